Source: an optimization exercise on an open RTL-to-GDS flow (aim: small area). Production flows keep margins and buffers that such runs may drop.
At most, simulation tests tie the RTL to the original design; equivalence was not proved.
The runs stand in the order in which they began. Some may have run side by side, so a run need not build on the results above it, and the first need not be the original design.
Not every run is shown, and edits may drop behaviour that the tests do not exercise.
Function not checked in run 1: the RTL went through the layout flow alone.

==> design.v <==
module drv_channel (
    input  wire        clk,
    input  wire        rst_n,
    input  wire        we,
    input  wire [4:0]  wsub,
    input  wire [15:0] wdata,
    output reg         wacc,        
    input  wire [4:0]  rsub,
    output reg  [31:0] rdata,       
    input  wire        flt_pin,
    output wire        drv_a,
    output wire        drv_b,
    output wire        flt_route,
    output reg         ev_latch,
    output reg         ev_rel,
    output reg         ev_trip
);
    localparam [1:0] ST_STOP  = 2'd0;
    localparam [1:0] ST_RUN   = 2'd1;
    localparam [1:0] ST_LATCH = 2'd2;
    localparam [4:0] S_CFG     = 5'h01;
    localparam [4:0] S_PERIOD  = 5'h02;
    localparam [4:0] S_COMPARE = 5'h03;
    localparam [4:0] S_CAP     = 5'h04;
    localparam [4:0] S_DTA     = 5'h05;
    localparam [4:0] S_DTB     = 5'h06;
    localparam [4:0] S_MINP    = 5'h07;
    localparam [4:0] S_BLANK   = 5'h08;
    localparam [4:0] S_GF      = 5'h09;
    localparam [4:0] S_TRIPN   = 5'h0A;
    localparam [4:0] S_CLEANM  = 5'h0B;
    localparam [4:0] S_STATE   = 5'h0C;
    localparam [4:0] S_FCOUNT  = 5'h0D;
    localparam [4:0] S_CLEAN   = 5'h0E;
    localparam [4:0] S_TRIPPED = 5'h0F;
    localparam [4:0] S_STRETCH = 5'h11;
    localparam [4:0] S_LATCHN  = 5'h12;
    localparam [4:0] S_ONTICKS = 5'h14;
    localparam [4:0] S_CTRL    = 5'h15;
    localparam [4:0] S_FLAGS   = 5'h16;
    localparam [4:0] S_CLEAR   = 5'h17;
    localparam [4:0] S_RUN     = 5'h18;
    reg        cfg_aonly;
    reg        cfg_pol;
    reg        cfg_byp;
    reg        cfg_en;
    reg [7:0]  dt_a, dt_b, minp, blank, trip_n;
    reg [3:0]  flt_gf;
    reg [15:0] clean_m;
    reg [15:0] per_act, cmp_act, cap_act;
    reg [15:0] per_sh,  cmp_sh,  cap_sh;
    reg        per_pend, cmp_pend, cap_pend;
    reg [1:0]  state;
    reg        rel_pend;        
    reg [15:0] cnt;
    reg        trp;             
    reg [7:0]  hi_prev, lo_prev;    
    reg        a_q, b_q;            
    reg        a1_q, b1_q;          
    reg [7:0]  a_len, b_len;        
    reg [7:0]  a_lo, b_lo;          
    reg        s1, s2, fcond;
    reg [3:0]  gcnt;
    reg [7:0]  fcount;
    reg [15:0] clean_run;
    reg [31:0] tripped_periods;
    reg [31:0] stretches;
    reg [15:0] latch_count;
    wire stopped = (state == ST_STOP);
    reg  refuse;
    always @(*) begin
        case (wsub)
            S_CFG:     refuse = !stopped || (wdata[11:8] != 4'd0) || (wdata[7:6] > 2'd1);
            S_PERIOD:  refuse = (wdata < 16'd64);
            S_COMPARE: refuse = 1'b0;
            S_CAP:     refuse = 1'b0;
            S_DTA, S_DTB, S_MINP, S_BLANK, S_TRIPN:
                       refuse = !stopped || (wdata > 16'd255);
            S_GF:      refuse = !stopped || (wdata > 16'd15);
            S_CLEANM:  refuse = !stopped || (wdata == 16'd0);
            S_CTRL:    refuse = (wdata != 16'd1);
            S_CLEAR:   refuse = 1'b0;
            S_RUN:     refuse = (wdata > 16'd1);
            default:   refuse = 1'b1;
        endcase
        wacc = we && !refuse;
    end
    wire w_per = wacc && (wsub == S_PERIOD);
    wire w_cmp = wacc && (wsub == S_COMPARE);
    wire w_cap = wacc && (wsub == S_CAP);
    wire [15:0] per_sh_n  = w_per ? wdata : per_sh;
    wire [15:0] cmp_sh_n  = w_cmp ? wdata : cmp_sh;
    wire [15:0] cap_sh_n  = w_cap ? wdata : cap_sh;
    wire        per_pend_n = per_pend | w_per;
    wire        cmp_pend_n = cmp_pend | w_cmp;
    wire        cap_pend_n = cap_pend | w_cap;
    wire do_stop  = wacc && (wsub == S_RUN) && !wdata[0] && (state == ST_RUN);
    wire do_start = wacc && (wsub == S_RUN) &&  wdata[0] && stopped;
    wire do_rel   = wacc && (wsub == S_CTRL) && (state == ST_LATCH);
    wire do_clear = wacc && (wsub == S_CLEAR) && wdata[1];
    wire ctr_on = !stopped;
    wire wrap   = ctr_on && (cnt == per_act - 16'd1);
    wire [15:0] c_eff    = (cmp_act < cap_act) ? cmp_act : cap_act;
    wire [31:0] product  = c_eff * per_act;
    wire [15:0] q0       = product[31:16];
    wire [16:0] q_sum    = {1'b0, q0} + {1'b0, product[15:0]};
    wire [15:0] on_ticks = q0 + {15'd0, (q_sum >= 17'd65535)};
    wire out_en = (state == ST_RUN);
    wire x_raw  = (cnt < on_ticks);
    wire flt_p  = flt_pin ^ cfg_pol;
    wire flt_c  = (flt_gf == 4'd0) ? s2 : fcond;
    wire ch_flt = cfg_en && flt_c;
    assign flt_route = cfg_byp ? flt_p : flt_c;
    wire trip_now = out_en && ch_flt && x_raw && !trp && a_q && (a_len >= blank);
    wire trp_eff  = trp || trip_now;
    wire x        = out_en && x_raw && !trp_eff;
    wire count_trip = trip_now && !do_stop;
    wire [8:0] fcount_inc = {1'b0, fcount} + 9'd1;
    wire latch_now  = count_trip && (trip_n != 8'd0) && (fcount_inc >= {1'b0, trip_n});
    wire a_hold = out_en && a_q && (a_len < minp) && !trp_eff;
    wire b_hold = out_en && !cfg_aonly && b_q && (b_len < minp);
    wire a1 = x && (hi_prev >= dt_a) && (b_lo >= dt_a) && !b_hold;
    wire b1 = out_en && !cfg_aonly && !x && (lo_prev >= dt_b) && (a_lo >= dt_b) && !a_hold;
    wire a_nxt  = a1 || a_hold;
    wire b_nxt  = b1 || b_hold;
    wire st_a   = a1_q && !a1 && a_hold;
    wire st_b   = b1_q && !b1 && b_hold;
    assign drv_a = a_q;
    assign drv_b = b_q;
    function [7:0] sat8;
        input [7:0] v;
        sat8 = (v == 8'hFF) ? v : v + 8'd1;
    endfunction
    wire xfer = stopped || do_stop || wrap;
    always @(posedge clk) begin
        if (!rst_n) begin
            cfg_aonly <= 1'b0;
            cfg_pol   <= 1'b0;
            cfg_byp   <= 1'b0;
            cfg_en    <= 1'b1;
            dt_a      <= 8'd15;
            dt_b      <= 8'd15;
            minp      <= 8'd0;
            blank     <= 8'd0;
            trip_n    <= 8'd0;
            flt_gf    <= 4'd0;
            clean_m   <= 16'd16;
            per_act   <= 16'd1000;
            cmp_act   <= 16'h0000;
            cap_act   <= 16'hFFFF;
            per_sh    <= 16'd1000;
            cmp_sh    <= 16'h0000;
            cap_sh    <= 16'hFFFF;
            per_pend  <= 1'b0;
            cmp_pend  <= 1'b0;
            cap_pend  <= 1'b0;
            state     <= ST_STOP;
            rel_pend  <= 1'b0;
            cnt       <= 16'd0;
            trp       <= 1'b0;
            hi_prev   <= 8'd0;
            lo_prev   <= 8'd0;
            a_q       <= 1'b0;
            b_q       <= 1'b0;
            a1_q      <= 1'b0;
            b1_q      <= 1'b0;
            a_len     <= 8'd0;
            b_len     <= 8'd0;
            a_lo      <= 8'd0;
            b_lo      <= 8'd0;
            s1        <= 1'b0;
            s2        <= 1'b0;
            fcond     <= 1'b0;
            gcnt      <= 4'd0;
            fcount    <= 8'd0;
            clean_run <= 16'd0;
            tripped_periods <= 32'd0;
            stretches <= 32'd0;
            latch_count <= 16'd0;
            ev_latch  <= 1'b0;
            ev_rel    <= 1'b0;
            ev_trip   <= 1'b0;
        end else begin
            ev_latch <= 1'b0;
            ev_rel   <= 1'b0;
            ev_trip  <= 1'b0;
            if (wacc && wsub == S_CFG) begin
                cfg_aonly <= wdata[6];
                cfg_pol   <= wdata[4];
                cfg_byp   <= wdata[3];
                cfg_en    <= wdata[2];
            end
            if (wacc && wsub == S_DTA)    dt_a    <= wdata[7:0];
            if (wacc && wsub == S_DTB)    dt_b    <= wdata[7:0];
            if (wacc && wsub == S_MINP)   minp    <= wdata[7:0];
            if (wacc && wsub == S_BLANK)  blank   <= wdata[7:0];
            if (wacc && wsub == S_TRIPN)  trip_n  <= wdata[7:0];
            if (wacc && wsub == S_GF)     flt_gf  <= wdata[3:0];
            if (wacc && wsub == S_CLEANM) clean_m <= wdata;
            per_sh <= per_sh_n;
            cmp_sh <= cmp_sh_n;
            cap_sh <= cap_sh_n;
            if (xfer) begin
                if (per_pend_n) per_act <= per_sh_n;
                if (cmp_pend_n) cmp_act <= cmp_sh_n;
                if (cap_pend_n) cap_act <= cap_sh_n;
                per_pend <= 1'b0;
                cmp_pend <= 1'b0;
                cap_pend <= 1'b0;
            end else begin
                per_pend <= per_pend_n;
                cmp_pend <= cmp_pend_n;
                cap_pend <= cap_pend_n;
            end
            if (do_stop || stopped)
                cnt <= 16'd0;
            else if (wrap)
                cnt <= 16'd0;
            else
                cnt <= cnt + 16'd1;
            if (do_stop || wrap || !out_en)
                trp <= 1'b0;
            else
                trp <= trp_eff;
            if (do_stop) begin
                state    <= ST_STOP;
                rel_pend <= 1'b0;
            end else if (do_start) begin
                state <= ST_RUN;
            end else if (latch_now) begin
                state     <= ST_LATCH;
                fcount    <= trip_n;
                clean_run <= 16'd0;
                ev_latch  <= 1'b1;
                if (fcount == 8'd0) ev_trip <= 1'b1;
            end else if (state == ST_RUN && wrap) begin
                if (trp_eff) begin
                    fcount    <= sat8(fcount);
                    clean_run <= 16'd0;
                    if (fcount == 8'd0) ev_trip <= 1'b1;
                end else if ({1'b0, clean_run} + 17'd1 >= {1'b0, clean_m}) begin
                    fcount    <= 8'd0;
                    clean_run <= 16'd0;
                end else begin
                    clean_run <= clean_run + 16'd1;
                end
            end else if (state == ST_LATCH) begin
                if (do_rel) begin
                    fcount    <= 8'd0;
                    clean_run <= 16'd0;
                    ev_rel    <= 1'b1;
                end
                if ((rel_pend || do_rel) && wrap) begin
                    state    <= ST_RUN;
                    rel_pend <= 1'b0;
                end else if (do_rel) begin
                    rel_pend <= 1'b1;
                end
            end
            tripped_periods <= (do_clear ? 32'd0 : tripped_periods)
                             + {31'd0, latch_now || (!do_stop && state == ST_RUN && wrap && trp_eff)};
            stretches <= (do_clear ? 32'd0 : stretches) + {31'd0, st_a} + {31'd0, st_b};
            if (do_clear)
                latch_count <= {15'd0, latch_now};
            else if (latch_now && latch_count != 16'hFFFF)
                latch_count <= latch_count + 16'd1;
            if (!out_en) begin
                hi_prev <= 8'd0;
                lo_prev <= 8'd0;
            end else if (x) begin
                hi_prev <= sat8(hi_prev);
                lo_prev <= 8'd0;
            end else begin
                hi_prev <= 8'd0;
                lo_prev <= sat8(lo_prev);
            end
            a_q   <= a_nxt;
            b_q   <= b_nxt;
            a1_q  <= a1;
            b1_q  <= b1;
            a_len <= a_nxt ? sat8(a_len) : 8'd0;
            b_len <= b_nxt ? sat8(b_len) : 8'd0;
            a_lo  <= a_nxt ? 8'd0 : sat8(a_lo);
            b_lo  <= b_nxt ? 8'd0 : sat8(b_lo);
            s1 <= flt_p;
            s2 <= s1;
            if (s2 == fcond) begin
                gcnt <= 4'd0;
            end else if ({1'b0, gcnt} + 5'd1 >= {1'b0, flt_gf}) begin
                fcond <= s2;
                gcnt  <= 4'd0;
            end else begin
                gcnt <= gcnt + 4'd1;
            end
        end
    end
    always @(*) begin
        case (rsub)
            S_CFG:     rdata = {16'd0, 8'd0, 1'b0, cfg_aonly, 1'b0, cfg_pol, cfg_byp, cfg_en, 2'b00};
            S_PERIOD:  rdata = {16'd0, per_act};
            S_COMPARE: rdata = {16'd0, cmp_act};
            S_CAP:     rdata = {16'd0, cap_act};
            S_DTA:     rdata = {24'd0, dt_a};
            S_DTB:     rdata = {24'd0, dt_b};
            S_MINP:    rdata = {24'd0, minp};
            S_BLANK:   rdata = {24'd0, blank};
            S_GF:      rdata = {28'd0, flt_gf};
            S_TRIPN:   rdata = {24'd0, trip_n};
            S_CLEANM:  rdata = {16'd0, clean_m};
            S_STATE:   rdata = {30'd0, state};
            S_FCOUNT:  rdata = {24'd0, fcount};
            S_CLEAN:   rdata = {16'd0, clean_run};
            S_TRIPPED: rdata = tripped_periods;
            S_STRETCH: rdata = stretches;
            S_LATCHN:  rdata = {16'd0, latch_count};
            S_ONTICKS: rdata = {16'd0, on_ticks};
            S_FLAGS:   rdata = {24'd0, 5'd0, flt_c, (cap_act < cmp_act), 1'b0};
            default:   rdata = 32'd0;
        endcase
    end
endmodule
module drv_unit (
    input  wire        clk,
    input  wire        rst_n,
    input  wire        wr_en,
    input  wire [1:0]  wr_ch,
    input  wire [4:0]  wr_sub,
    input  wire [15:0] wr_data,
    output reg         wr_ack,
    output reg         wr_nak,
    input  wire [1:0]  rd_ch,
    input  wire [4:0]  rd_sub,
    output reg  [31:0] rd_data,
    input  wire [3:0]  flt,
    output wire [3:0]  drv_a,
    output wire [3:0]  drv_b,
    output wire [3:0]  flt_route,
    output wire [3:0]  evt_latched,
    output wire [3:0]  evt_released,
    output wire [3:0]  evt_tripping
);
    wire [3:0]  acc;
    wire [31:0] rdata [0:3];
    genvar i;
    generate
        for (i = 0; i < 4; i = i + 1) begin : g_ch
            drv_channel u_ch (
                .clk       (clk),
                .rst_n     (rst_n),
                .we        (wr_en && (wr_ch == i)),
                .wsub      (wr_sub),
                .wdata     (wr_data),
                .wacc      (acc[i]),
                .rsub      (rd_sub),
                .rdata     (rdata[i]),
                .flt_pin   (flt[i]),
                .drv_a     (drv_a[i]),
                .drv_b     (drv_b[i]),
                .flt_route (flt_route[i]),
                .ev_latch  (evt_latched[i]),
                .ev_rel    (evt_released[i]),
                .ev_trip   (evt_tripping[i])
            );
        end
    endgenerate
    always @(posedge clk) begin
        if (!rst_n) begin
            wr_ack  <= 1'b0;
            wr_nak  <= 1'b0;
            rd_data <= 32'd0;
        end else begin
            wr_ack  <= wr_en &&  acc[wr_ch];
            wr_nak  <= wr_en && !acc[wr_ch];
            rd_data <= rdata[rd_ch];
        end
    end
endmodule
==> run.sh <==
#!/bin/bash
# synth_recipe.tcl (not shown) runs the flow's synth.tcl, then flattens the netlist and writes it again
# the make line also repeats each setting of config.mk as NAME=value (left out here)
make -C /OpenROAD-flow-scripts/flow DESIGN_CONFIG=/design/flow/config.mk WORK_HOME=/design/flow/orfs CLKGATE_MAP_FILE= SYNTH_SCRIPT=/design/flow/synth_recipe.tcl finish
==> config.mk <==
export PLATFORM = sky130hd
export DESIGN_NAME = drv_unit
export DESIGN_NICKNAME = drv_unit
export VERILOG_FILES = /design/flow/design.v
export SDC_FILE = /design/flow/constraint.sdc
export NUM_CORES = 4
export LEC_CHECK = 0
export CAP_MARGIN = 50
export CORE_MARGIN = 2
export CORE_UTILIZATION = 40
export PLACE_DENSITY = 0.6
export SLEW_MARGIN = 50
==> constraint.sdc <==
create_clock -name core_clock -period 22.0 [get_ports {clk}]
set_input_delay 4.4000 -clock core_clock [delete_from_list [all_inputs] [get_ports {clk}]]
set_output_delay 4.4000 -clock core_clock [all_outputs]
set_load 0.01 [all_outputs]
==> out/qor.csv, run 1 <==
stage,metric,value,unit
status,status,finished clean,
yosys,xor and xnor fraction of the mapped netlist area,0.05454,
finish,nets@finish,15560,
worst_setup_path,"most used cell, CP",ha_1,
global_route,first-pass GRT wire length,626.9,mm
finish,share of layout cells above drive strength 1,0.06277,
yosys,mux cell area share after synthesis,0.04339,
route,vias,101600,
timing,max-slew violation count,0,
finish,Area Overhead vs Synth,9.825,%
route,DRT Pass-1 Iters,7,
clock_tree,TritonCTS buffer count,168,
yosys,syn_nets,15790,
worst_setup_path,Worst Path Required,22.68,ns
global_route,GR Util met1,0.3686,
global_route,all-layer global routing usage,0.2783,
floorplanning,initial cell density of the core,0.4026,
placement,Place WS,3.995,ns
clock_tree,H-Tree Depth,4,
timing,part of the cycle the worst path needs,0.8235,
global_route,number of global-route vias before repair,96930,
yosys,"Primary FF master, synth",dfxtp_1,
worst_setup_path,"slowest stage cell, crit path",or4b_2,
route,WL per Instance,23.67,um
worst_setup_path,type of element capturing the critical path,flip-flop,
floorplanning,die height,542.8,um
global_route,grt ovf,0,
route,Initial DRC Count,10510,
worst_setup_path,Buf/Inv on CP,6,
clock_tree,Root Buffer,clkbuf_16,
timing,fmax,55.19,MHz
yosys,Mapped Cells,13960,
finish,Post-Route Utilization,0.4422,
global_route,initial antenna violation count,43,
timing,final setup margin,3.882,ns
worst_setup_path,Crit path largest cell delay,0.67,ns
worst_setup_path,CP Max Fanout,20,
clock_tree,clock latency on the worst-skew pair,0.88,ns
yosys,adder-cell area share of the yosys netlist,0.2435,
route,remaining routing DRC violations,0,
timing,Fin. Hold Viols,0,
yosys,synthesized flop and latch total,1430,
route,Post-Route WL,418.0,mm
floorplanning,Core Area,288400,um2
placement,gpl congestion,0.9755,
timing,Setup Viol. Count Final,0,
timing,Slew @ Worst Pin,0.8802,ns
worst_setup_path,"delay-heaviest family, CP",simple AND/OR/NAND/NOR gates,
global_route,largest net degree at the start of global routing,97,
route,Detail Route Antenna Nets,0,
yosys,synth warn,2,
floorplanning,I/O pin count,95,
placement,DP Cell Count,17350,
global_route,busiest grt layer,met2,
worst_setup_path,crit path kind,reg2reg,
clock_tree,post-CTS setup buffer count,0,
yosys,sequential share of the synthesized area,0.2466,
yosys,post-synthesis simple-gate area fraction,0.2072,
yosys,syn avg cell area,8.316,um2
global_route,met2 GRT Util,0.4324,
clock_tree,CTS max path bufs,4,
yosys,synth top area cells,"dfxtp_1 (25%), fa_1 (14%), ha_1 (11%), nand2_1 (4.7%), inv_1 (4.6%)",
finish,"Cell Count, Final, Fillers Out",17660,
clock_tree,"Hold-fix buffers, CTS",0,
global_route,met3 usage,0.04963,
worst_setup_path,critical path data arrival time,18.79,ns
timing,Sum Neg Setup Slack,0,ns
floorplanning,Die ar.,294600,um2
yosys,Compound-Gate Fraction of Synth Area,0.1339,
yosys,share of the synthesized area in the top cell type,0.2466,
yosys,largest family of logic cells by synthesized area,adder cells,
yosys,Cell variety after synth,94,
yosys,asr flop ratio synth,0,
timing,clk_skew,0.09670,ns
clock_tree,CTS resizes,0,
worst_setup_path,startpoint class of the critical path,flip-flop,
yosys,dominant cell type by area after synthesis,dfxtp_1,
run,count of maximum capacitance violations,0,
placement,IO Port Bufs,94,
hold_path,Hold Path Class,reg2reg,
timing,slew margin rel.,0.4090,
clock_tree,Sink Count,1430,
timing,Tmin final,18.12,ns
yosys,number of synthesized flops with an enable pin,0,
route,drt via density,5.750,
clock_tree,CTS tree,built,
timing,RSZ-0062 raised after global routing,false,
yosys,Post-Synthesis Cell Area,116100,um2
floorplanning,die width,542.8,um
clock_tree,Worst-path clk slew,0.06,ns
floorplanning,row count,197,
placement,DPL Wire Length,313.6,mm
==> cells by family after synthesis <==
family                     Yosys count
and+or+nand+nor                   5058
muxes                              494
adders and majority gates         1789
DFF                               1430
buffers and inverters             2162
xor gates and xnor gates           723
AOI/OAI and AO/OA                 2306
==> flip-flops by register name (all words and copies together) (netlist names), 64 cells and up <==
register                   cells
g_ch.u_ch.latch_count         64
g_ch.u_ch.cmp_sh              64
g_ch.u_ch.clean_run           64
g_ch.u_ch.tripped_periods    128
g_ch.u_ch.clean_m             64
g_ch.u_ch.cmp_act             64
g_ch.u_ch.per_act             64
g_ch.u_ch.cap_act             64
g_ch.u_ch.stretches          128
g_ch.u_ch.cap_sh              64
g_ch.u_ch.cnt                 64
g_ch.u_ch.per_sh              64
==> cells in the mapped netlist (118+ instances only) <==
| cell type | instances |
|---|---|
| nand2_1 | 1461 |
| xnor2_1 | 378 |
| nor2_1 | 1371 |
| nand3_1 | 486 |
| a22oi_1 | 231 |
| nand4_1 | 194 |
| dfxtp_1 | 1430 |
| xor2_1 | 345 |
| o21ai_0 | 375 |
| clkbuf_1 | 646 |
| a21oi_1 | 511 |
| a21o_1 | 310 |
| inv_1 | 1429 |
| and3_1 | 190 |
| ha_1 | 1005 |
| fa_1 | 784 |
| mux2i_1 | 420 |
| nand2b_1 | 118 |
| nor3_1 | 258 |
| and2_1 | 444 |
==> through the flow <==
step,hold WS (ns),cell area (um2)
finish,0.4331,127500
global route,0.4604,127500
CTS,0.4338,127300
detailed placement,0.4199,121600
global placement,0.4133,120800
floorplan,0.4119,116100
==> cell type report <==
| type | instances | area (um2) |
|---|---|---|
| diodes | 20 | 50.05 |
| repair buffers | 334 | 2853 |
| well taps | 3781 | 4731 |
| multi-input cells | 10370 | 80180 |
| fillers | 28740 | 160900 |
| flip-flops and latches | 1430 | 28650 |
| clock inverters | 56 | 828.3 |
| clock buffers | 236 | 4832 |
| inverters | 1434 | 5390 |
==> path summary, 6_finish.rpt <==
check	startpoint	endpoint	slack [ns]	cells after the start
worst max-delay path	g_ch[2].u_ch.cmp_act[1]	g_ch[2].u_ch.tripped_periods[26]	3.88	65
worst min-delay path	g_ch[0].u_ch.s1	g_ch[0].u_ch.s2	0.43	1
worst max register to register	g_ch[2].u_ch.cmp_act[1]	g_ch[2].u_ch.tripped_periods[26]	3.88	65
worst min register to register	g_ch[0].u_ch.s1	g_ch[0].u_ch.s2	0.43	1
==> cell usage in the layout, fill, tap and decap left out, types with 194 or more instances in the layout <==
| cell | count |
|---|---|
| mux2i_1 | 416 |
| o21ai_0 | 357 |
| a22oi_1 | 231 |
| nand4_1 | 194 |
| nand2_1 | 1451 |
| a21o_1 | 310 |
| xnor2_1 | 370 |
| nand3_1 | 480 |
| fa_1 | 784 |
| a21oi_1 | 505 |
| dfxtp_1 | 1415 |
| and2_1 | 442 |
| inv_1 | 1427 |
| nor3_1 | 240 |
| buf_4 | 215 |
| ha_1 | 1005 |
| xor2_1 | 343 |
| nor2_1 | 1327 |
==> layer usage <==
layer / part of all wire / vias to the layer above
met5: 0.00027 / -
met4: 0.060 / 20
met3: 0.085 / 981
met2: 0.44 / 4086
met1: 0.42 / 49560
li1: - / 46910
Power of run 1 is not shown: the default activity estimate is doubtful for this run.
==> inputs of run 2 (changes only) <==
--- a/design.v
+++ b/design.v
@@ -1,10 +1,15 @@
 module drv_channel (
     input  wire        clk,
     input  wire        rst_n,
-    input  wire        we,
+    input  wire        wacc,
     input  wire [4:0]  wsub,
     input  wire [15:0] wdata,
-    output reg         wacc,        
+    input  wire [15:0] on_w,        
+    input  wire        capd_w,      
+    output wire        stopped,
+    output reg  [15:0] per_sh,
+    output reg  [15:0] cmp_sh,
+    output reg  [15:0] cap_sh,
     input  wire [4:0]  rsub,
     output reg  [31:0] rdata,       
     input  wire        flt_pin,
@@ -48,17 +53,17 @@
     reg [3:0]  flt_gf;
     reg [15:0] clean_m;
     reg [15:0] per_act, cmp_act, cap_act;
-    reg [15:0] per_sh,  cmp_sh,  cap_sh;
-    reg        per_pend, cmp_pend, cap_pend;
+    reg [15:0] on_act, on_sh;       
+    reg        capd_act, capd_sh;   
     reg [1:0]  state;
     reg        rel_pend;        
     reg [15:0] cnt;
     reg        trp;             
-    reg [7:0]  hi_prev, lo_prev;    
-    reg        a_q, b_q;            
-    reg        a1_q, b1_q;          
-    reg [7:0]  a_len, b_len;        
-    reg [7:0]  a_lo, b_lo;          
+    reg        x_q;             
+    reg [7:0]  x_len;           
+    reg        a_q, b_q;        
+    reg        a1_q, b1_q;      
+    reg [7:0]  a_len, b_len;    
     reg        s1, s2, fcond;
     reg [3:0]  gcnt;
     reg [7:0]  fcount;
@@ -66,47 +71,19 @@
     reg [31:0] tripped_periods;
     reg [31:0] stretches;
     reg [15:0] latch_count;
-    wire stopped = (state == ST_STOP);
-    reg  refuse;
-    always @(*) begin
-        case (wsub)
-            S_CFG:     refuse = !stopped || (wdata[11:8] != 4'd0) || (wdata[7:6] > 2'd1);
-            S_PERIOD:  refuse = (wdata < 16'd64);
-            S_COMPARE: refuse = 1'b0;
-            S_CAP:     refuse = 1'b0;
-            S_DTA, S_DTB, S_MINP, S_BLANK, S_TRIPN:
-                       refuse = !stopped || (wdata > 16'd255);
-            S_GF:      refuse = !stopped || (wdata > 16'd15);
-            S_CLEANM:  refuse = !stopped || (wdata == 16'd0);
-            S_CTRL:    refuse = (wdata != 16'd1);
-            S_CLEAR:   refuse = 1'b0;
-            S_RUN:     refuse = (wdata > 16'd1);
-            default:   refuse = 1'b1;
-        endcase
-        wacc = we && !refuse;
-    end
+    assign stopped = (state == ST_STOP);
     wire w_per = wacc && (wsub == S_PERIOD);
     wire w_cmp = wacc && (wsub == S_COMPARE);
     wire w_cap = wacc && (wsub == S_CAP);
-    wire [15:0] per_sh_n  = w_per ? wdata : per_sh;
-    wire [15:0] cmp_sh_n  = w_cmp ? wdata : cmp_sh;
-    wire [15:0] cap_sh_n  = w_cap ? wdata : cap_sh;
-    wire        per_pend_n = per_pend | w_per;
-    wire        cmp_pend_n = cmp_pend | w_cmp;
-    wire        cap_pend_n = cap_pend | w_cap;
+    wire w_sh  = w_per || w_cmp || w_cap;
     wire do_stop  = wacc && (wsub == S_RUN) && !wdata[0] && (state == ST_RUN);
     wire do_start = wacc && (wsub == S_RUN) &&  wdata[0] && stopped;
     wire do_rel   = wacc && (wsub == S_CTRL) && (state == ST_LATCH);
     wire do_clear = wacc && (wsub == S_CLEAR) && wdata[1];
-    wire ctr_on = !stopped;
-    wire wrap   = ctr_on && (cnt == per_act - 16'd1);
-    wire [15:0] c_eff    = (cmp_act < cap_act) ? cmp_act : cap_act;
-    wire [31:0] product  = c_eff * per_act;
-    wire [15:0] q0       = product[31:16];
-    wire [16:0] q_sum    = {1'b0, q0} + {1'b0, product[15:0]};
-    wire [15:0] on_ticks = q0 + {15'd0, (q_sum >= 17'd65535)};
+    wire [15:0] cnt_inc = cnt + 16'd1;
+    wire wrap   = !stopped && (cnt_inc == per_act);
     wire out_en = (state == ST_RUN);
-    wire x_raw  = (cnt < on_ticks);
+    wire x_raw  = (cnt < on_act);
     wire flt_p  = flt_pin ^ cfg_pol;
     wire flt_c  = (flt_gf == 4'd0) ? s2 : fcond;
     wire ch_flt = cfg_en && flt_c;
@@ -117,8 +94,14 @@
     wire count_trip = trip_now && !do_stop;
     wire [8:0] fcount_inc = {1'b0, fcount} + 9'd1;
     wire latch_now  = count_trip && (trip_n != 8'd0) && (fcount_inc >= {1'b0, trip_n});
-    wire a_hold = out_en && a_q && (a_len < minp) && !trp_eff;
-    wire b_hold = out_en && !cfg_aonly && b_q && (b_len < minp);
+    wire [7:0] hi_prev = x_q ? x_len : 8'd0;
+    wire [7:0] lo_prev = x_q ? 8'd0 : x_len;
+    wire [7:0] a_hi = a_q ? a_len : 8'd0;
+    wire [7:0] a_lo = a_q ? 8'd0 : a_len;
+    wire [7:0] b_hi = b_q ? b_len : 8'd0;
+    wire [7:0] b_lo = b_q ? 8'd0 : b_len;
+    wire a_hold = out_en && a_q && (a_hi < minp) && !trp_eff;
+    wire b_hold = out_en && !cfg_aonly && b_q && (b_hi < minp);
     wire a1 = x && (hi_prev >= dt_a) && (b_lo >= dt_a) && !b_hold;
     wire b1 = out_en && !cfg_aonly && !x && (lo_prev >= dt_b) && (a_lo >= dt_b) && !a_hold;
     wire a_nxt  = a1 || a_hold;
@@ -151,23 +134,22 @@
             per_sh    <= 16'd1000;
             cmp_sh    <= 16'h0000;
             cap_sh    <= 16'hFFFF;
-            per_pend  <= 1'b0;
-            cmp_pend  <= 1'b0;
-            cap_pend  <= 1'b0;
+            on_act    <= 16'd0;
+            on_sh     <= 16'd0;
+            capd_act  <= 1'b0;
+            capd_sh   <= 1'b0;
             state     <= ST_STOP;
             rel_pend  <= 1'b0;
             cnt       <= 16'd0;
             trp       <= 1'b0;
-            hi_prev   <= 8'd0;
-            lo_prev   <= 8'd0;
+            x_q       <= 1'b0;
+            x_len     <= 8'd0;
             a_q       <= 1'b0;
             b_q       <= 1'b0;
             a1_q      <= 1'b0;
             b1_q      <= 1'b0;
             a_len     <= 8'd0;
             b_len     <= 8'd0;
-            a_lo      <= 8'd0;
-            b_lo      <= 8'd0;
             s1        <= 1'b0;
             s2        <= 1'b0;
             fcond     <= 1'b0;
@@ -197,27 +179,24 @@
             if (wacc && wsub == S_TRIPN)  trip_n  <= wdata[7:0];
             if (wacc && wsub == S_GF)     flt_gf  <= wdata[3:0];
             if (wacc && wsub == S_CLEANM) clean_m <= wdata;
-            per_sh <= per_sh_n;
-            cmp_sh <= cmp_sh_n;
-            cap_sh <= cap_sh_n;
+            if (w_per) per_sh <= wdata;
+            if (w_cmp) cmp_sh <= wdata;
+            if (w_cap) cap_sh <= wdata;
+            if (w_sh) begin
+                on_sh   <= on_w;
+                capd_sh <= capd_w;
+            end
             if (xfer) begin
-                if (per_pend_n) per_act <= per_sh_n;
-                if (cmp_pend_n) cmp_act <= cmp_sh_n;
-                if (cap_pend_n) cap_act <= cap_sh_n;
-                per_pend <= 1'b0;
-                cmp_pend <= 1'b0;
-                cap_pend <= 1'b0;
-            end else begin
-                per_pend <= per_pend_n;
-                cmp_pend <= cmp_pend_n;
-                cap_pend <= cap_pend_n;
+                per_act  <= w_per ? wdata : per_sh;
+                cmp_act  <= w_cmp ? wdata : cmp_sh;
+                cap_act  <= w_cap ? wdata : cap_sh;
+                on_act   <= w_sh ? on_w : on_sh;
+                capd_act <= w_sh ? capd_w : capd_sh;
             end
-            if (do_stop || stopped)
-                cnt <= 16'd0;
-            else if (wrap)
+            if (do_stop || stopped || wrap)
                 cnt <= 16'd0;
             else
-                cnt <= cnt + 16'd1;
+                cnt <= cnt_inc;
             if (do_stop || wrap || !out_en)
                 trp <= 1'b0;
             else
@@ -259,29 +238,19 @@
             end
             tripped_periods <= (do_clear ? 32'd0 : tripped_periods)
                              + {31'd0, latch_now || (!do_stop && state == ST_RUN && wrap && trp_eff)};
-            stretches <= (do_clear ? 32'd0 : stretches) + {31'd0, st_a} + {31'd0, st_b};
+            stretches <= (do_clear ? 32'd0 : stretches) + {31'd0, st_a || st_b};
             if (do_clear)
                 latch_count <= {15'd0, latch_now};
             else if (latch_now && latch_count != 16'hFFFF)
                 latch_count <= latch_count + 16'd1;
-            if (!out_en) begin
-                hi_prev <= 8'd0;
-                lo_prev <= 8'd0;
-            end else if (x) begin
-                hi_prev <= sat8(hi_prev);
-                lo_prev <= 8'd0;
-            end else begin
-                hi_prev <= 8'd0;
-                lo_prev <= sat8(lo_prev);
-            end
+            x_q   <= x;
+            x_len <= !out_en ? 8'd0 : (x == x_q) ? sat8(x_len) : 8'd1;
             a_q   <= a_nxt;
             b_q   <= b_nxt;
             a1_q  <= a1;
             b1_q  <= b1;
-            a_len <= a_nxt ? sat8(a_len) : 8'd0;
-            b_len <= b_nxt ? sat8(b_len) : 8'd0;
-            a_lo  <= a_nxt ? 8'd0 : sat8(a_lo);
-            b_lo  <= b_nxt ? 8'd0 : sat8(b_lo);
+            a_len <= (a_nxt == a_q) ? sat8(a_len) : 8'd1;
+            b_len <= (b_nxt == b_q) ? sat8(b_len) : 8'd1;
             s1 <= flt_p;
             s2 <= s1;
             if (s2 == fcond) begin
@@ -313,8 +282,8 @@
             S_TRIPPED: rdata = tripped_periods;
             S_STRETCH: rdata = stretches;
             S_LATCHN:  rdata = {16'd0, latch_count};
-            S_ONTICKS: rdata = {16'd0, on_ticks};
-            S_FLAGS:   rdata = {24'd0, 5'd0, flt_c, (cap_act < cmp_act), 1'b0};
+            S_ONTICKS: rdata = {16'd0, on_act};
+            S_FLAGS:   rdata = {24'd0, 5'd0, flt_c, capd_act, 1'b0};
             default:   rdata = 32'd0;
         endcase
     end
@@ -339,18 +308,54 @@
     output wire [3:0]  evt_released,
     output wire [3:0]  evt_tripping
 );
-    wire [3:0]  acc;
+    wire [3:0]  stopped;
     wire [31:0] rdata [0:3];
+    wire [15:0] per_sh [0:3];
+    wire [15:0] cmp_sh [0:3];
+    wire [15:0] cap_sh [0:3];
+    wire st = stopped[wr_ch];
+    reg  refuse;
+    always @(*) begin
+        case (wr_sub)
+            5'h01:   refuse = !st || (wr_data[11:8] != 4'd0) || wr_data[7];
+            5'h02:   refuse = (wr_data[15:6] == 10'd0);
+            5'h03:   refuse = 1'b0;
+            5'h04:   refuse = 1'b0;
+            5'h05, 5'h06, 5'h07, 5'h08, 5'h0A:
+                     refuse = !st || (wr_data[15:8] != 8'd0);
+            5'h09:   refuse = !st || (wr_data[15:4] != 12'd0);
+            5'h0B:   refuse = !st || (wr_data == 16'd0);
+            5'h15:   refuse = (wr_data != 16'd1);
+            5'h17:   refuse = 1'b0;
+            5'h18:   refuse = (wr_data[15:1] != 15'd0);
+            default: refuse = 1'b1;
+        endcase
+    end
+    wire acc = wr_en && !refuse;
+    wire [15:0] per_w = (wr_sub == 5'h02) ? wr_data : per_sh[wr_ch];
+    wire [15:0] cmp_w = (wr_sub == 5'h03) ? wr_data : cmp_sh[wr_ch];
+    wire [15:0] cap_w = (wr_sub == 5'h04) ? wr_data : cap_sh[wr_ch];
+    wire        capd_w = (cap_w < cmp_w);
+    wire [15:0] c_eff  = capd_w ? cap_w : cmp_w;
+    wire [31:0] product = c_eff * per_w;
+    wire [15:0] q0      = product[31:16];
+    wire [16:0] q_sum   = {1'b0, q0} + {1'b0, product[15:0]};
+    wire [15:0] on_w    = q0 + {15'd0, (q_sum >= 17'd65535)};
     genvar i;
     generate
         for (i = 0; i < 4; i = i + 1) begin : g_ch
             drv_channel u_ch (
                 .clk       (clk),
                 .rst_n     (rst_n),
-                .we        (wr_en && (wr_ch == i)),
+                .wacc      (acc && (wr_ch == i)),
                 .wsub      (wr_sub),
                 .wdata     (wr_data),
-                .wacc      (acc[i]),
+                .on_w      (on_w),
+                .capd_w    (capd_w),
+                .stopped   (stopped[i]),
+                .per_sh    (per_sh[i]),
+                .cmp_sh    (cmp_sh[i]),
+                .cap_sh    (cap_sh[i]),
                 .rsub      (rd_sub),
                 .rdata     (rdata[i]),
                 .flt_pin   (flt[i]),
@@ -369,8 +374,8 @@
             wr_nak  <= 1'b0;
             rd_data <= 32'd0;
         end else begin
-            wr_ack  <= wr_en &&  acc[wr_ch];
-            wr_nak  <= wr_en && !acc[wr_ch];
+            wr_ack  <= acc;
+            wr_nak  <= wr_en && refuse;
             rd_data <= rdata[rd_ch];
         end
     end
==> config.mk (replaced) <==
export PLATFORM = sky130hd
export DESIGN_NAME = drv_unit
export DESIGN_NICKNAME = drv_unit
export VERILOG_FILES = /design/flow/design.v
export SDC_FILE = /design/flow/constraint.sdc
export NUM_CORES = 4
export LEC_CHECK = 0
export CAP_MARGIN = 20
export CORE_MARGIN = 2
export CORE_UTILIZATION = 60
export PLACE_DENSITY = 0.75
export SLEW_MARGIN = 20
==> run 2 against run 1 <==
  * Still clean on timing, DRC and antenna
  * Cell area fell by 25%
  * Non-clock buffer count is 72 lower
  * Fmax down 5.9%
  * Worst setup slack worse by 1.1 ns
  * Critical path type is now in2reg
==> out/qor.csv, run 2 <==
stage,metric,value,unit,change
clock_tree,post-CTS setup buffer count,0,,unchanged
worst_setup_path,type of element capturing the critical path,flip-flop,,
hold_path,Hold Path Class,reg2reg,,
worst_setup_path,Crit path largest cell delay,1.03,ns,+0.36 ns
clock_tree,CTS resizes,0,,unchanged
run,count of maximum capacitance violations,0,,unchanged
timing,Tmin final,19.24,ns,+1.126 ns
finish,nets@finish,10900,,-30%
hold_path,Min-Delay Endpoint,g_ch[0].u_ch.s2,,
finish,share of layout cells above drive strength 1,0.06817,,+0.005398
route,Detail Route Antenna Nets,0,,unchanged
finish,"commonest non-fill, non-tap cell in the layout",dfxtp_1,,
clock_tree,Worst-path clk slew,0.06,ns,about the same
hold_path,WHS Path Cells,1,,unchanged
timing,Slew @ Worst Pin,1.361,ns,+0.4813 ns
placement,DPL Wire Length,264.9,mm,-16%
floorplanning,Core Area,145600,um2,-50%
yosys,"Primary FF master, synth",dfxtp_1,,
yosys,syn_nets,11060,,-30%
yosys,Synth top cells by count,"dfxtp_1 (1462), nor2_1 (1193), nand2_1 (871)",,
global_route,largest net degree at the start of global routing,143,,+47%
floorplanning,initial cell density of the core,0.6040,,+0.2014
worst_setup_path,CP Max Fanout,49,,+150%
floorplanning,I/O pin count,95,,unchanged
global_route,initial antenna violation count,29,,-33%
yosys,sequential share of the synthesized area,0.3329,,+0.08630
yosys,Post-Synthesis Cell Area,87930,um2,-24%
timing,Sum Neg Setup Slack,0,ns,unchanged
clock_tree,Root Buffer,clkbuf_16,,
finish,fillcell total,12300,,-57%
timing,Fin. Hold Viols,0,,unchanged
yosys,synthesized flop and latch total,1462,,+2.2%
finish,Area Overhead vs Synth,9.042,%,
worst_setup_path,"most used cell, CP",fa_1,,
worst_setup_path,critical path data arrival time,19.97,ns,+1.18 ns
route,remaining routing DRC violations,0,,unchanged
clock_tree,"Hold-fix buffers, CTS",0,,unchanged
status,status,finished clean,,
placement,gpl congestion,1.100,,+13%
global_route,grt ovf,0,,unchanged
yosys,syn avg cell area,8.575,um2,+3.1%
yosys,synth top area cells,"dfxtp_1 (33%), ha_1 (8.2%), nor2_1 (5.1%), fa_1 (4.4%), mux2i_1 (3.9%)",,
worst_setup_path,R2R cell count,49,,-25%
yosys,most frequent cell after synthesis,dfxtp_1,,
worst_setup_path,Buf/Inv on CP,8,,+2
timing,slew margin rel.,0.08811,,-0.3209
route,vias,82230,,-19%
worst_setup_path,Worst Path Required,22.72,ns,+0.04 ns
timing,clk_skew,0.05905,ns,-0.03765 ns
floorplanning,die height,386.8,um,-29%
timing,Setup Viol. Count Final,0,,unchanged
placement,IO Port Bufs,94,,unchanged
route,DRT Pass-1 Iters,9,,+2
timing,RSZ-0062 raised after global routing,false,,
finish,"commonest cells after routing, fill and taps aside","dfxtp_1 (1462), nor2_1 (1170), nand2_1 (863)",,
yosys,dominant cell type by area after synthesis,dfxtp_1,,
floorplanning,row count,140,,-29%
global_route,all-layer global routing usage,0.4667,,+0.1883
worst_setup_path,FF-to-FF setup slack,7.35,ns,+3.47 ns
route,Initial DRC Count,12200,,+16%
worst_setup_path,"delay-heaviest family, CP",adder cells,,
clock_tree,H-Tree Depth,4,,unchanged
worst_setup_path,reg2reg end,g_ch[0].u_ch.on_act[2],,
timing,part of the cycle the worst path needs,0.8747,,+0.05119
yosys,asr flop ratio synth,0,,unchanged
worst_setup_path,crit path kind,in2reg,,
yosys,Mapped Cells,10250,,-27%
yosys,Cell variety after synth,104,,+11%
timing,fmax,51.96,MHz,-5.9%
global_route,first-pass GRT wire length,520.9,mm,-17%
worst_setup_path,Critical R2R Launch,g_ch[0].u_ch.cap_sh[9],,
yosys,share of the synthesized area in the top cell type,0.3329,,+0.08630
route,Post-Route WL,360.2,mm,-14%
clock_tree,CTS max path bufs,3,,-1
timing,max-slew violation count,0,,unchanged
clock_tree,CTS tree,built,,
floorplanning,Die ar.,149600,um2,-49%
clock_tree,Sink Count,1462,,+2.2%
route,drt via density,6.770,,+18%
finish,largest registers,"g_ch.u_ch.stretches: 128 flops, g_ch.u_ch.tripped_periods: 128 flops",,
hold_path,hold path start,g_ch[0].u_ch.s1,,
yosys,synth warn,2,,unchanged
route,WL per Instance,29.66,um,+25%
clock_tree,TritonCTS buffer count,160,,-4.8%
yosys,number of synthesized flops with an enable pin,0,,unchanged
global_route,number of global-route vias before repair,76680,,-21%
worst_setup_path,startpoint class of the critical path,input port,,
worst_setup_path,"slowest stage cell, crit path",xor2_1,,
clock_tree,clock latency on the worst-skew pair,0.82,ns,-0.06 ns
floorplanning,die width,386.8,um,-29%
run 2: changes by cell type in the layout (fill, tap and decap cells not counted), moves of 65 or more:
cell / delta
a22o_1: +152
a22oi_1: -69
mux2i_1: -71
nand2_1: -588
a21oi_1: -93
xnor2_1: -121
inv_1: -783
o22a_1: +104
nand3_1: -138
and2_1: -263
a31oi_1: -65
nor2_1: -157
ha_1: -427
fa_1: -589
run 2: per-stage QoR:
| step | instances | util | worst slack [ns] | area [um2] | hold WS (ns) |
|---|---|---|---|---|---|
| finish | 12150 | 0.6587 | 2.756 | 95880 | 0.4091 |
| global route | 12130 | 0.6583 | 2.213 | 95830 | 0.4424 |
| CTS | 12130 | 0.6581 | 3.041 | 95790 | 0.4114 |
| detailed placement | 11840 | 0.6206 | 2.248 | 90330 | 0.4221 |
| global placement | 11840 | 0.6203 | 2.240 | 90300 | 0.4155 |
| floorplan | 10250 | - | 4.904 | 87930 | 0.4119 |
run 2: area by class of cell:
type                            instances  area (um2)  area share
Antenna cell                           19       47.55   0.0004959
Tap cell                             1917        2399     0.02502
Timing Repair Buffer                  262        2172     0.02265
Sequential cell                      1462       29270      0.3053
Inverter                              645        2429     0.02533
Clock inverter                         63       940.9    0.009814
Multi-Input combinational cell       7556       54100      0.5643
Clock buffer                          222        4518     0.04712
run 2: cell families (layout without fill, tap and decap cells):
kind of cell    Yosys count  count (layout)  share of synthesized area
xor+xnor                589             589                    0.06230
flops                  1462            1462                     0.3329
other cells               0              19                          0
mux                     449             449                    0.05887
compound gates         1986            1986                     0.1583
fa+ha+maj               773             773                     0.1266
buf+inv                1236            1192                    0.05521
simple gates           3759            3759                     0.2058
run 2: worst register-to-register path: cells and delay by family, from the launching register on:
kind | cells | cell delay [ns]
AO/OA/AOI/OAI | 19 | 4.22
flip-flops | 1 | 0.43
adder cells (fa/ha/maj) | 11 | 4.76
buffers and inverters | 6 | 0.65
AND/OR/NAND/NOR | 9 | 1.70
multiplexers | 3 | 1.80
XOR/XNOR | 1 | 1.03
run 2: per-layer routing:
layer,wire length [um],share of wire,track usage
met1,136600,0.38,0.6077
met2,144700,0.40,0.6614
met3,51780,0.14,0.1673
met4,26820,0.074,0.2775
met5,340,0.00094,0
run 2: worst max-delay path by stage:
stage	slack (ns)	depth (start not counted)	endpoint	startpoint
final	2.76	49	g_ch[0].u_ch.on_act[2]	wr_sub[4]
after global routing	2.21	49	g_ch[1].u_ch.on_act[2]	wr_sub[4]
after CTS	3.04	48	g_ch[2].u_ch.on_act[2]	wr_sub[4]
after detailed placement	2.25	48	g_ch[1].u_ch.on_act[2]	wr_sub[4]
after floorplan	4.90	53	g_ch[3].u_ch.on_act[12]	wr_ch[1]
after global placement	2.24	48	g_ch[0].u_ch.on_act[7]	wr_sub[4]
Power of run 2 is not shown: the default activity estimate is doubtful for this run.
==> inputs of run 3 (changes only) <==
==> design.v (replaced) <==
module drv_channel (
    input  wire        clk,
    input  wire        rst_n,
    input  wire        wacc,
    input  wire [4:0]  wsub,
    input  wire [15:0] wdata,
    input  wire [15:0] on_w,        
    input  wire        capd_w,      
    output wire        stopped,
    output reg  [15:0] per_sh,
    output reg  [15:0] cmp_sh,
    output reg  [15:0] cap_sh,
    output reg         capd_sh,     
    input  wire        rsel,        
    input  wire [4:0]  rsub,
    output reg  [31:0] rdata,       
    input  wire        flt_pin,
    output wire        drv_a,
    output wire        drv_b,
    output wire        flt_route,
    output reg         ev_latch,
    output reg         ev_rel,
    output reg         ev_trip
);
    localparam [1:0] ST_STOP  = 2'd0;
    localparam [1:0] ST_RUN   = 2'd1;
    localparam [1:0] ST_LATCH = 2'd2;
    localparam [4:0] S_CFG     = 5'h01;
    localparam [4:0] S_PERIOD  = 5'h02;
    localparam [4:0] S_COMPARE = 5'h03;
    localparam [4:0] S_CAP     = 5'h04;
    localparam [4:0] S_DTA     = 5'h05;
    localparam [4:0] S_DTB     = 5'h06;
    localparam [4:0] S_MINP    = 5'h07;
    localparam [4:0] S_BLANK   = 5'h08;
    localparam [4:0] S_GF      = 5'h09;
    localparam [4:0] S_TRIPN   = 5'h0A;
    localparam [4:0] S_CLEANM  = 5'h0B;
    localparam [4:0] S_STATE   = 5'h0C;
    localparam [4:0] S_FCOUNT  = 5'h0D;
    localparam [4:0] S_CLEAN   = 5'h0E;
    localparam [4:0] S_TRIPPED = 5'h0F;
    localparam [4:0] S_STRETCH = 5'h11;
    localparam [4:0] S_LATCHN  = 5'h12;
    localparam [4:0] S_ONTICKS = 5'h14;
    localparam [4:0] S_CTRL    = 5'h15;
    localparam [4:0] S_FLAGS   = 5'h16;
    localparam [4:0] S_CLEAR   = 5'h17;
    localparam [4:0] S_RUN     = 5'h18;
    reg        cfg_aonly;
    reg        cfg_pol;
    reg        cfg_byp;
    reg        cfg_en;
    reg [7:0]  dt_a, dt_b, minp, blank, trip_n;
    reg [3:0]  flt_gf;
    reg [15:0] clean_m;
    reg [15:0] per_act, cmp_act, cap_act;
    reg [15:0] on_act, on_sh;       
    reg        capd_act;            
    reg [1:0]  state;
    reg        rel_pend;        
    reg [15:0] cnt;
    reg        trp;             
    reg        x_q;             
    reg [7:0]  dt_len;          
    reg        a_q, b_q;        
    reg        a1_q, b1_q;      
    reg [7:0]  hi_len;          
    reg        s1, s2, fcond;
    reg [3:0]  gcnt;
    reg [7:0]  fcount;
    reg [15:0] clean_run;
    reg [31:0] tripped_periods;
    reg [31:0] stretches;
    reg [15:0] latch_count;
    assign stopped = (state == ST_STOP);
    wire w_per = wacc && (wsub == S_PERIOD);
    wire w_cmp = wacc && (wsub == S_COMPARE);
    wire w_cap = wacc && (wsub == S_CAP);
    wire w_sh  = w_per || w_cmp || w_cap;
    wire do_stop  = wacc && (wsub == S_RUN) && !wdata[0] && (state == ST_RUN);
    wire do_start = wacc && (wsub == S_RUN) &&  wdata[0] && stopped;
    wire do_rel   = wacc && (wsub == S_CTRL) && (state == ST_LATCH);
    wire do_clear = wacc && (wsub == S_CLEAR) && wdata[1];
    function ge_c;
        input [16:0] a;
        input [16:0] b;
        input        ci;
        integer n;
        reg c;
        begin
            c = ci;
            for (n = 0; n < 17; n = n + 1)
                c = (a[n] & ~b[n]) | (a[n] & c) | (~b[n] & c);
            ge_c = c;
        end
    endfunction
    wire [15:0] cnt_inc = cnt + 16'd1;
    wire wrap   = !stopped && (cnt_inc == per_act);
    wire out_en = (state == ST_RUN);
    wire x_raw  = !ge_c({1'b0, cnt}, {1'b0, on_act}, 1'b1);
    wire flt_p  = flt_pin ^ cfg_pol;
    wire flt_c  = (flt_gf == 4'd0) ? s2 : fcond;
    wire ch_flt = cfg_en && flt_c;
    assign flt_route = cfg_byp ? flt_p : flt_c;
    wire trip_now = out_en && ch_flt && x_raw && !trp && a_q && ge_c({9'd0, hi_len}, {9'd0, blank}, 1'b1);
    wire trp_eff  = trp || trip_now;
    wire x        = out_en && x_raw && !trp_eff;
    wire count_trip = trip_now && !do_stop;
    wire [8:0] fcount_inc = {1'b0, fcount} + 9'd1;
    wire latch_now  = count_trip && (trip_n != 8'd0) && ge_c({8'd0, fcount_inc}, {9'd0, trip_n}, 1'b1);
    wire [7:0] fcount_sat = fcount_inc[7:0] | {8{fcount_inc[8]}};
    wire run_wrap = (state == ST_RUN) && wrap && !do_stop && !latch_now;
    wire rel_clr  = (state == ST_LATCH) && do_rel;
    wire [16:0] clean_inc = {1'b0, clean_run} + 17'd1;
    wire clean_reach = ge_c(clean_inc, {1'b0, clean_m}, 1'b1);
    wire clean_clr = latch_now || rel_clr || (run_wrap && (trp_eff || clean_reach));
    wire clean_up  = run_wrap && !trp_eff && !clean_reach;
    wire fcount_clr = rel_clr || (run_wrap && !trp_eff && clean_reach);
    wire fcount_up  = run_wrap && trp_eff;
    wire [4:0] gcnt_inc = {1'b0, gcnt} + 5'd1;
    wire       hi_short = !ge_c({9'd0, hi_len}, {9'd0, minp}, 1'b1);
    wire       dt_ok    = ge_c({9'd0, dt_len}, {9'd0, (x_q ? dt_a : dt_b)}, 1'b1);
    wire       dta_ok   = x_q ? dt_ok : (dt_a == 8'd0);
    wire       dtb_ok   = x_q ? (dt_b == 8'd0) : dt_ok;
    wire a_hold = out_en && a_q && hi_short && !trp_eff;
    wire b_hold = out_en && !cfg_aonly && b_q && hi_short;
    wire a1 = x && dta_ok && !b_hold;
    wire b1 = out_en && !cfg_aonly && !x && dtb_ok && !a_hold;
    wire a_nxt  = a1 || a_hold;
    wire b_nxt  = b1 || b_hold;
    wire dt_run = x ? !b_nxt : (out_en && !a_nxt);
    wire st_a   = a1_q && !a1 && a_hold;
    wire st_b   = b1_q && !b1 && b_hold;
    assign drv_a = a_q;
    assign drv_b = b_q;
    function [7:0] sat8;
        input [7:0] v;
        sat8 = (v == 8'hFF) ? v : v + 8'd1;
    endfunction
    wire xfer = stopped || do_stop || wrap;
    wire rs = !rst_n;
    wire ld_cfg   = (wacc && wsub == S_CFG)    || rs;
    wire ld_dta   = (wacc && wsub == S_DTA)    || rs;
    wire ld_dtb   = (wacc && wsub == S_DTB)    || rs;
    wire ld_minp  = (wacc && wsub == S_MINP)   || rs;
    wire ld_blank = (wacc && wsub == S_BLANK)  || rs;
    wire ld_tripn = (wacc && wsub == S_TRIPN)  || rs;
    wire ld_gf    = (wacc && wsub == S_GF)     || rs;
    wire ld_cleanm= (wacc && wsub == S_CLEANM) || rs;
    wire ld_per   = w_per || rs;
    wire ld_cmp   = w_cmp || rs;
    wire ld_cap   = w_cap || rs;
    wire ld_sh    = w_sh  || rs;
    wire ld_act   = xfer  || rs;
    wire [15:0] wd_per = rst_n ? wdata : 16'd1000;
    wire [15:0] wd_cmp = rst_n ? wdata : 16'h0000;
    wire [15:0] wd_cap = rst_n ? wdata : 16'hFFFF;
    wire [15:0] wd_cm  = rst_n ? wdata : 16'd16;
    wire [7:0]  wd_dt  = rst_n ? wdata[7:0] : 8'd15;
    wire [7:0]  wd_z8  = rst_n ? wdata[7:0] : 8'd0;
    wire [15:0] on_wr  = rst_n ? on_w : 16'd0;
    wire        capd_wr = rst_n && capd_w;
    always @(posedge clk) begin
        if (ld_cfg) begin
            cfg_aonly <= rst_n && wdata[6];
            cfg_pol   <= rst_n && wdata[4];
            cfg_byp   <= rst_n && wdata[3];
            cfg_en    <= rs || wdata[2];
        end
        if (ld_dta)    dt_a    <= wd_dt;
        if (ld_dtb)    dt_b    <= wd_dt;
        if (ld_minp)   minp    <= wd_z8;
        if (ld_blank)  blank   <= wd_z8;
        if (ld_tripn)  trip_n  <= wd_z8;
        if (ld_gf)     flt_gf  <= wd_z8[3:0];
        if (ld_cleanm) clean_m <= wd_cm;
        if (ld_per) per_sh <= wd_per;
        if (ld_cmp) cmp_sh <= wd_cmp;
        if (ld_cap) cap_sh <= wd_cap;
        if (ld_sh) begin
            on_sh   <= on_wr;
            capd_sh <= capd_wr;
        end
        if (ld_act) begin
            per_act  <= ld_per ? wd_per  : per_sh;
            cmp_act  <= ld_cmp ? wd_cmp  : cmp_sh;
            cap_act  <= ld_cap ? wd_cap  : cap_sh;
            on_act   <= ld_sh  ? on_wr   : on_sh;
            capd_act <= ld_sh  ? capd_wr : capd_sh;
        end
    end
    always @(posedge clk) begin
        if (!rst_n) begin
            state     <= ST_STOP;
            rel_pend  <= 1'b0;
            cnt       <= 16'd0;
            trp       <= 1'b0;
            x_q       <= 1'b0;
            dt_len    <= 8'd0;
            a_q       <= 1'b0;
            b_q       <= 1'b0;
            a1_q      <= 1'b0;
            b1_q      <= 1'b0;
            hi_len    <= 8'd0;
            s1        <= 1'b0;
            s2        <= 1'b0;
            fcond     <= 1'b0;
            gcnt      <= 4'd0;
            fcount    <= 8'd0;
            clean_run <= 16'd0;
            tripped_periods <= 32'd0;
            stretches <= 32'd0;
            latch_count <= 16'd0;
            ev_latch  <= 1'b0;
            ev_rel    <= 1'b0;
            ev_trip   <= 1'b0;
        end else begin
            if (do_stop || stopped || wrap)
                cnt <= 16'd0;
            else
                cnt <= cnt_inc;
            if (do_stop || wrap || !out_en)
                trp <= 1'b0;
            else
                trp <= trp_eff;
            if (do_stop) begin
                state    <= ST_STOP;
                rel_pend <= 1'b0;
            end else if (do_start) begin
                state <= ST_RUN;
            end else if (latch_now) begin
                state <= ST_LATCH;
            end else if (state == ST_LATCH) begin
                if ((rel_pend || do_rel) && wrap) begin
                    state    <= ST_RUN;
                    rel_pend <= 1'b0;
                end else if (do_rel) begin
                    rel_pend <= 1'b1;
                end
            end
            ev_latch <= latch_now;
            ev_rel   <= rel_clr;
            ev_trip  <= (latch_now || fcount_up) && (fcount == 8'd0);
            if (fcount_clr)
                fcount <= 8'd0;
            else if (latch_now)
                fcount <= trip_n;
            else if (fcount_up)
                fcount <= fcount_sat;
            if (clean_clr)
                clean_run <= 16'd0;
            else if (clean_up)
                clean_run <= clean_inc[15:0];
            tripped_periods <= (do_clear ? 32'd0 : tripped_periods)
                             + {31'd0, latch_now || (!do_stop && state == ST_RUN && wrap && trp_eff)};
            stretches <= (do_clear ? 32'd0 : stretches) + {31'd0, st_a || st_b};
            latch_count <= (do_clear ? 16'd0 : latch_count)
                         + {15'd0, latch_now && (do_clear || latch_count != 16'hFFFF)};
            x_q   <= x;
            dt_len <= !dt_run ? 8'd0 : (x == x_q) ? sat8(dt_len) : 8'd1;
            a_q   <= a_nxt;
            b_q   <= b_nxt;
            a1_q  <= a1;
            b1_q  <= b1;
            hi_len <= ((a_nxt && a_q) || (b_nxt && b_q)) ? sat8(hi_len) : 8'd1;
            s1 <= flt_p;
            s2 <= s1;
            if (s2 == fcond) begin
                gcnt <= 4'd0;
            end else if (ge_c({12'd0, gcnt_inc}, {13'd0, flt_gf}, 1'b1)) begin
                fcond <= s2;
                gcnt  <= 4'd0;
            end else begin
                gcnt <= gcnt_inc[3:0];
            end
        end
    end
    always @(*) begin
        case (rsel ? rsub : 5'h00)
            S_CFG:     rdata = {16'd0, 8'd0, 1'b0, cfg_aonly, 1'b0, cfg_pol, cfg_byp, cfg_en, 2'b00};
            S_PERIOD:  rdata = {16'd0, per_act};
            S_COMPARE: rdata = {16'd0, cmp_act};
            S_CAP:     rdata = {16'd0, cap_act};
            S_DTA:     rdata = {24'd0, dt_a};
            S_DTB:     rdata = {24'd0, dt_b};
            S_MINP:    rdata = {24'd0, minp};
            S_BLANK:   rdata = {24'd0, blank};
            S_GF:      rdata = {28'd0, flt_gf};
            S_TRIPN:   rdata = {24'd0, trip_n};
            S_CLEANM:  rdata = {16'd0, clean_m};
            S_STATE:   rdata = {30'd0, state};
            S_FCOUNT:  rdata = {24'd0, fcount};
            S_CLEAN:   rdata = {16'd0, clean_run};
            S_TRIPPED: rdata = tripped_periods;
            S_STRETCH: rdata = stretches;
            S_LATCHN:  rdata = {16'd0, latch_count};
            S_ONTICKS: rdata = {16'd0, on_act};
            S_FLAGS:   rdata = {24'd0, 5'd0, flt_c, capd_act, 1'b0};
            default:   rdata = 32'd0;
        endcase
    end
endmodule
module drv_unit (
    input  wire        clk,
    input  wire        rst_n,
    input  wire        wr_en,
    input  wire [1:0]  wr_ch,
    input  wire [4:0]  wr_sub,
    input  wire [15:0] wr_data,
    output reg         wr_ack,
    output reg         wr_nak,
    input  wire [1:0]  rd_ch,
    input  wire [4:0]  rd_sub,
    output reg  [31:0] rd_data,
    input  wire [3:0]  flt,
    output wire [3:0]  drv_a,
    output wire [3:0]  drv_b,
    output wire [3:0]  flt_route,
    output wire [3:0]  evt_latched,
    output wire [3:0]  evt_released,
    output wire [3:0]  evt_tripping
);
    wire [3:0]  stopped;
    wire [31:0] rdata [0:3];
    wire [15:0] per_sh [0:3];
    wire [15:0] cmp_sh [0:3];
    wire [15:0] cap_sh [0:3];
    wire [3:0]  capd_sh;
    wire st = stopped[wr_ch];
    reg  refuse;
    always @(*) begin
        case (wr_sub)
            5'h01:   refuse = !st || (wr_data[11:8] != 4'd0) || wr_data[7];
            5'h02:   refuse = (wr_data[15:6] == 10'd0);
            5'h03:   refuse = 1'b0;
            5'h04:   refuse = 1'b0;
            5'h05, 5'h06, 5'h07, 5'h08, 5'h0A:
                     refuse = !st || (wr_data[15:8] != 8'd0);
            5'h09:   refuse = !st || (wr_data[15:4] != 12'd0);
            5'h0B:   refuse = !st || (wr_data == 16'd0);
            5'h15:   refuse = (wr_data != 16'd1);
            5'h17:   refuse = 1'b0;
            5'h18:   refuse = (wr_data[15:1] != 15'd0);
            default: refuse = 1'b1;
        endcase
    end
    wire acc = wr_en && !refuse;
    function ge_c;
        input [16:0] a;
        input [16:0] b;
        input        ci;
        integer n;
        reg c;
        begin
            c = ci;
            for (n = 0; n < 17; n = n + 1)
                c = (a[n] & ~b[n]) | (a[n] & c) | (~b[n] & c);
            ge_c = c;
        end
    endfunction
    wire        is_per = (wr_sub == 5'h02);
    wire        is_cmp = (wr_sub == 5'h03);
    wire [15:0] per_c  = per_sh[wr_ch];
    wire [15:0] cmp_c  = cmp_sh[wr_ch];
    wire [15:0] cap_c  = cap_sh[wr_ch];
    wire        capd_c = capd_sh[wr_ch];
    wire [15:0] other  = is_cmp ? cap_c : cmp_c;
    wire        w_min  = ge_c({1'b0, other}, {1'b0, wr_data}, is_cmp);
    wire [15:0] per_w  = is_per ? wr_data : per_c;
    wire [15:0] c_eff  = is_per ? (capd_c ? cap_c : cmp_c) : (w_min ? wr_data : other);
    wire        capd_w = is_per ? capd_c : (w_min ^ is_cmp);
    reg [31:0] product;
    reg [15:0] ms, mc, ns, nc, pp, sh1;
    integer i, j;
    always @(*) begin
        ms = c_eff & {16{per_w[0]}};
        mc = 16'd0;
        product = 32'd0;
        product[0] = ms[0];
        for (i = 1; i < 16; i = i + 1) begin
            pp  = c_eff & {16{per_w[i]}};
            sh1 = {1'b0, ms[15:1]};
            for (j = 0; j < 16; j = j + 1) begin
                ns[j] = pp[j] ^ sh1[j] ^ mc[j];
                nc[j] = (pp[j] & sh1[j]) | (pp[j] & mc[j]) | (sh1[j] & mc[j]);
            end
            ms = ns;
            mc = nc;
            product[i] = ms[0];
        end
        product[31:16] = {1'b0, ms[15:1]} + mc;
    end
    wire [15:0] q0      = product[31:16];
    wire [15:0] q1      = q0 + 16'd1;
    wire        q_up    = ge_c({1'b0, product[15:0]}, {1'b0, ~q0}, 1'b1);    
    wire [15:0] on_w    = q_up ? q1 : q0;
    genvar k;
    generate
        for (k = 0; k < 4; k = k + 1) begin : g_ch
            drv_channel u_ch (
                .clk       (clk),
                .rst_n     (rst_n),
                .wacc      (acc && (wr_ch == k)),
                .wsub      (wr_sub),
                .wdata     (wr_data),
                .on_w      (on_w),
                .capd_w    (capd_w),
                .stopped   (stopped[k]),
                .per_sh    (per_sh[k]),
                .cmp_sh    (cmp_sh[k]),
                .cap_sh    (cap_sh[k]),
                .capd_sh   (capd_sh[k]),
                .rsel      (rd_ch == k),
                .rsub      (rd_sub),
                .rdata     (rdata[k]),
                .flt_pin   (flt[k]),
                .drv_a     (drv_a[k]),
                .drv_b     (drv_b[k]),
                .flt_route (flt_route[k]),
                .ev_latch  (evt_latched[k]),
                .ev_rel    (evt_released[k]),
                .ev_trip   (evt_tripping[k])
            );
        end
    endgenerate
    always @(posedge clk) begin
        if (!rst_n) begin
            wr_ack  <= 1'b0;
            wr_nak  <= 1'b0;
            rd_data <= 32'd0;
        end else begin
            wr_ack  <= acc;
            wr_nak  <= wr_en && refuse;
            rd_data <= rdata[0] | rdata[1] | rdata[2] | rdata[3];
        end
    end
endmodule
--- a/config.mk
+++ b/config.mk
@@ -8,5 +8,8 @@
 export CAP_MARGIN = 20
 export CORE_MARGIN = 2
 export CORE_UTILIZATION = 60
+export CTS_BUF_LIST = sky130_fd_sc_hd__clkbuf_8
+export CTS_CLUSTER_DIAMETER = 60
+export CTS_CLUSTER_SIZE = 12
 export PLACE_DENSITY = 0.75
 export SLEW_MARGIN = 20
==> run 3 against run 2 <==
  * Still clean on timing, DRC and antenna
  * Fmax is 2.2% lower
  * Worst hold slack better by 0.035 ns
  * Global-route usage grew 4.5 points
  * Core utilization fell by 0.55 points
  * Register-to-register slack worse by 0.61 ns
  * Cell count decreased by 21%
  * Sequential share of layout area increased by 11 points
  * Via count is 17% lower
  * Area after synthesis fell by 15%
  * Critical path depth up 1
  * Count of clock-buffer cells in the layout down 64
  * Sequential cell count decreased by 32
==> out/qor.csv, run 3 <==
stage,metric,value,unit,change
status,status,finished clean,,
timing,Slew @ Worst Pin,1.307,ns,-0.05422 ns
yosys,Cell variety after synth,103,,-0.96%
worst_setup_path,CP Max Fanout,56,,+14%
clock_tree,clock latency on the worst-skew pair,0.97,ns,+0.15 ns
clock_tree,CTS max path bufs,3,,unchanged
yosys,Mapped Cells,7819,,-24%
finish,"Cell Count, Final, Fillers Out",9602,,-21%
worst_setup_path,"slowest stage cell, crit path",clkdlybuf4s50_1,,
finish,"commonest non-fill, non-tap cell in the layout",nor2_1,,
yosys,Synth top cells by count,"nor2_1 (1064), dfxtp_1 (914), nand2_1 (736)",,
yosys,"Primary FF master, synth",dfxtp_1,,
clock_tree,"Hold-fix buffers, CTS",0,,unchanged
finish,largest registers,"g_ch.u_ch.stretches: 128 flops, g_ch.u_ch.tripped_periods: 128 flops",,
worst_setup_path,type of element capturing the critical path,flip-flop,,
worst_setup_path,"most used cell, CP",fa_1,,
timing,Sum Neg Setup Slack,0,ns,unchanged
global_route,grt ovf,0,,unchanged
clock_tree,Worst-path clk slew,0.08,ns,+0.02 ns
yosys,asr flop ratio synth,0,,unchanged
timing,Tmin final,19.67,ns,+0.4294 ns
yosys,synth top area cells,"dfxtp_1 (24%), edfxtp_1 (21%), fa_1 (5.6%), nor2_1 (5.3%), xor2_1 (4.0%)",,
finish,share of layout cells above drive strength 1,0.07497,,+0.006806
yosys,syn avg cell area,9.582,um2,+12%
timing,Setup Viol. Count Final,0,,unchanged
worst_setup_path,Critical R2R Launch,g_ch[3].u_ch.cap_sh[9],,
route,Detail Route Antenna Nets,0,,unchanged
route,vias,67960,,-17%
clock_tree,Root Buffer,clkbuf_8,,
clock_tree,TritonCTS buffer count,149,,-6.9%
floorplanning,die height,357.4,um,-7.6%
yosys,dominant cell type by area after synthesis,dfxtp_1,,
floorplanning,row count,129,,-7.9%
placement,DP Cell Count,9308,,-21%
timing,clk_skew,0.07692,ns,+0.01787 ns
timing,fmax,50.83,MHz,-2.2%
worst_setup_path,Crit path largest cell delay,0.93,ns,-0.10 ns
yosys,synthesized flop and latch total,1430,,-2.2%
timing,slew margin rel.,0.1285,,+0.04038
run,count of maximum capacitance violations,0,,unchanged
worst_setup_path,critical path data arrival time,20.28,ns,+0.31 ns
worst_setup_path,R2R cell count,48,,-2.0%
finish,Multi-input gate area,38650,um2,-29%
yosys,synth warn,2,,unchanged
global_route,number of global-route vias before repair,62520,,-18%
clock_tree,CTS resizes,0,,unchanged
finish,nets@finish,8156,,-25%
route,drt via density,7.078,,+4.5%
timing,Fin. Hold Viols,0,,unchanged
floorplanning,I/O pin count,95,,unchanged
worst_setup_path,crit path launch,wr_sub[1],,
timing,max-slew violation count,0,,unchanged
finish,Seq. cell area,33790,um2,+15%
floorplanning,Core Area,123800,um2,-15%
timing,RSZ-0062 raised after global routing,false,,
yosys,sequential share of the synthesized area,0.4510,,+0.1182
timing,part of the cycle the worst path needs,0.8942,,+0.01952
worst_setup_path,startpoint class of the critical path,input port,,
global_route,all-layer global routing usage,0.5118,,+0.04514
worst_setup_path,FF-to-FF setup slack,6.74,ns,-0.61 ns
yosys,share of the synthesized area in the top cell type,0.2442,,-0.08865
route,Initial DRC Count,12280,,+0.65%
global_route,first-pass GRT wire length,459.1,mm,-12%
global_route,largest net degree at the start of global routing,115,,-20%
finish,Area Overhead vs Synth,7.928,%,
floorplanning,Die ar.,127700,um2,-15%
clock_tree,CTS tree,built,,
finish,fillcell total,9899,,-20%
yosys,Post-Synthesis Cell Area,74920,um2,-15%
route,remaining routing DRC violations,0,,unchanged
worst_setup_path,crit path kind,in2reg,,
global_route,initial antenna violation count,44,,+52%
worst_setup_path,Worst Path Required,22.61,ns,-0.11 ns
floorplanning,die width,357.4,um,-7.6%
route,Post-Route WL,331.7,mm,-7.9%
yosys,number of synthesized flops with an enable pin,516,,+516
placement,gpl congestion,1.180,,+7.3%
placement,IO Port Bufs,94,,unchanged
clock_tree,Sink Count,1430,,-2.2%
hold_path,Hold Path Class,reg2reg,,
placement,DPL Wire Length,254.3,mm,-4.0%
yosys,most frequent cell after synthesis,nor2_1,,
yosys,syn_nets,8150,,-26%
worst_setup_path,reg2reg end,g_ch[2].u_ch.on_act[1],,
clock_tree,post-CTS setup buffer count,0,,unchanged
route,DRT Pass-1 Iters,8,,-1
floorplanning,initial cell density of the core,0.6052,,+0.001157
route,WL per Instance,34.54,um,+16%
clock_tree,H-Tree Depth,4,,unchanged
finish,"commonest cells after routing, fill and taps aside","nor2_1 (1047), dfxtp_1 (914), nand2_1 (732)",,
worst_setup_path,Worst Setup EP,g_ch[2].u_ch.on_act[1],,
run 3: cell types whose count changed after synthesis, sizes merged, moves of 108 or more:
cell    before   now
a21o       251    15
nor3       235   118
edfxtp       0   516
dfxtp     1462   914
inv        645   281
ha         578    83
a21oi      412   284
nand2      873   737
nor2      1217  1064
mux2i      345   124
maj3         0   108
run 3: cell type report:
cell class / instances / area share
clock inverter: 104 / 0.008913
multi-input combinational: 5684 / 0.4780
sequential: 1430 / 0.4179
antenna: 29 / 0.0008975
timing repair buffer: 274 / 0.02867
clock buffer: 158 / 0.02689
tap: 1637 / 0.02533
inverter: 286 / 0.01337
run 3: metal layers:
metal  part of all wire  track usage
met1               0.36       0.6493
met5            0.00083            0
met4              0.083       0.3395
met2               0.39       0.6891
met3               0.17       0.2448
run 3: logic make-up (layout without fill, tap and decap cells):
| logic type | after synthesis | in the layout | synth area share |
|---|---|---|---|
| flip-flops | 1430 | 1430 | 0.4510 |
| multiplexers | 193 | 193 | 0.03450 |
| XOR/XNOR | 572 | 572 | 0.06820 |
| buffers and inverters | 705 | 822 | 0.03692 |
| other | 0 | 29 | 0 |
| adder cells (fa/ha/maj) | 402 | 402 | 0.08474 |
| AO/OA/AOI/OAI | 1444 | 1444 | 0.1327 |
| AND/OR/NAND/NOR | 3073 | 3073 | 0.1919 |
run 3: critical path, delay by kind of cell:
| family | cells | cell delay, ns |
|---|---|---|
| fa+ha+maj | 21 | 8.98 |
| compound gates | 10 | 2.62 |
| buf+inv | 10 | 2.41 |
| simple gates | 7 | 1.18 |
| mux | 2 | 0.62 |
run 3: worst min-delay path by stage:
stage               slack [ns]                     end  cells after the start                   start
floorplan                 0.41  g_ch[2].u_ch.on_sh[15]                      2  g_ch[2].u_ch.on_sh[15]
global placement          0.41         g_ch[1].u_ch.s2                      1         g_ch[1].u_ch.s1
detailed placement        0.43         g_ch[1].u_ch.s2                      1         g_ch[1].u_ch.s1
CTS                       0.45         g_ch[1].u_ch.s2                      1         g_ch[1].u_ch.s1
global route              0.47         g_ch[1].u_ch.s2                      1         g_ch[1].u_ch.s1
finish                    0.44         g_ch[1].u_ch.s2                      1         g_ch[1].u_ch.s1
run 3: metrics by stage:
| stage | instance area, um2 | hold slack [ns] | setup slack (ns) | utilization |
|---|---|---|---|---|
| floorplan | 74920 | 0.4076 | 3.299 | - |
| global placement | 77810 | 0.4127 | 1.717 | 0.6285 |
| detailed placement | 77840 | 0.4288 | 1.385 | 0.6288 |
| CTS | 80740 | 0.4469 | 2.330 | 0.6522 |
| global route | 80800 | 0.4666 | 1.709 | 0.6527 |
| finish | 80860 | 0.4442 | 2.327 | 0.6532 |
Power of run 3 is not shown: the default activity estimate is doubtful for this run.
==> inputs of run 4 (changes only) <==
==> flow/run.sh (new file) <==
#!/bin/bash
# Own layout flow: the standard flow (standard.sh, all ORFS steps), with two
# changes in how the layout is made:
#  - Yosys's ABC mapping of the combinational logic uses an area-oriented script
#    (flow/abc_area.script) in place of ORFS's abc_speed.script; register
#    mapping, names and cell types are those of the standard synthesis;
#  - clock tree synthesis uses clkbuf_8 leaf clusters and inserts no dummy
#    loads.
set -euo pipefail
WORK="$(cd "$(dirname "${BASH_SOURCE[0]}")/.." && pwd)"
cd "$WORK"
rm -rf "$WORK/scripts_area"
cp -r "$FLOW_HOME/scripts" "$WORK/scripts_area"
cp "$WORK/flow/abc_area.script" "$WORK/scripts_area/abc_speed.script"
export CTS_ARGS="-sink_clustering_enable -repair_clock_nets -dont_use_dummy_load -buf_list sky130_fd_sc_hd__clkbuf_8 -sink_clustering_size 12 -sink_clustering_max_diameter 60"
bash "$WORK/standard.sh" SCRIPTS_DIR="$WORK/scripts_area" finish > "$WORK/standard_flow.log" 2>&1
==> flow/abc_area.script (new file) <==
&get -n
&st
&dch -f
&nf -a
&st
&syn2
&dch -f
&nf -a
&st
&syn2
&dch -f
&nf -a
&put
topo
stime -c
==> standard.sh (new file) <==
#!/bin/bash
# synth_recipe.tcl (not shown) runs the flow's synth.tcl, then flattens the netlist and writes it again
# the make line also repeats each setting of config.mk as NAME=value (left out here)
make -C /OpenROAD-flow-scripts/flow DESIGN_CONFIG=/design/flow/config.mk WORK_HOME=/design/flow/orfs CLKGATE_MAP_FILE= SYNTH_SCRIPT=/design/flow/synth_recipe.tcl "${@:-finish}"
removed: run.sh
==> run 4 against run 3 <==
  * Still clean
  * Core utilization rose by 0.53 points
  * Fmax decreased by 6.0%
  * Die area decreased by 5.7%
  * Highest routed layer unchanged
==> out/qor.csv, run 4 <==
stage,metric,value,unit,change
yosys,Post-Synthesis Cell Area,70600,um2,-5.8%
global_route,largest net degree at the start of global routing,71,,-38%
global_route,first-pass GRT wire length,424.0,mm,-7.6%
worst_setup_path,"slowest stage cell, crit path",clkdlybuf4s50_1,,
route,vias,64920,,-4.5%
placement,IO Port Bufs,94,,unchanged
placement,DPL Wire Length,229.5,mm,-9.8%
worst_setup_path,FF-to-FF setup slack,5.24,ns,-1.50 ns
timing,part of the cycle the worst path needs,0.9511,,+0.05682
timing,slew margin rel.,0.1265,,-0.002035
floorplanning,die height,347.0,um,-2.9%
global_route,grt ovf,0,,unchanged
yosys,Synth top cells by count,"nor2_1 (944), dfxtp_1 (914), nand2_1 (620)",,
finish,nets@finish,7796,,-4.4%
timing,Sum Neg Setup Slack,0,ns,unchanged
clock_tree,post-CTS setup buffer count,0,,unchanged
route,Detail Route Antenna Nets,0,,unchanged
route,WL per Instance,33.33,um,-3.5%
worst_setup_path,type of element capturing the critical path,flip-flop,,
yosys,synthesized flop and latch total,1430,,unchanged
yosys,asr flop ratio synth,0,,unchanged
timing,Slew @ Worst Pin,1.309,ns,+0.001645 ns
clock_tree,Sink Count,1430,,unchanged
clock_tree,clock latency on the worst-skew pair,0.94,ns,-0.03 ns
clock_tree,Root Buffer,clkbuf_8,,
yosys,sequential share of the synthesized area,0.4787,,+0.02764
yosys,Mapped Cells,7085,,-9.4%
finish,largest registers,"g_ch.u_ch.stretches: 128 flops, g_ch.u_ch.tripped_periods: 128 flops",,
yosys,synth warn,2,,unchanged
worst_setup_path,critical path data arrival time,21.53,ns,+1.25 ns
yosys,synth top area cells,"dfxtp_1 (26%), edfxtp_1 (22%), fa_1 (6.0%), nor2_1 (5.0%), a21oi_1 (3.7%)",,
worst_setup_path,Buf/Inv on CP,9,,-1
global_route,all-layer global routing usage,0.4907,,-0.02106
yosys,dominant cell type by area after synthesis,dfxtp_1,,
timing,RSZ-0062 raised after global routing,false,,
finish,"commonest cells after routing, fill and taps aside","nor2_1 (930), dfxtp_1 (914), nand2_1 (616)",,
finish,Area Overhead vs Synth,8.676,%,
yosys,share of the synthesized area in the top cell type,0.2592,,+0.01497
worst_setup_path,"most used cell, CP",fa_1,,
finish,Multi-input gate area,35790,um2,-7.4%
yosys,Cell variety after synth,69,,-33%
run,count of maximum capacitance violations,0,,unchanged
clock_tree,H-Tree Depth,4,,unchanged
timing,final hold slack,0.4324,ns,-0.01178 ns
timing,Fin. Hold Viols,0,,unchanged
worst_setup_path,"delay-heaviest family, CP",adder cells,,
timing,fmax,47.79,MHz,-6.0%
clock_tree,CTS max path bufs,3,,unchanged
clock_tree,CTS resizes,0,,unchanged
yosys,"Primary FF master, synth",dfxtp_1,,
global_route,number of global-route vias before repair,59730,,-4.5%
route,DRT Pass-1 Iters,12,,+4
floorplanning,initial cell density of the core,0.6059,,+0.0006769
route,Post-Route WL,300.3,mm,-9.5%
finish,"commonest non-fill, non-tap cell in the layout",nor2_1,,
floorplanning,Core Area,116500,um2,-5.9%
worst_setup_path,Worst Path Required,22.60,ns,about the same
yosys,most frequent cell after synthesis,nor2_1,,
worst_setup_path,crit path kind,in2reg,,
clock_tree,Worst-path clk slew,0.08,ns,about the same
floorplanning,I/O pin count,95,,unchanged
hold_path,hold path start,g_ch[2].u_ch.s1,,
floorplanning,Die ar.,120400,um2,-5.7%
status,status,finished clean,,
worst_setup_path,Crit path largest cell delay,0.64,ns,-0.29 ns
floorplanning,row count,125,,-3.1%
timing,Setup Viol. Count Final,0,,unchanged
yosys,syn avg cell area,9.964,um2,+4.0%
placement,gpl congestion,1.142,,-3.2%
timing,Tmin final,20.92,ns,+1.250 ns
worst_setup_path,crit path launch,wr_sub[4],,
global_route,initial antenna violation count,40,,-9.1%
yosys,number of synthesized flops with an enable pin,516,,unchanged
worst_setup_path,startpoint class of the critical path,input port,,
finish,fillcell total,9368,,-5.4%
route,remaining routing DRC violations,0,,unchanged
clock_tree,"Hold-fix buffers, CTS",0,,unchanged
yosys,syn_nets,7416,,-9.0%
timing,max-slew violation count,0,,unchanged
finish,share of layout cells above drive strength 1,0.05507,,-0.01990
clock_tree,TritonCTS buffer count,141,,-5.4%
route,drt via density,7.206,,+1.8%
hold_path,Hold Path Class,reg2reg,,
worst_setup_path,Critical R2R Launch,g_ch[3].u_ch.cmp_sh[1],,
timing,clk_skew,0.1070,ns,+0.03003 ns
worst_setup_path,CP Max Fanout,12,,-79%
floorplanning,die width,347.0,um,-2.9%
clock_tree,CTS tree,built,,
route,Initial DRC Count,11750,,-4.3%
finish,Seq. cell area,33790,um2,unchanged
[run 4: cell count changes in the layout (fill, tap and decap cells not counted), sizes merged, moves of 58 or more]
cell	delta
a222oi	+141
a21oi	+237
clkinv	+254
nand2	-117
a22o	-68
nor2	-120
xor2	-158
a22oi	-58
nor3	+75
inv	-358
a221oi	-81
[run 4: cells by family (layout without fill, tap and decap cells)]
kind of cell,after synthesis,count (layout),share of synthesized area
AND/OR/NAND/NOR,2768,2768,0.1824
AO/OA/AOI/OAI,1664,1664,0.1556
flip-flops,1430,1430,0.4787
adder cells (fa/ha/maj),396,396,0.08901
XOR/XNOR,370,370,0.04590
buffers and inverters,299,677,0.01717
multiplexers,158,158,0.03118
other,0,23,0
[run 4: layout make-up]
class | instances | area share
diodes | 23 | 0.0007502
clock buffers | 141 | 0.02529
inverters | 275 | 0.01355
multi-input cells | 5356 | 0.4665
flip-flops and latches | 1430 | 0.4405
well taps | 1524 | 0.02485
repair buffers | 261 | 0.02857
[run 4: metrics by stage]
stage,worst slack (ns),cell area [um2],util,cells
3_5_place_dp,0.4178,74680,0.6409,8842
2_1_floorplan,2.494,70600,-,7085
3_3_place_gp,0.7157,74650,0.6407,8840
6_report,1.077,76720,0.6584,9010
4_1_cts,1.305,76620,0.6576,8983
5_1_grt,0.09268,76670,0.6580,8990
[run 4: worst reg2reg max path: cells and delay by family, from the launching register on]
kind / cells / cell delay [ns]
XOR/XNOR: 1 / 0.31
flip-flops: 1 / 0.32
AND/OR/NAND/NOR: 2 / 0.50
multiplexers: 1 / 0.50
adder cells (fa/ha/maj): 17 / 7.65
AO/OA/AOI/OAI: 29 / 5.88
buffers and inverters: 9 / 1.23
[run 4: layer usage]
metal / global-route usage / vias up / part of all wire
met5: 0.003201 / - / 0.00093
met4: 0.3236 / 30 / 0.084
met3: 0.1837 / 1338 / 0.16
met2: 0.7033 / 5396 / 0.41
met1: 0.6203 / 31050 / 0.35
li1: - / 27100 / -
[run 4: worst paths after layout]
check	to	cells after the start
max reg2reg	g_ch[3].u_ch.on_act[14]	59
min reg2reg	g_ch[2].u_ch.s2	1
min	g_ch[2].u_ch.s2	1
max	g_ch[3].u_ch.on_act[14]	59
Power of run 4 is not shown: the default activity estimate is doubtful for this run.
==> inputs of run 5 (changes only) <==
--- a/flow/run.sh
+++ b/flow/run.sh
@@ -5,7 +5,9 @@
 #    (flow/abc_area.script) in place of ORFS's abc_speed.script; register
 #    mapping, names and cell types are those of the standard synthesis;
 #  - clock tree synthesis uses clkbuf_8 leaf clusters and inserts no dummy
-#    loads.
+#    loads;
+#  - every input and output port still gets its own buffer (buffer_ports), but
+#    the buffer is sky130_fd_sc_hd__buf_1.
 set -euo pipefail
 WORK="$(cd "$(dirname "${BASH_SOURCE[0]}")/.." && pwd)"
 cd "$WORK"
@@ -13,4 +15,5 @@
 cp -r "$FLOW_HOME/scripts" "$WORK/scripts_area"
 cp "$WORK/flow/abc_area.script" "$WORK/scripts_area/abc_speed.script"
 export CTS_ARGS="-sink_clustering_enable -repair_clock_nets -dont_use_dummy_load -buf_list sky130_fd_sc_hd__clkbuf_8 -sink_clustering_size 12 -sink_clustering_max_diameter 60"
+export BUFFER_PORTS_ARGS="-buffer_cell sky130_fd_sc_hd__buf_1"
 bash "$WORK/standard.sh" SCRIPTS_DIR="$WORK/scripts_area" finish > "$WORK/standard_flow.log" 2>&1
==> run 5 against run 4 <==
  * Cell area fell by 0.51%
  * Critical path depth did not move
  * Clock skew rose by 0.023 ns
  * Worst hold slack got worse by 0.022 ns
  * Still clean on timing, DRC and antenna
  * Area after synthesis did not move
  * Fmax rose by 0.53%
  * Sequential cell count did not move
==> out/qor.csv, run 5 <==
stage,metric,value,unit,change
global_route,all-layer global routing usage,0.5079,,+0.01718
worst_setup_path,R2R cell count,57,,-3.4%
clock_tree,"Hold-fix buffers, CTS",0,,unchanged
timing,Sum Neg Setup Slack,0,ns,unchanged
worst_setup_path,critical path data arrival time,21.42,ns,-0.11 ns
status,status,finished clean,,
floorplanning,I/O pin count,95,,unchanged
global_route,number of global-route vias before repair,60520,,+1.3%
clock_tree,TritonCTS buffer count,147,,+4.3%
yosys,most frequent cell after synthesis,nor2_1,,
worst_setup_path,type of element capturing the critical path,flip-flop,,
finish,fillcell total,9299,,-0.74%
finish,share of layout cells above drive strength 1,0.05735,,+0.002274
finish,Area Overhead vs Synth,8.117,%,
finish,Final Instance Area,76330,um2,-0.51%
global_route,first-pass GRT wire length,437.4,mm,+3.1%
yosys,sequential share of the synthesized area,0.4787,,unchanged
yosys,Synth top cells by count,"nor2_1 (944), dfxtp_1 (914), nand2_1 (620)",,
floorplanning,Die ar.,120400,um2,unchanged
finish,nets@finish,7814,,+0.23%
clock_tree,CTS tree,built,,
hold_path,WHS Path Cells,1,,unchanged
route,Post-Route WL,309.9,mm,+3.2%
worst_setup_path,Worst Path Required,22.61,ns,about the same
finish,largest registers,"g_ch.u_ch.stretches: 128 flops, g_ch.u_ch.tripped_periods: 128 flops",,
hold_path,Hold Path Class,reg2reg,,
timing,Fin. Hold Viols,0,,unchanged
yosys,number of synthesized flops with an enable pin,516,,unchanged
worst_setup_path,startpoint class of the critical path,input port,,
yosys,Cell variety after synth,69,,unchanged
timing,clk_skew,0.1299,ns,+0.02297 ns
clock_tree,post-CTS setup buffer count,0,,unchanged
clock_tree,CTS max path bufs,3,,unchanged
timing,Tmin final,20.81,ns,-0.1109 ns
finish,Seq. cell area,33790,um2,unchanged
route,remaining routing DRC violations,0,,unchanged
placement,gpl congestion,1.132,,-0.93%
timing,fmax,48.05,MHz,+0.53%
worst_setup_path,"most used cell, CP",fa_1,,
clock_tree,clock latency on the worst-skew pair,1.01,ns,+0.07 ns
yosys,share of the synthesized area in the top cell type,0.2592,,unchanged
yosys,syn_nets,7416,,unchanged
yosys,synth warn,2,,unchanged
floorplanning,initial cell density of the core,0.6059,,unchanged
yosys,synth top area cells,"dfxtp_1 (26%), edfxtp_1 (22%), fa_1 (6.0%), nor2_1 (5.0%), a21oi_1 (3.7%)",,
route,Initial DRC Count,13010,,+11%
finish,Multi-input gate area,35790,um2,about the same
worst_setup_path,"slowest stage cell, crit path",a222oi_1,,
floorplanning,row count,125,,unchanged
route,drt via density,7.263,,+0.79%
worst_setup_path,crit path kind,in2reg,,
yosys,"Primary FF master, synth",dfxtp_1,,
worst_setup_path,CP Max Fanout,27,,+15
global_route,largest net degree at the start of global routing,82,,+15%
floorplanning,Core Area,116500,um2,unchanged
timing,RSZ-0062 raised after global routing,false,,
placement,DPL Wire Length,237.2,mm,+3.4%
timing,max-slew violation count,0,,unchanged
clock_tree,Root Buffer,clkbuf_8,,
timing,part of the cycle the worst path needs,0.9460,,-0.005040
yosys,Post-Synthesis Cell Area,70600,um2,unchanged
run,count of maximum capacitance violations,0,,unchanged
route,Detail Route Antenna Nets,0,,unchanged
timing,slew margin rel.,0.08827,,-0.03819
finish,"commonest cells after routing, fill and taps aside","nor2_1 (929), dfxtp_1 (914), nand2_1 (616)",,
clock_tree,Sink Count,1430,,unchanged
timing,Setup Viol. Count Final,0,,unchanged
yosys,syn avg cell area,9.964,um2,unchanged
clock_tree,CTS resizes,0,,unchanged
finish,"Cell Count, Final, Fillers Out",9028,,+0.20%
yosys,synthesized flop and latch total,1430,,unchanged
yosys,Mapped Cells,7085,,unchanged
clock_tree,H-Tree Depth,4,,unchanged
route,WL per Instance,34.32,um,+3.0%
global_route,grt ovf,0,,unchanged
floorplanning,die width,347.0,um,unchanged
route,vias,65570,,+0.99%
route,DRT Pass-1 Iters,13,,+1
timing,Slew @ Worst Pin,1.363,ns,+0.05366 ns
finish,"commonest non-fill, non-tap cell in the layout",nor2_1,,
clock_tree,Worst-path clk slew,0.07,ns,about the same
placement,IO Port Bufs,94,,unchanged
placement,DP Cell Count,8853,,+0.12%
global_route,initial antenna violation count,35,,-13%
yosys,dominant cell type by area after synthesis,dfxtp_1,,
yosys,asr flop ratio synth,0,,unchanged
worst_setup_path,Crit path largest cell delay,0.71,ns,+0.07 ns
placement,DP Area,74190,um2,-0.65%
floorplanning,die height,347.0,um,unchanged
## run 5: cell counts after synthesis
Identical to the previous run, type by type.
## run 5: path summary, 6_finish.rpt
path	startpoint	endpoint	slack, ns
min	g_ch[0].u_ch.s1	g_ch[0].u_ch.s2	0.41
max	wr_sub[4]	g_ch[2].u_ch.on_act[14]	1.19
min reg2reg	g_ch[0].u_ch.s1	g_ch[0].u_ch.s2	0.41
max reg2reg	g_ch[3].u_ch.cmp_sh[1]	g_ch[2].u_ch.on_act[14]	4.96
## run 5: stage by stage
| step | util | setup WS, ns | hold WS, ns |
|---|---|---|---|
| 2_1_floorplan | - | 2.494 | 0.4126 |
| 3_3_place_gp | 0.6366 | 0.7163 | 0.4142 |
| 3_5_place_dp | 0.6367 | 0.5752 | 0.4229 |
| 5_1_grt | 0.6546 | 0.3778 | 0.4218 |
| 4_1_cts | 0.6541 | 1.402 | 0.3980 |
| 6_report | 0.6551 | 1.187 | 0.4101 |
## run 5: layout make-up
type,count,area share
Timing Repair Buffer,273,0.02252
Tap cell,1524,0.02498
Antenna cell,23,0.0007541
Inverter,275,0.01362
Clock buffer,147,0.02651
Multi-Input combinational cell,5356,0.4689
Sequential cell,1430,0.4427
## run 5: cell families after synthesis
logic type,count (synthesis),share of synthesized area
DFF,1430,0.4787
and+or+nand+nor,2768,0.1824
adders and majority gates,396,0.08901
buffers and inverters,299,0.01717
AOI/OAI and AO/OA,1664,0.1556
muxes,158,0.03118
xor gates and xnor gates,370,0.04590
## run 5: metal layers
metal | track usage | up-vias | part of all wire
met1 | 0.6358 | 31310 | 0.34
li1 | - | 27140 | -
met4 | 0.3505 | 36 | 0.090
met5 | 0 | - | 0.0015
met2 | 0.7181 | 5655 | 0.41
met3 | 0.2033 | 1426 | 0.16
## run 5: critical path: cells and delay by family
family	cells	cell delay (ns)
buffers and inverters	10	1.70
AOI/OAI and AO/OA	26	6.12
xor gates and xnor gates	1	0.32
muxes	1	0.20
and+or+nand+nor	4	1.09
adders and majority gates	17	7.55
Power of run 5 is not shown: the default activity estimate is doubtful for this run.
==> inputs of run 6 (changes only) <==
--- a/design.v
+++ b/design.v
@@ -365,10 +365,10 @@
     wire [15:0] cmp_c  = cmp_sh[wr_ch];
     wire [15:0] cap_c  = cap_sh[wr_ch];
     wire        capd_c = capd_sh[wr_ch];
-    wire [15:0] other  = is_cmp ? cap_c : cmp_c;
-    wire        w_min  = ge_c({1'b0, other}, {1'b0, wr_data}, is_cmp);
+    wire [15:0] sh_x   = (is_per ? capd_c : is_cmp) ? cap_c : cmp_c;
+    wire        w_min  = ge_c({1'b0, sh_x}, {1'b0, wr_data}, is_cmp);
     wire [15:0] per_w  = is_per ? wr_data : per_c;
-    wire [15:0] c_eff  = is_per ? (capd_c ? cap_c : cmp_c) : (w_min ? wr_data : other);
+    wire [15:0] c_eff  = (!is_per && w_min) ? wr_data : sh_x;
     wire        capd_w = is_per ? capd_c : (w_min ^ is_cmp);
     reg [31:0] product;
     reg [15:0] ms, mc, ns, nc, pp, sh1;
--- a/flow/run.sh
+++ b/flow/run.sh
@@ -1,5 +1,5 @@
 #!/bin/bash
-# Own layout flow: the standard flow (standard.sh, all ORFS steps), with two
+# Own layout flow: the standard flow (standard.sh, all ORFS steps), with three
 # changes in how the layout is made:
 #  - Yosys's ABC mapping of the combinational logic uses an area-oriented script
 #    (flow/abc_area.script) in place of ORFS's abc_speed.script; register
==> run 6 against run 5 <==
  * Register-to-register slack better by 0.21 ns
  * Die area down 1.0%
  * Synthesized cell count down 0.40%
  * Cell count down 0.35%
  * Via count about the same
  * Core utilization down 0.21 points
  * Clock skew down 0.011 ns
  * Sequential cell count unchanged
  * Critical path depth up 2
  * Area after synthesis down 1.1%
  * Critical endpoint is now g_ch[1].u_ch.on_act[15]
  * Largest cell class unchanged
==> out/qor.csv, run 6 <==
stage,metric,value,unit,change
hold_path,Hold Path Class,reg2reg,,
worst_setup_path,type of element capturing the critical path,flip-flop,,
placement,DPL Wire Length,236.8,mm,-0.16%
finish,Seq. cell area,33790,um2,unchanged
yosys,Cell variety after synth,67,,-2.9%
worst_setup_path,Critical R2R Launch,g_ch[2].u_ch.capd_sh,,
global_route,number of global-route vias before repair,60810,,+0.48%
worst_setup_path,FF-to-FF setup slack,5.17,ns,+0.21 ns
finish,"commonest cells after routing, fill and taps aside","dfxtp_1 (914), nor2_1 (911), nand2_1 (687)",,
clock_tree,CTS resizes,0,,unchanged
timing,Fin. Hold Viols,0,,unchanged
timing,part of the cycle the worst path needs,0.9386,,-0.007426
clock_tree,clock latency on the worst-skew pair,0.96,ns,-0.05 ns
clock_tree,H-Tree Depth,4,,unchanged
yosys,Synth top cells by count,"nor2_1 (927), dfxtp_1 (914), nand2_1 (694)",,
clock_tree,post-CTS setup buffer count,0,,unchanged
floorplanning,row count,125,,unchanged
global_route,first-pass GRT wire length,437.5,mm,about the same
run,count of maximum capacitance violations,0,,unchanged
worst_setup_path,crit path kind,in2reg,,
yosys,sequential share of the synthesized area,0.4838,,+0.005110
timing,Setup Viol. Count Final,0,,unchanged
floorplanning,initial cell density of the core,0.6027,,-0.003164
yosys,synth warn,2,,unchanged
yosys,synthesized flop and latch total,1430,,unchanged
clock_tree,CTS tree,built,,
placement,gpl congestion,1.126,,-0.53%
clock_tree,"Hold-fix buffers, CTS",0,,unchanged
finish,fillcell total,9247,,-0.56%
floorplanning,die height,345.2,um,-0.52%
hold_path,Min-Delay Endpoint,g_ch[2].u_ch.s2,,
yosys,asr flop ratio synth,0,,unchanged
global_route,largest net degree at the start of global routing,105,,+28%
clock_tree,Worst-path clk slew,0.08,ns,about the same
clock_tree,Sink Count,1430,,unchanged
yosys,Post-Synthesis Cell Area,69850,um2,-1.1%
floorplanning,Die ar.,119200,um2,-1.0%
worst_setup_path,Worst Path Required,22.67,ns,+0.06 ns
worst_setup_path,R2R cell count,61,,+7.0%
yosys,"Primary FF master, synth",dfxtp_1,,
route,drt via density,7.288,,+0.35%
timing,fmax,48.43,MHz,+0.79%
route,Initial DRC Count,13000,,-0.031%
clock_tree,CTS max path bufs,3,,unchanged
timing,Slew @ Worst Pin,1.305,ns,-0.05777 ns
placement,IO Port Bufs,94,,unchanged
worst_setup_path,Crit path largest cell delay,1.00,ns,+0.29 ns
yosys,synth top area cells,"dfxtp_1 (26%), edfxtp_1 (22%), fa_1 (6.0%), nor2_1 (5.0%), nand2_1 (3.7%)",,
yosys,syn avg cell area,9.898,um2,-0.66%
floorplanning,Core Area,115900,um2,-0.54%
yosys,Mapped Cells,7057,,-0.40%
finish,Area Overhead vs Synth,8.329,%,
route,WL per Instance,34.70,um,+1.1%
worst_setup_path,startpoint class of the critical path,input port,,
yosys,number of synthesized flops with an enable pin,516,,unchanged
timing,slew margin rel.,0.1242,,+0.03598
timing,Sum Neg Setup Slack,0,ns,unchanged
finish,Multi-input gate area,35160,um2,-1.8%
finish,"commonest non-fill, non-tap cell in the layout",dfxtp_1,,
worst_setup_path,CP Max Fanout,29,,+7.4%
route,vias,65560,,-0.0061%
yosys,share of the synthesized area in the top cell type,0.2620,,+0.002767
finish,nets@finish,7788,,-0.33%
global_route,all-layer global routing usage,0.5132,,+0.005266
hold_path,WHS Path Cells,1,,unchanged
worst_setup_path,reg2reg end,g_ch[1].u_ch.on_act[15],,
timing,Tmin final,20.65,ns,-0.1634 ns
clock_tree,TritonCTS buffer count,146,,-0.68%
route,Post-Route WL,312.2,mm,+0.76%
finish,largest registers,"g_ch.u_ch.stretches: 128 flops, g_ch.u_ch.tripped_periods: 128 flops",,
yosys,syn_nets,7388,,-0.38%
floorplanning,die width,345.2,um,-0.52%
global_route,grt ovf,0,,unchanged
worst_setup_path,critical path data arrival time,21.32,ns,-0.10 ns
floorplanning,I/O pin count,95,,unchanged
timing,max-slew violation count,0,,unchanged
status,status,finished clean,,
yosys,dominant cell type by area after synthesis,dfxtp_1,,
route,DRT Pass-1 Iters,14,,+1
worst_setup_path,"most used cell, CP",fa_1,,
clock_tree,Root Buffer,clkbuf_8,,
timing,clk_skew,0.1193,ns,-0.01061 ns
hold_path,hold path start,g_ch[2].u_ch.s1,,
route,Detail Route Antenna Nets,0,,unchanged
worst_setup_path,"slowest stage cell, crit path",nor4b_2,,
route,remaining routing DRC violations,0,,unchanged
yosys,most frequent cell after synthesis,nor2_1,,
global_route,initial antenna violation count,43,,+23%
timing,RSZ-0062 raised after global routing,false,,
finish,share of layout cells above drive strength 1,0.05473,,-0.002617
[run 6: changes by cell type in the layout (fill, tap and decap cells not counted), sizes merged, moves of 16 or more]
cell | previous run | this run
o21ai | 321 | 291
o22ai | 59 | 138
mux2i | 95 | 61
nor2 | 944 | 927
o31ai | 32 | 71
nand4 | 123 | 107
nand2 | 620 | 694
a21oi | 521 | 382
a22oi | 129 | 152
mux4 | 48 | 9
[run 6: final cells by class]
cell class                      instances  area share
Timing Repair Buffer                  276     0.02307
Tap cell                             1524     0.02520
Sequential cell                      1430      0.4466
Inverter                              268     0.01339
Clock buffer                          146     0.02656
Multi-Input combinational cell       5335      0.4646
Antenna cell                           17   0.0005622
[run 6: cells by family after synthesis]
| family | after synthesis | synth area share |
|---|---|---|
| flops | 1430 | 0.4838 |
| fa+ha+maj | 408 | 0.09168 |
| simple gates | 2845 | 0.1894 |
| buf+inv | 292 | 0.01698 |
| mux | 78 | 0.01293 |
| compound gates | 1610 | 0.1558 |
| xor+xnor | 394 | 0.04940 |
[run 6: per-stage QoR]
stage | util | instance area, um2 | hold WS [ns] | setup WS, ns | instances
global route | 0.6526 | 75630 | 0.4754 | 0.4868 | 8981
detailed placement | 0.6347 | 73550 | 0.4220 | 0.5483 | 8830
finish | 0.6529 | 75670 | 0.4412 | 1.351 | 8996
floorplan | - | 69850 | 0.4126 | 0.3454 | 7057
CTS | 0.6520 | 75560 | 0.4395 | 1.469 | 8976
global placement | 0.6343 | 73510 | 0.4157 | 0.7803 | 8828
[run 6: layer usage]
metal / track usage / up-vias / share of wire
li1: - / 26980 / -
met1: 0.6494 / 31450 / 0.35
met2: 0.7248 / 5715 / 0.40
met3: 0.2019 / 1396 / 0.16
met4: 0.3446 / 26 / 0.087
met5: 0.002001 / - / 0.00063
[run 6: worst max-delay path by stage]
stage,endpoint,from,slack [ns],cells after the start
global route,g_ch[2].u_ch.on_act[12],wr_sub[1],0.49,62
finish,g_ch[1].u_ch.on_act[15],wr_sub[1],1.35,61
global placement,g_ch[2].u_ch.on_act[14],wr_sub[1],0.78,60
detailed placement,g_ch[3].u_ch.on_act[1],wr_sub[1],0.55,59
floorplan,g_ch[1].u_ch.on_act[2],wr_sub[3],0.35,56
CTS,g_ch[1].u_ch.on_act[14],wr_sub[1],1.47,59
[run 6: worst max-delay path: cells and delay by family]
family / cells / cell delay (ns)
compound gates: 27 / 5.37
xor+xnor: 1 / 0.31
fa+ha+maj: 17 / 7.86
buf+inv: 11 / 1.82
simple gates: 5 / 1.51
Power of run 6 is not shown: the default activity estimate is doubtful for this run.
==> inputs of run 7 (changes only) <==
==> flow/run.sh (replaced) <==
#!/bin/bash
# Own layout flow: the standard flow (standard.sh, all ORFS steps), with three
# changes in how the layout is made:
#  - Yosys's ABC mapping of the combinational logic uses an area-oriented script
#    (flow/abc_area.script) in place of ORFS's abc_speed.script; register
#    mapping, names and cell types are those of the standard synthesis;
#  - clock tree synthesis uses clkbuf_4 buffers (clusters of 8 sinks) and inserts no dummy
#    loads;
#  - every input and output port still gets its own buffer (buffer_ports), but
#    the buffer is sky130_fd_sc_hd__buf_1.
set -euo pipefail
WORK="$(cd "$(dirname "${BASH_SOURCE[0]}")/.." && pwd)"
cd "$WORK"
rm -rf "$WORK/scripts_area"
cp -r "$FLOW_HOME/scripts" "$WORK/scripts_area"
cp "$WORK/flow/abc_area.script" "$WORK/scripts_area/abc_speed.script"
export CTS_ARGS="-sink_clustering_enable -repair_clock_nets -dont_use_dummy_load -buf_list sky130_fd_sc_hd__clkbuf_4 -sink_clustering_size 8 -sink_clustering_max_diameter 40"
export BUFFER_PORTS_ARGS="-buffer_cell sky130_fd_sc_hd__buf_1"
bash "$WORK/standard.sh" SCRIPTS_DIR="$WORK/scripts_area" finish > "$WORK/standard_flow.log" 2>&1
==> run 7 against run 6 <==
  * Register-to-register slack got worse by 0.23 ns
  * Cell area is 0.50% lower
  * Sequential cell count unchanged
  * Critical endpoint unchanged
==> out/qor.csv, run 7 <==
stage,metric,value,unit,change
status,status,finished clean,,
global_route,number of global-route vias before repair,61090,,+0.46%
worst_setup_path,startpoint class of the critical path,input port,,
yosys,Synth top cells by count,"nor2_1 (927), dfxtp_1 (914), nand2_1 (694)",,
yosys,share of the synthesized area in the top cell type,0.2620,,unchanged
yosys,number of synthesized flops with an enable pin,516,,unchanged
yosys,sequential share of the synthesized area,0.4838,,unchanged
route,WL per Instance,34.54,um,-0.46%
worst_setup_path,Worst Path Required,22.96,ns,+0.29 ns
yosys,syn avg cell area,9.898,um2,unchanged
worst_setup_path,Critical R2R Launch,g_ch[2].u_ch.capd_sh,,
clock_tree,CTS tree,built,,
floorplanning,row count,125,,unchanged
hold_path,Hold Path Class,reg2reg,,
placement,IO Port Bufs,94,,unchanged
clock_tree,CTS max path bufs,3,,unchanged
yosys,dominant cell type by area after synthesis,dfxtp_1,,
global_route,initial antenna violation count,39,,-9.3%
worst_setup_path,CP Max Fanout,29,,unchanged
yosys,synth top area cells,"dfxtp_1 (26%), edfxtp_1 (22%), fa_1 (6.0%), nor2_1 (5.0%), nand2_1 (3.7%)",,
timing,fmax,48.89,MHz,+0.96%
clock_tree,H-Tree Depth,4,,unchanged
yosys,most frequent cell after synthesis,nor2_1,,
timing,Fin. Hold Viols,0,,unchanged
worst_setup_path,reg2reg end,g_ch[1].u_ch.on_act[15],,
hold_path,WHS Path Cells,2,,+1
worst_setup_path,FF-to-FF setup slack,4.94,ns,-0.23 ns
global_route,first-pass GRT wire length,438.8,mm,+0.30%
floorplanning,die width,345.2,um,unchanged
finish,fillcell total,9314,,+0.72%
worst_setup_path,crit path kind,in2reg,,
worst_setup_path,Crit path largest cell delay,1.00,ns,about the same
floorplanning,die height,345.2,um,unchanged
timing,clk_skew,0.2245,ns,+0.1052 ns
timing,Sum Neg Setup Slack,0,ns,unchanged
placement,DPL Wire Length,236.8,mm,unchanged
route,remaining routing DRC violations,0,,unchanged
finish,Area Overhead vs Synth,7.792,%,
clock_tree,Root Buffer,clkbuf_4,,
worst_setup_path,type of element capturing the critical path,flip-flop,,
clock_tree,clock latency on the worst-skew pair,1.39,ns,+0.43 ns
route,Initial DRC Count,12860,,-1.1%
clock_tree,TritonCTS buffer count,218,,+49%
global_route,GR Util met1,0.6561,,+0.006741
global_route,met3 usage,0.2033,,+0.001400
global_route,grt ovf,0,,unchanged
yosys,synth warn,2,,unchanged
run,count of maximum capacitance violations,0,,unchanged
yosys,Cell variety after synth,67,,unchanged
floorplanning,Core Area,115900,um2,unchanged
global_route,met2 GRT Util,0.7341,,+0.009340
hold_path,Min-Delay Endpoint,g_ch[0].u_ch.on_act[2],,
clock_tree,post-CTS setup buffer count,0,,unchanged
route,vias,65640,,+0.11%
finish,nets@finish,7858,,+0.90%
floorplanning,initial cell density of the core,0.6027,,unchanged
timing,part of the cycle the worst path needs,0.9297,,-0.008915
finish,largest registers,"g_ch.u_ch.stretches: 128 flops, g_ch.u_ch.tripped_periods: 128 flops",,
clock_tree,Sink Count,1430,,unchanged
yosys,"Primary FF master, synth",dfxtp_1,,
finish,share of layout cells above drive strength 1,0.06352,,+0.008793
timing,RSZ-0062 raised after global routing,false,,
clock_tree,CTS resizes,0,,unchanged
route,drt via density,7.238,,-0.69%
route,Detail Route Antenna Nets,0,,unchanged
floorplanning,Die ar.,119200,um2,unchanged
clock_tree,"Hold-fix buffers, CTS",0,,unchanged
route,Post-Route WL,313.3,mm,+0.35%
finish,"commonest non-fill, non-tap cell in the layout",dfxtp_1,,
timing,max-slew violation count,0,,unchanged
global_route,largest net degree at the start of global routing,105,,unchanged
yosys,Mapped Cells,7057,,unchanged
yosys,asr flop ratio synth,0,,unchanged
yosys,Post-Synthesis Cell Area,69850,um2,unchanged
timing,Setup Viol. Count Final,0,,unchanged
timing,slew margin rel.,0.1186,,-0.005614
yosys,synthesized flop and latch total,1430,,unchanged
clock_tree,Worst-path clk slew,0.08,ns,about the same
global_route,busiest grt layer,met2,,
timing,Tmin final,20.45,ns,-0.1961 ns
route,DRT Pass-1 Iters,17,,+3
worst_setup_path,R2R cell count,61,,unchanged
hold_path,hold path start,g_ch[0].u_ch.on_sh[2],,
worst_setup_path,critical path data arrival time,21.42,ns,+0.10 ns
placement,gpl congestion,1.126,,unchanged
global_route,all-layer global routing usage,0.5150,,+0.001848
floorplanning,I/O pin count,95,,unchanged
timing,Slew @ Worst Pin,1.308,ns,+0.003438 ns
yosys,syn_nets,7388,,unchanged
worst_setup_path,"slowest stage cell, crit path",nor4b_2,,
finish,"commonest cells after routing, fill and taps aside","dfxtp_1 (914), nor2_1 (911), nand2_1 (687)",,
worst_setup_path,"most used cell, CP",fa_1,,
## run 7: cell counts after synthesis
Identical to the previous run, type by type.
## run 7: cell families after synthesis
family	Yosys count	synth area share
adder cells (fa/ha/maj)	408	0.09168
buffers and inverters	292	0.01698
AND/OR/NAND/NOR	2845	0.1894
flip-flops	1430	0.4838
XOR/XNOR	394	0.04940
multiplexers	78	0.01293
AO/OA/AOI/OAI	1610	0.1558
## run 7: final cells by class
type	instances	area, um2	share of cell area
clock buffer	218	1637	0.02174
timing repair buffer	274	1735	0.02305
sequential	1430	33790	0.4488
inverter	268	1013	0.01346
antenna	20	50.05	0.0006647
multi-input combinational	5335	35160	0.4669
tap	1524	1907	0.02533
## run 7: how the worst max path moves through the flow
stage | startpoint | end | slack [ns] | depth (start not counted)
2_1_floorplan | wr_sub[3] | g_ch[1].u_ch.on_act[2] | 0.35 | 56
3_3_place_gp | wr_sub[1] | g_ch[2].u_ch.on_act[14] | 0.78 | 60
3_5_place_dp | wr_sub[1] | g_ch[3].u_ch.on_act[1] | 0.55 | 59
4_1_cts | wr_sub[1] | g_ch[3].u_ch.on_act[3] | 1.74 | 59
5_1_grt | wr_sub[1] | g_ch[2].u_ch.on_act[10] | 0.88 | 62
6_report | wr_sub[1] | g_ch[1].u_ch.on_act[15] | 1.55 | 61
## run 7: per-layer routing
metal	vias up	share of wire
li1	27200	-
met1	31460	0.35
met2	5614	0.41
met3	1335	0.17
met4	36	0.079
met5	-	0.00081
## run 7: worst max-delay path, delay by kind of cell
kind	cells	cell delay (ns)
compound gates	27	5.45
xor+xnor	1	0.30
fa+ha+maj	17	7.87
buf+inv	11	1.86
simple gates	5	1.50
## run 7: per-stage QoR
step | hold slack (ns) | cell area, um2 | worst slack [ns] | cells | utilization
after floorplan | 0.4126 | 69850 | 0.3454 | 7057 | -
after global placement | 0.4157 | 73510 | 0.7803 | 8828 | 0.6343
after detailed placement | 0.4220 | 73550 | 0.5483 | 8830 | 0.6347
after CTS | 0.3069 | 75190 | 1.736 | 9048 | 0.6488
after global routing | 0.3834 | 75270 | 0.8796 | 9059 | 0.6495
final | 0.3389 | 75290 | 1.547 | 9069 | 0.6497
Power of run 7 is not shown: the default activity estimate is doubtful for this run.

-- afterwards: timing with drivers on the ports --
The results above use ideal ports. As a check the final layouts listed here were re-extracted and re-timed, cells and wires unchanged. Step 1 sets driving cells, clkbuf_16 on the clock port and buf_2 on the other inputs (assumed; they add their load-dependent delay and slew). Step 2 moves the port delays by t, midway between the first and last clock arrival at a register: inputs arrive t later, outputs are due t later. That takes back most of the time a late clock gives input paths. Three values: ideal ports, drivers, drivers and shift; two values: the first two.
| run | shift t [ns] | slack for setup (ns) | worst setup path after step 2 | worst register clock-pin slew, ns | pins driven straight from the clock port |
|---|---|---|---|---|---|
| run 1 | 0.919 | 3.882 / 3.882 / 3.882 | register to register | 0.07 / 0.07 | 1 |
| run 2 | 0.888 | 2.756 / 2.800 / 1.912 | input to register | 0.07 / 0.07 | 1 |
| run 3 | 1.012 | 2.327 / 2.386 / 1.373 | input to register | 0.09 / 0.09 | 1 |
| run 4 | 0.969 | 1.077 / 1.138 / 0.170 | input to register | 0.10 / 0.10 | 1 |
| run 5 | 1.015 | 1.187 / 1.227 / 0.212 | input to register | 0.09 / 0.09 | 1 |
| run 6 | 0.977 | 1.351 / 1.389 / 0.413 | input to register | 0.09 / 0.09 | 1 |
| run 7 | 1.353 | 1.547 / 1.591 / 0.238 | input to register | 0.11 / 0.11 | 1 |
After both steps setup and hold are still met in every run listed. For run 7, which loses most, drivers alone change the setup slack by +0.044 ns; drivers and shift together by -1.309 ns.
